Background: an optimization exercise with open tools, aiming at small area, a short achievable clock period and few clock cycles per item. Do not read the settings as production practice. Where RTL was checked, it was by simulation tests only, not by an equivalence proof against the original. Runs are listed by start time; runs that overlapped did not see each other's results, and the first one shown may already differ from the original design. The series may have gaps, and a smaller design here may also do less where the tests do not look. No functional check of the RTL was part of runs 3, 4 and 7.

--- flow/design.v ---
module sha256_unit (
    input  wire         clk,
    input  wire         rst,           
    input  wire         blk_valid,
    output wire         blk_ready,
    input  wire         blk_first,
    input  wire [511:0] blk_data,
    output reg          dig_valid,
    input  wire         dig_ready,
    output wire [255:0] dig_data
);
    localparam S_IDLE  = 2'd0;
    localparam S_RUN   = 2'd1;
    localparam S_FINAL = 2'd2;
    localparam [255:0] IV = {32'h6a09e667, 32'hbb67ae85, 32'h3c6ef372, 32'ha54ff53a,
                             32'h510e527f, 32'h9b05688c, 32'h1f83d9ab, 32'h5be0cd19};
    reg [1:0]   fsm;
    reg [5:0]   t;
    reg [31:0]  a, b, c, d, e, f, g, h;
    reg [511:0] w;         
    reg [255:0] hv;        
    assign dig_data  = hv;
    assign blk_ready = (fsm == S_IDLE) && !dig_valid;
    wire accept = blk_valid && blk_ready;
    function [31:0] rotr(input [31:0] x, input integer n);
        rotr = (x >> n) | (x << (32 - n));
    endfunction
    wire [31:0] wt     = w[511:480];
    wire [31:0] big_s1 = rotr(e, 6) ^ rotr(e, 11) ^ rotr(e, 25);
    wire [31:0] ch     = (e & f) ^ (~e & g);
    wire [31:0] kt;
    sha256_k u_k (.i(t), .k(kt));
    wire [31:0] t1     = h + big_s1 + ch + kt + wt;
    wire [31:0] big_s0 = rotr(a, 2) ^ rotr(a, 13) ^ rotr(a, 22);
    wire [31:0] maj    = (a & b) ^ (a & c) ^ (b & c);
    wire [31:0] t2     = big_s0 + maj;
    wire [31:0] w1  = w[479:448];
    wire [31:0] w9  = w[223:192];
    wire [31:0] w14 = w[63:32];
    wire [31:0] sm0 = rotr(w1, 7) ^ rotr(w1, 18) ^ (w1 >> 3);
    wire [31:0] sm1 = rotr(w14, 17) ^ rotr(w14, 19) ^ (w14 >> 10);
    wire [31:0] wnew = sm1 + w9 + sm0 + wt;
    always @(posedge clk) begin
        if (rst) begin
            fsm       <= S_IDLE;
            t         <= 6'd0;
            dig_valid <= 1'b0;
        end else begin
            if (dig_valid && dig_ready)
                dig_valid <= 1'b0;
            case (fsm)
                S_IDLE: begin
                    if (accept) begin
                        if (blk_first) begin
                            hv <= IV;
                            {a, b, c, d, e, f, g, h} <= IV;
                        end else begin
                            {a, b, c, d, e, f, g, h} <= hv;
                        end
                        w   <= blk_data;
                        t   <= 6'd0;
                        fsm <= S_RUN;
                    end
                end
                S_RUN: begin
                    h <= g;
                    g <= f;
                    f <= e;
                    e <= d + t1;
                    d <= c;
                    c <= b;
                    b <= a;
                    a <= t1 + t2;
                    w <= {w[479:0], wnew};
                    t <= t + 6'd1;
                    if (t == 6'd63)
                        fsm <= S_FINAL;
                end
                S_FINAL: begin
                    hv <= {hv[255:224] + a, hv[223:192] + b, hv[191:160] + c, hv[159:128] + d,
                           hv[127:96]  + e, hv[95:64]   + f, hv[63:32]   + g, hv[31:0]    + h};
                    dig_valid <= 1'b1;
                    fsm       <= S_IDLE;
                end
                default: fsm <= S_IDLE;
            endcase
        end
    end
endmodule
module sha256_k (
    input  wire [5:0]  i,
    output reg  [31:0] k
);
    always @(*) begin
        case (i)
            6'd0: k = 32'h428a2f98;
            6'd1: k = 32'h71374491;
            6'd2: k = 32'hb5c0fbcf;
            6'd3: k = 32'he9b5dba5;
            6'd4: k = 32'h3956c25b;
            6'd5: k = 32'h59f111f1;
            6'd6: k = 32'h923f82a4;
            6'd7: k = 32'hab1c5ed5;
            6'd8: k = 32'hd807aa98;
            6'd9: k = 32'h12835b01;
            6'd10: k = 32'h243185be;
            6'd11: k = 32'h550c7dc3;
            6'd12: k = 32'h72be5d74;
            6'd13: k = 32'h80deb1fe;
            6'd14: k = 32'h9bdc06a7;
            6'd15: k = 32'hc19bf174;
            6'd16: k = 32'he49b69c1;
            6'd17: k = 32'hefbe4786;
            6'd18: k = 32'h0fc19dc6;
            6'd19: k = 32'h240ca1cc;
            6'd20: k = 32'h2de92c6f;
            6'd21: k = 32'h4a7484aa;
            6'd22: k = 32'h5cb0a9dc;
            6'd23: k = 32'h76f988da;
            6'd24: k = 32'h983e5152;
            6'd25: k = 32'ha831c66d;
            6'd26: k = 32'hb00327c8;
            6'd27: k = 32'hbf597fc7;
            6'd28: k = 32'hc6e00bf3;
            6'd29: k = 32'hd5a79147;
            6'd30: k = 32'h06ca6351;
            6'd31: k = 32'h14292967;
            6'd32: k = 32'h27b70a85;
            6'd33: k = 32'h2e1b2138;
            6'd34: k = 32'h4d2c6dfc;
            6'd35: k = 32'h53380d13;
            6'd36: k = 32'h650a7354;
            6'd37: k = 32'h766a0abb;
            6'd38: k = 32'h81c2c92e;
            6'd39: k = 32'h92722c85;
            6'd40: k = 32'ha2bfe8a1;
            6'd41: k = 32'ha81a664b;
            6'd42: k = 32'hc24b8b70;
            6'd43: k = 32'hc76c51a3;
            6'd44: k = 32'hd192e819;
            6'd45: k = 32'hd6990624;
            6'd46: k = 32'hf40e3585;
            6'd47: k = 32'h106aa070;
            6'd48: k = 32'h19a4c116;
            6'd49: k = 32'h1e376c08;
            6'd50: k = 32'h2748774c;
            6'd51: k = 32'h34b0bcb5;
            6'd52: k = 32'h391c0cb3;
            6'd53: k = 32'h4ed8aa4a;
            6'd54: k = 32'h5b9cca4f;
            6'd55: k = 32'h682e6ff3;
            6'd56: k = 32'h748f82ee;
            6'd57: k = 32'h78a5636f;
            6'd58: k = 32'h84c87814;
            6'd59: k = 32'h8cc70208;
            6'd60: k = 32'h90befffa;
            6'd61: k = 32'ha4506ceb;
            6'd62: k = 32'hbef9a3f7;
            6'd63: k = 32'hc67178f2;
            default: k = 32'h0;
        endcase
    end
endmodule
--- flow/run.sh ---
#!/bin/bash
# synth_recipe.tcl (not shown) runs the flow's synth.tcl, then flattens the netlist and writes it again
# the make line also repeats each setting of config.mk as NAME=value (left out here)
make -C /OpenROAD-flow-scripts/flow DESIGN_CONFIG=/design/flow/config.mk WORK_HOME=/design/flow/orfs CLKGATE_MAP_FILE= SYNTH_SCRIPT=/design/flow/synth_recipe.tcl finish
--- flow/config.mk ---
export PLATFORM = sky130hd
export DESIGN_NAME = sha256_unit
export DESIGN_NICKNAME = sha256_unit
export VERILOG_FILES = /design/flow/design.v
export SDC_FILE = /design/flow/constraint.sdc
export NUM_CORES = 4
export LEC_CHECK = 0
export CAP_MARGIN = 20
export CORE_MARGIN = 2
export CORE_UTILIZATION = 40
export SLEW_MARGIN = 20
--- flow/constraint.sdc ---
create_clock -name core_clock -period 10.0 [get_ports {clk}]
set_input_delay 2.0000 -clock core_clock [delete_from_list [all_inputs] [get_ports {clk}]]
set_output_delay 2.0000 -clock core_clock [all_outputs]
set_load 0.01 [all_outputs]
==> metrics.md, run 1 <==
| Metric | Value |
|---|---|
| Via density | 5.544 |
| Outcome | timing/DRC/antenna clean |
| GP Congestion | 0.9754 |
| Fin nets | 9,415 |
| Clock Tree Buf Depth | 3 |
| Post-Syn Area | 71,640 µm² |
| Critical Path Max Stage Delay | 0.64 ns |
| Clk root buf | clkbuf_16 |
| Die height | 427.2 µm |
| Fin crit period | 8.428 ns |
| Pins Over Slew Limit | 0 |
| Gates resized, CTS repair | 0 |
| Worst-Skew Late Latency | 0.83 ns |
| Finished Cell Area | 85,860 µm² |
| GRT overflow | 0 |
| Sequential cell area fraction in the yosys report | 0.4407 |
| Largest reg by FF count | w |
| CP Max Fanout | 7 |
| CP Capture Type | flop |
| Die Area | 182,500 µm² |
| Hold WC Path Type | flop to flop |
| Site row count | 155 |
| Post-synth EDFFs | 1,024 |
| Max_slew headroom | 0.1799 |
| Placed cell count | 10,530 |
| Fmax | 118.6 MHz |
| Endpoints failing setup | 0 |
| Share of cells above drive strength 1 | 0.03944 |
| Vias in the first global route | 56,530 |
| Synthesized Nets | 8,831 |
| Remaining DRCs | 0 |
| Most common cell after layout, fill and taps aside | nand2_1 |
| RSZ-0062 raised after global routing | no |
| Synth top area share | 0.4292 |
| DP Wirelength | 216.0 mm |
| Mapped Cells | 7,730 |
| CTS buffer count | 134 |
| Area Overhead vs Synth | 19.86% |
| Finished Layout Cells | 10,800 |
| Final Cycle Share | 0.8428 |
| DR pass1 iterations | 8 |
| Vias | 59,890 |
| Post-Route WL | 284.4 mm |
| Synth Area per Inst | 9.267 µm² |
| Largest net degree at the start of global routing | 217 |
| Yosys top cell by area | edfxtp_1 |
| Port Buffers | 774 |
| Slew @ Worst Pin | 1.230 ns |
| Top post-synthesis cells by area | edfxtp_1, nand2_1, ha_1 |
| Crit-path slowest cell | a2111oi_0 |
| CP required | 10.52 ns |
| Asr flop ratio synth | 0 |
| Die X | 427.2 µm |
| Highest-count cells in the layout ignoring fill and taps | nand2_1, edfxtp_1, clkdlybuf4s50_1 |
| Arr. time, crit path | 8.94 ns |
| Detailed Route Iter0 Violations | 6,841 |
| Average wire per standard cell | 26.32 µm |
| Warnings from Yosys | 2 |
| Yosys cell types | 90 |
| Number of flip-flops in the largest register | 512 |
| Initial antenna violation count | 55 |
| Largest registers | w x512, hv x256 |
| Global Route Usage Sum | 0.3016 |
| Worst-path clk slew | 0.06 ns |
| Max Cap Viol | 0 |
| Worst clock skew | 0.04148 ns |
| CTS H-tree lvls | 4 |
| Top Ports | 775 |
| Crit start category | flop |
| Post-route ant nets | 0 |
| First-pass GRT wire length | 400.2 mm |
| Flops & latches, synth | 1,065 |
| Hold Slack | 0.4901 ns |
| Core area | 178,200 µm² |
| Starting Density | 0.4019 |
| Top_reg_cell synth | edfxtp_1 |
| Setup slack, reg-to-reg | 1.57 ns |
| Hold-fix buffers, CTS | 0 |
| Clk sink count | 1,065 |
| Number of setup buffers added after CTS | 0 |
| Cell Area, Placed | 81,490 µm² |
| Most repeated library cell on the critical path | a21oi_1 |
| Crit path kind | flop to flop |
| CTS tree | built |
| Final Hold Fails | 0 |
cell usage after synthesis, drive strengths merged (12+ instances only):
cell type,n
ha,389
edfxtp,1024
nor2,335
fa,195
o31a,12
dfxtp,41
xor2,235
o21a,56
buf,37
nor3b,13
a21oi,338
xnor2,299
and2,22
mux2,29
a31oi,45
nand4,28
inv,512
nand3b,124
nor3,107
a21o,182
nand2,2119
a311oi,13
clkbuf,336
or3,20
nor4,15
mux2i,19
a221oi,16
o21bai,35
nand3,78
nor2b,61
o22ai,21
a21boi,13
a211oi,63
o21ai,537
o211ai,46
o31ai,41
nand2b,64
a211o,15
and3,31
or2,23
metrics by stage:
stage / util / TNS [ns] / setup WS [ns]
detailed placement: 0.4572 / 0 / 1.644
floorplan: - / -3098.57 / -4.035
finish: 0.4817 / 0 / 1.572
CTS: 0.4813 / 0 / 1.582
global route: 0.4817 / 0 / 0.8503
global placement: 0.4572 / 0 / 1.718
cell type report:
class	instances	area (µm²)
diodes	31	77.57
fillers	16860	92370
well taps	2355	2947
multi-input cells	5778	36800
repair buffers	821	8239
flip-flops and latches	1065	31570
clock inverters	79	817.0
inverters	514	1929
clock buffers	160	3480
path summary, 6_finish.rpt:
kind | cells past startpoint | from | to
setup / recovery | 32 | e[27]$_DFFE_PP_ | a[29]$_DFFE_PP_
hold / removal | 2 | w[237]$_DFFE_PP_ | w[269]$_DFFE_PP_
setup reg to reg | 32 | e[27]$_DFFE_PP_ | a[29]$_DFFE_PP_
hold reg to reg | 2 | w[237]$_DFFE_PP_ | w[269]$_DFFE_PP_
worst max-delay path, delay by kind of cell, from the launching register on:
kind / cells / cell delay, ns
xor gates and xnor gates: 3 / 0.75
DFF: 1 / 0.56
and+or+nand+nor: 2 / 0.26
buffers and inverters: 4 / 0.25
AOI/OAI and AO/OA: 17 / 3.73
adders and majority gates: 6 / 2.58
cell families (layout without fill, tap and decap cells):
kind of cell,count (synthesis),after routing,share of synthesized area
compound gates,1540,1540,0.1343
xor+xnor,536,536,0.06592
fa+ha+maj,587,587,0.1229
buf+inv,887,1574,0.04662
flops,1065,1065,0.4407
mux,48,48,0.007213
other cells,0,31,0
simple gates,3067,3067,0.1824
metal layers:
| metal | GRT usage | part of all wire | up-vias |
|---|---|---|---|
| li1 | - | - | 27820 |
| met1 | 0.4233 | 0.43 | 29130 |
| met2 | 0.4656 | 0.46 | 2528 |
| met3 | 0.05163 | 0.075 | 399 |
| met4 | 0.1124 | 0.038 | 16 |
| met5 | 0 | 0.00036 | - |
Testbench counts, summed over its fixed seeds: cycles 64,320, blocks 960.
Power of run 1 is not shown: default switching activity piles up to over one toggle a cycle in this logic, so the estimate is an artifact.
==> inputs of run 2 (changes only) <==
--- a/flow/design.v
+++ b/flow/design.v
@@ -9,81 +9,121 @@
     input  wire         dig_ready,
     output wire [255:0] dig_data
 );
-    localparam S_IDLE  = 2'd0;
-    localparam S_RUN   = 2'd1;
-    localparam S_FINAL = 2'd2;
-    localparam [255:0] IV = {32'h6a09e667, 32'hbb67ae85, 32'h3c6ef372, 32'ha54ff53a,
-                             32'h510e527f, 32'h9b05688c, 32'h1f83d9ab, 32'h5be0cd19};
-    reg [1:0]   fsm;
-    reg [5:0]   t;
-    reg [31:0]  a, b, c, d, e, f, g, h;
-    reg [511:0] w;         
-    reg [255:0] hv;        
-    assign dig_data  = hv;
-    assign blk_ready = (fsm == S_IDLE) && !dig_valid;
-    wire accept = blk_valid && blk_ready;
+    localparam [31:0] IV0 = 32'h6a09e667, IV1 = 32'hbb67ae85, IV2 = 32'h3c6ef372, IV3 = 32'ha54ff53a,
+                      IV4 = 32'h510e527f, IV5 = 32'h9b05688c, IV6 = 32'h1f83d9ab, IV7 = 32'h5be0cd19;
     function [31:0] rotr(input [31:0] x, input integer n);
         rotr = (x >> n) | (x << (32 - n));
     endfunction
-    wire [31:0] wt     = w[511:480];
+    reg         run;         
+    reg  [5:0]  t;           
+    reg         fin;         
+    reg         acc_done;    
+    reg  [1:0]  ph;          
+    reg         ivl;         
+    reg         nv_r;        
+    reg         first_r;     
+    wire waiting  = !run && !fin;
+    wire merge    = fin && nv_r && !first_r;             
+    wire ivload   = waiting && nv_r && first_r && !ivl && !dig_valid;
+    wire pre      = waiting && nv_r && (ph == 2'd3) && (ivl == first_r);
+    wire rot      = waiting && !dig_valid && (ph != 2'd3) && !ivload;
+    wire fstep    = run && acc_done && (t == 6'd61 || t == 6'd62 || t == 6'd63);
+    wire use_a    = fstep || fin;                        
+    wire cstep    = use_a || rot || pre;                 
+    wire start    = pre || merge;                        
+    assign blk_ready = run && !acc_done && !dig_valid && (t >= 6'd14) && (t <= 6'd60);
+    wire   accept    = blk_valid && blk_ready;
+    reg  [31:0] a, b, c, d, e, f, g;
+    reg  [31:0] p;                       
+    reg  [31:0] w [0:15];                
+    reg  [31:0] qa0, qa1, qa2, qa3;      
+    reg  [31:0] qe0, qe1, qe2, qe3;      
+    assign dig_data = {qa0, qa1, qa2, qa3, qe0, qe1, qe2, qe3};
     wire [31:0] big_s1 = rotr(e, 6) ^ rotr(e, 11) ^ rotr(e, 25);
     wire [31:0] ch     = (e & f) ^ (~e & g);
-    wire [31:0] kt;
-    sha256_k u_k (.i(t), .k(kt));
-    wire [31:0] t1     = h + big_s1 + ch + kt + wt;
     wire [31:0] big_s0 = rotr(a, 2) ^ rotr(a, 13) ^ rotr(a, 22);
     wire [31:0] maj    = (a & b) ^ (a & c) ^ (b & c);
-    wire [31:0] t2     = big_s0 + maj;
-    wire [31:0] w1  = w[479:448];
-    wire [31:0] w9  = w[223:192];
-    wire [31:0] w14 = w[63:32];
-    wire [31:0] sm0 = rotr(w1, 7) ^ rotr(w1, 18) ^ (w1 >> 3);
-    wire [31:0] sm1 = rotr(w14, 17) ^ rotr(w14, 19) ^ (w14 >> 10);
-    wire [31:0] wnew = sm1 + w9 + sm0 + wt;
+    wire [31:0] x_s = p ^ big_s1 ^ ch;
+    wire [31:0] x_c = {(p[30:0] & big_s1[30:0]) | (p[30:0] & ch[30:0]) | (big_s1[30:0] & ch[30:0]), 1'b0};
+    wire [31:0] e_new = x_s + x_c + d;
+    wire [31:0] a_new = x_s + x_c + big_s0 + maj;
+    wire [31:0] sum_a = qa3 + (a & {32{use_a}});
+    wire [31:0] sum_e = qe3 + (e & {32{use_a}});
+    wire [5:0]  kidx = run ? (t + 6'd1) : 6'd0;
+    wire [31:0] kt;
+    sha256_k u_k (.i(kidx), .k(kt));
+    wire [31:0] p_h   = run ? g : qe2;
+    wire [31:0] p_new = p_h + kt + w[0];
+    wire [31:0] sm0   = rotr(w[14], 7) ^ rotr(w[14], 18) ^ (w[14] >> 3);
+    wire [31:0] sm1   = rotr(w[1], 17) ^ rotr(w[1], 19) ^ (w[1] >> 10);
+    wire [31:0] w_sch = sm1 + w[6] + sm0 + w[15];
+    wire        in_sel = !run || (t <= 6'd13) || (t == 6'd63);
+    wire [3:0]  in_idx = run ? ((t == 6'd63) ? 4'd0 : (t[3:0] + 4'd2)) : (start ? 4'd1 : 4'd0);
+    wire [31:0] w_in   = blk_data[511 - 32*in_idx -: 32];
+    wire [31:0] w_head = in_sel ? w_in : w_sch;
+    integer k;
     always @(posedge clk) begin
+        if (run) begin
+            a <= a_new; b <= a; c <= b; d <= c;
+            e <= e_new; f <= e; g <= f;
+        end else begin
+            a <= sum_a; b <= qa0; c <= qa1; d <= qa2;
+            e <= sum_e; f <= qe0; g <= qe1;
+        end
+        p <= p_new;
+        w[0] <= w_head;
+        for (k = 1; k < 16; k = k + 1) w[k] <= w[k-1];
+        if (ivload) begin
+            qa0 <= IV1; qa1 <= IV2; qa2 <= IV3; qa3 <= IV0;
+            qe0 <= IV5; qe1 <= IV6; qe2 <= IV7; qe3 <= IV4;
+        end else if (cstep) begin
+            qa0 <= sum_a; qa1 <= qa0; qa2 <= qa1; qa3 <= qa2;
+            qe0 <= sum_e; qe1 <= qe0; qe2 <= qe1; qe3 <= qe2;
+        end
+    end
+    always @(posedge clk) begin
+        nv_r    <= blk_valid && !rst;
+        first_r <= blk_first;
         if (rst) begin
-            fsm       <= S_IDLE;
+            run       <= 1'b0;
             t         <= 6'd0;
+            fin       <= 1'b0;
+            acc_done  <= 1'b0;
+            ph        <= 2'd0;
+            ivl       <= 1'b0;
             dig_valid <= 1'b0;
         end else begin
             if (dig_valid && dig_ready)
                 dig_valid <= 1'b0;
-            case (fsm)
-                S_IDLE: begin
-                    if (accept) begin
-                        if (blk_first) begin
-                            hv <= IV;
-                            {a, b, c, d, e, f, g, h} <= IV;
-                        end else begin
-                            {a, b, c, d, e, f, g, h} <= hv;
-                        end
-                        w   <= blk_data;
-                        t   <= 6'd0;
-                        fsm <= S_RUN;
-                    end
+            if (accept)
+                acc_done <= 1'b1;
+            if (ivload) begin
+                ivl <= 1'b1;
+                ph  <= 2'd3;
+            end
+            if (rot)
+                ph <= ph + 2'd1;
+            if (run) begin
+                t <= t + 6'd1;
+                if (t == 6'd61 && !acc_done)
+                    run <= 1'b0;             
+                if (t == 6'd63) begin
+                    run <= 1'b0;
+                    fin <= 1'b1;
                 end
-                S_RUN: begin
-                    h <= g;
-                    g <= f;
-                    f <= e;
-                    e <= d + t1;
-                    d <= c;
-                    c <= b;
-                    b <= a;
-                    a <= t1 + t2;
-                    w <= {w[479:0], wnew};
-                    t <= t + 6'd1;
-                    if (t == 6'd63)
-                        fsm <= S_FINAL;
-                end
-                S_FINAL: begin
-                    hv <= {hv[255:224] + a, hv[223:192] + b, hv[191:160] + c, hv[159:128] + d,
-                           hv[127:96]  + e, hv[95:64]   + f, hv[63:32]   + g, hv[31:0]    + h};
-                    dig_valid <= 1'b1;
-                    fsm       <= S_IDLE;
-                end
-                default: fsm <= S_IDLE;
-            endcase
+            end
+            if (fin) begin
+                fin       <= 1'b0;
+                dig_valid <= 1'b1;
+                ph        <= 2'd0;
+            end
+            if (start) begin
+                run      <= 1'b1;
+                t        <= 6'd0;
+                acc_done <= 1'b0;
+                ivl      <= 1'b0;
+                ph       <= 2'd0;
+            end
         end
     end
 endmodule
==> run 2 against run 1 <==
Still clean. Synthesized cell count fell by 31%. First-iteration DRC count fell by 32%. Core utilization rose by 2.2 points. Sequential share of layout area fell by 5.0 points. Clock-buffer cell count fell by 28. Synthesized area fell by 27%. Hold slack got worse by 0.19 ns. Critical path depth fell by 9. Non-clock buffer count fell by 4. Die area fell by 26%. Flip-flop and latch count fell by 26. Critical path type unchanged. Critical endpoint is now p[31]$_DFF_P_. Highest routed layer unchanged.
==> metrics.md, run 2 <==
| Metric | Value |
|---|---|
| Setup slack, reg-to-reg | 1.74 ns (+0.17 ns) |
| Global Route Usage Sum | 0.3311 (+0.02943) |
| Starting Density | 0.4040 (+0.002051) |
| CTS tree | built |
| Sequential cell area fraction in the yosys report | 0.3961 (-0.04459) |
| Worst clock skew | 0.07632 ns (+0.03483 ns) |
| Post-Syn Area | 52,510 µm² (-27%) |
| Fin nets | 6,885 (-27%) |
| DP Wirelength | 184.0 mm (-15%) |
| Slew @ Worst Pin | 1.202 ns (-0.02797 ns) |
| Post-synth EDFFs | 0 (-100%) |
| Post-Route WL | 228.1 mm (-20%) |
| GP Congestion | 1.008 (+3.3%) |
| Final Cycle Share | 0.8256 (-0.01721) |
| Crit path to | p[31]$_DFF_P_ |
| Compound-cell area share of the yosys netlist | 0.1282 (-0.006073) |
| RSZ-0062 raised after global routing | no |
| CP required | 10.62 ns (+0.10 ns) |
| Worst Reg2Reg Path Length in Cells | 23 (-28%) |
| Yosys cell types | 82 (-8.9%) |
| Top Ports | 775 (unchanged) |
| Endpoints failing setup | 0 (unchanged) |
| Number of setup buffers added after CTS | 0 (unchanged) |
| Clk root buf | clkbuf_16 |
| Arr. time, crit path | 8.87 ns (-0.07 ns) |
| Total negative slack | 0 ns (unchanged) |
| Critical Path Max Stage Delay | 0.77 ns (+0.13 ns) |
| Largest net degree at the start of global routing | 178 (-18%) |
| Commonest cells post-synth | dfxtp_1, nand2_1, a21oi_1, xnor2_1, clkbuf_1 |
| CTS H-tree lvls | 3 (-1) |
| Hold WC Path Type | flop to flop |
| Post-synthesis mux area share | 0.1160 (+0.1088) |
| Filler instances | 11,980 (-29%) |
| Max Cap Viol | 0 (unchanged) |
| Worst path cell trace | clkinv_1 -> ha_1 -> nand2_1 -> inv_1 -> ha_1 -> inv_1 -> ha_1 -> or2_2 -> mux4_2 -> o21ai_0 -> fa_1 -> inv_1 -> ha_1 -> and2_1 -> a2111o_1 -> a211oi_1 -> nor3_1 -> o21bai_1 -> a21oi_1 -> o21ai_0 -> a211oi_1 -> a211oi_1 -> xnor2_1 |
| Top delay family on crit path | adder cells |
| Adder-cell share of the synthesized area | 0.1259 (+0.003002) |
| Yosys top cell by area | dfxtp_1 |
| Most repeated library cell on the critical path | ha_1 |
| Count leader, synth | dfxtp_1 |
| Highest-count cells in the layout ignoring fill and taps | dfxtp_1, clkdlybuf4s50_1, nand2_1 |
| Final Hold Fails | 0 (unchanged) |
| Crit-path slowest cell | ha_1 |
| Worst path bufs/invs | 4 (unchanged) |
| Port Buffers | 774 (unchanged) |
| Area Overhead vs Synth | 24.78% |
| Simple-Gate Fraction of Synth Area | 0.1169 (-0.06548) |
| Worst-Skew Late Latency | 0.75 ns (-0.08 ns) |
| Crit start category | flop |
| Pins Over Slew Limit | 0 (unchanged) |
| Synthesized Nets | 6,284 (-29%) |
| Number of flip-flops in the largest register | 512 (unchanged) |
| First-pass GRT wire length | 319.9 mm (-20%) |
| GRT overflow | 0 (unchanged) |
| Via density | 5.554 (+0.18%) |
| Worst path depth | 23 (-28%) |
| Clock Tree Buf Depth | 3 (unchanged) |
| Die Area | 134,200 µm² (-26%) |
| Mapped Cells | 5,355 (-31%) |
| CP Capture Type | flop |
| Xor and xnor area share after synthesis | 0.07689 (+0.01098) |
| CTS buffer count | 104 (-22%) |
| R2R Path End | p[31]$_DFF_P_ |
| Share of cells above drive strength 1 | 0.09892 (+0.05948) |
| Vias in the first global route | 41,630 (-26%) |
| Largest reg by FF count | w |
| Initial antenna violation count | 32 (-42%) |
| Crit path kind | flop to flop |
| Most common cell after layout, fill and taps aside | dfxtp_1 |
| Clk sink count | 1,039 (-2.4%) |
| Warnings from Yosys | 3 (+1) |
| Top post-synthesis cells by area | dfxtp_1, fa_1, ha_1 |
| Remaining DRCs | 0 (unchanged) |
| Flops & latches, synth | 1,039 (-2.4%) |
| Synth top area share | 0.3961 (-0.03313) |
| Max_slew headroom | 0.1985 (+0.01864) |
| Synth Area per Inst | 9.806 µm² (+5.8%) |
| Worst-path clk slew | 0.08 ns (+0.02 ns) |
| Post-route ant nets | 0 (unchanged) |
| Gates resized, CTS repair | 0 (unchanged) |
| Core area | 130,000 µm² (-27%) |
| Site row count | 132 (-15%) |
| Crit path from | t[0]$_SDFFE_PP0P_ |
| Top_reg_cell synth | dfxtp_1 |
| Average wire per standard cell | 29.25 µm (+11%) |
| Largest family of logic cells by synthesized area | compound AO/OA/AOI/OAI gates |
| Origin of the critical flop-to-flop path | t[0]$_SDFFE_PP0P_ |
| Detailed Route Iter0 Violations | 4,659 (-32%) |
| Vias | 43,320 (-28%) |
| Fmax | 121.1 MHz (+2.1%) |
| CP Max Fanout | 15 (+8) |
| Hold-fix buffers, CTS | 0 (unchanged) |
| Fin crit period | 8.256 ns (-0.1721 ns) |
| Die X | 366.3 µm (-14%) |
| DR pass1 iterations | 6 (-2) |
| Asr flop ratio synth | 0 (unchanged) |
| Die height | 366.3 µm (-14%) |
| Outcome | timing/DRC/antenna clean |
-- run 2: changes by cell type in the layout (fill, tap and decap cells not counted), moves of 116 or more --
| cell | before | now |
|---|---|---|
| mux2_2 | 29 | 195 |
| nor2_1 | 333 | 187 |
| mux4_2 | 0 | 129 |
| nand3b_1 | 124 | 8 |
| dfxtp_1 | 41 | 1038 |
| nand2_1 | 2116 | 717 |
| o21ai_0 | 526 | 208 |
| ha_1 | 389 | 248 |
| edfxtp_1 | 1024 | 0 |
| inv_1 | 511 | 219 |
-- run 2: worst min path at each step --
| stage | start | end | slack (ns) | cells after the start |
|---|---|---|---|---|
| after CTS | w[8][6]$_DFF_P_ | w[9][6]$_DFF_P_ | 0.28 | 0 |
| after floorplan | w[9][0]$_DFF_P_ | w[10][0]$_DFF_P_ | 0.31 | 0 |
| after detailed placement | w[13][29]$_DFF_P_ | w[14][29]$_DFF_P_ | 0.31 | 0 |
| after global placement | w[4][8]$_DFF_P_ | w[5][8]$_DFF_P_ | 0.31 | 0 |
| final | w[8][6]$_DFF_P_ | w[9][6]$_DFF_P_ | 0.30 | 0 |
| after global routing | w[8][6]$_DFF_P_ | w[9][6]$_DFF_P_ | 0.30 | 0 |
-- run 2: logic make-up (layout without fill, tap and decap cells) --
| group | Yosys count | in the layout |
|---|---|---|
| buffers and inverters | 544 | 1234 |
| AOI/OAI and AO/OA | 1075 | 1075 |
| muxes | 419 | 419 |
| other | 0 | 12 |
| DFF | 1039 | 1039 |
| adders and majority gates | 435 | 435 |
| xor gates and xnor gates | 461 | 461 |
| and+or+nand+nor | 1382 | 1382 |
-- run 2: per-layer routing --
layer,up-vias,global-route usage,wire length (µm)
li1,19790,-,-
met1,21650,0.4998,109800
met2,1666,0.4924,97880
met3,211,0.06337,16460
met4,10,0.05706,3928
met5,-,0,73
-- run 2: layout make-up --
| type | count | area, µm² | share of cell area |
|---|---|---|---|
| Clock inverter | 63 | 1003 | 0.01531 |
| Sequential cell | 1039 | 20800 | 0.3175 |
| Tap cell | 1742 | 2180 | 0.03326 |
| Inverter | 222 | 833.3 | 0.01272 |
| Clock buffer | 132 | 2838 | 0.04331 |
| Multi-Input combinational cell | 3772 | 29730 | 0.4537 |
| Antenna cell | 12 | 30.03 | 0.0004583 |
| Timing Repair Buffer | 817 | 8108 | 0.1237 |
-- run 2: metrics by stage --
step	setup slack (ns)	hold WS, ns	std cells	utilization	area (µm²)
2_1_floorplan	3.881	0.3096	5355	-	52510
3_3_place_gp	2.252	0.3096	7592	0.4743	61650
3_5_place_dp	1.961	0.3121	7592	0.4743	61650
4_1_cts	1.909	0.2841	7787	0.5039	65490
5_1_grt	1.272	0.2966	7790	0.5039	65500
6_report	1.744	0.3035	7799	0.5041	65520
Testbench counts for the RTL of run 2, summed over its fixed seeds: cycles 63,337, blocks 960.
Power of run 2 is left out for the same reason.
==> inputs of run 3 (changes only) <==
--- a/flow/design.v
+++ b/flow/design.v
@@ -16,6 +16,7 @@
     endfunction
     reg         run;         
     reg  [5:0]  t;           
+    reg  [5:0]  tk;          
     reg         fin;         
     reg         acc_done;    
     reg  [1:0]  ph;          
@@ -43,20 +44,28 @@
     wire [31:0] ch     = (e & f) ^ (~e & g);
     wire [31:0] big_s0 = rotr(a, 2) ^ rotr(a, 13) ^ rotr(a, 22);
     wire [31:0] maj    = (a & b) ^ (a & c) ^ (b & c);
-    wire [31:0] x_s = p ^ big_s1 ^ ch;
-    wire [31:0] x_c = {(p[30:0] & big_s1[30:0]) | (p[30:0] & ch[30:0]) | (big_s1[30:0] & ch[30:0]), 1'b0};
-    wire [31:0] e_new = x_s + x_c + d;
-    wire [31:0] a_new = x_s + x_c + big_s0 + maj;
+    function [63:0] csa(input [31:0] x, input [31:0] y, input [31:0] z);
+        csa = {x ^ y ^ z, {(x[30:0] & y[30:0]) | (x[30:0] & z[30:0]) | (y[30:0] & z[30:0]), 1'b0}};
+    endfunction
+    wire [63:0] x  = csa(p, big_s1, ch);
+    wire [63:0] xe = csa(x[63:32], x[31:0], d);
+    wire [63:0] xa = csa(x[63:32], x[31:0], big_s0);
+    wire [63:0] ya = csa(xa[63:32], xa[31:0], maj);
+    wire [31:0] e_new = xe[63:32] + xe[31:0];
+    wire [31:0] a_new = ya[63:32] + ya[31:0];
     wire [31:0] sum_a = qa3 + (a & {32{use_a}});
     wire [31:0] sum_e = qe3 + (e & {32{use_a}});
-    wire [5:0]  kidx = run ? (t + 6'd1) : 6'd0;
+    wire [5:0]  kidx = tk & {6{run}};
     wire [31:0] kt;
     sha256_k u_k (.i(kidx), .k(kt));
     wire [31:0] p_h   = run ? g : qe2;
-    wire [31:0] p_new = p_h + kt + w[0];
+    wire [63:0] xp    = csa(p_h, kt, w[0]);
+    wire [31:0] p_new = xp[63:32] + xp[31:0];
     wire [31:0] sm0   = rotr(w[14], 7) ^ rotr(w[14], 18) ^ (w[14] >> 3);
     wire [31:0] sm1   = rotr(w[1], 17) ^ rotr(w[1], 19) ^ (w[1] >> 10);
-    wire [31:0] w_sch = sm1 + w[6] + sm0 + w[15];
+    wire [63:0] xw0   = csa(sm1, w[6], sm0);
+    wire [63:0] xw1   = csa(xw0[63:32], xw0[31:0], w[15]);
+    wire [31:0] w_sch = xw1[63:32] + xw1[31:0];
     wire        in_sel = !run || (t <= 6'd13) || (t == 6'd63);
     wire [3:0]  in_idx = run ? ((t == 6'd63) ? 4'd0 : (t[3:0] + 4'd2)) : (start ? 4'd1 : 4'd0);
     wire [31:0] w_in   = blk_data[511 - 32*in_idx -: 32];
@@ -87,6 +96,7 @@
         if (rst) begin
             run       <= 1'b0;
             t         <= 6'd0;
+            tk        <= 6'd1;
             fin       <= 1'b0;
             acc_done  <= 1'b0;
             ph        <= 2'd0;
@@ -104,7 +114,8 @@
             if (rot)
                 ph <= ph + 2'd1;
             if (run) begin
-                t <= t + 6'd1;
+                t  <= t + 6'd1;
+                tk <= tk + 6'd1;
                 if (t == 6'd61 && !acc_done)
                     run <= 1'b0;             
                 if (t == 6'd63) begin
@@ -120,6 +131,7 @@
             if (start) begin
                 run      <= 1'b1;
                 t        <= 6'd0;
+                tk       <= 6'd1;
                 acc_done <= 1'b0;
                 ivl      <= 1'b0;
                 ph       <= 2'd0;
--- a/flow/config.mk
+++ b/flow/config.mk
@@ -8,4 +8,5 @@
 export CAP_MARGIN = 20
 export CORE_MARGIN = 2
 export CORE_UTILIZATION = 40
+export SETUP_SLACK_MARGIN = 5
 export SLEW_MARGIN = 20
==> run 3 against run 2 <==
Still clean on timing, DRC and antenna. First-iteration DRC count is 6.2% higher. Setup slack improved by 3.1 ns. Clock-buffer cell count grew 11. Synthesized area increased by 0.48%. Die area rose by 0.47%. Highest routed layer unchanged.
==> metrics.md, run 3 <==
| Metric | Value |
|---|---|
| Outcome | timing/DRC/antenna clean |
| Post-route ant nets | 0 (unchanged) |
| CP Capture Type | flop |
| DR pass1 iterations | 5 (-1) |
| Top delay family on crit path | compound AO/OA/AOI/OAI gates |
| First-pass GRT wire length | 323.8 mm (+1.2%) |
| Fin nets | 7,171 (+4.2%) |
| Worst path bufs/invs | 4 (unchanged) |
| Worst-path clk slew | 0.07 ns (about the same) |
| Hold-fix buffers, CTS | 0 (unchanged) |
| Die X | 367.2 µm (+0.23%) |
| GRT overflow | 0 (unchanged) |
| Warnings from Yosys | 3 (unchanged) |
| Slew @ Worst Pin | 1.131 ns (-0.07111 ns) |
| Sequential cell area fraction in the yosys report | 0.3965 (+0.0003979) |
| Detailed Route Iter0 Violations | 4,950 (+6.2%) |
| Synth Area per Inst | 9.595 µm² (-2.2%) |
| Final Hold Fails | 0 (unchanged) |
| Hold Slack | 0.3208 ns (+0.01730 ns) |
| Remaining DRCs | 0 (unchanged) |
| Cell Area, Placed | 62,070 µm² (+0.68%) |
| Yosys top cell by area | dfxtp_1 |
| Die Area | 134,800 µm² (+0.47%) |
| Die height | 367.2 µm (+0.23%) |
| Core area | 131,100 µm² (+0.89%) |
| Average wire per standard cell | 28.60 µm (-2.2%) |
| Pins Over Slew Limit | 0 (unchanged) |
| Top_reg_cell synth | dfxtp_1 |
| Worst path depth | 25 (+8.7%) |
| Initial antenna violation count | 29 (-9.4%) |
| CP required | 10.62 ns (about the same) |
| Clk root buf | clkbuf_16 |
| Number of flip-flops in the largest register | 512 (unchanged) |
| Total negative slack | 0 ns (unchanged) |
| Synthesized Nets | 6,447 (+2.6%) |
| Worst-Skew Late Latency | 0.75 ns (about the same) |
| Yosys cell types | 89 (+8.5%) |
| Starting Density | 0.4024 (-0.001638) |
| Largest reg by FF count | w |
| Top post-synthesis cells by area | dfxtp_1, fa_1, nand2_1 |
| Fin crit period | 5.203 ns (-3.053 ns) |
| Fin worst setup slack | 4.797 ns (+3.053 ns) |
| Clock Tree Buf Depth | 3 (unchanged) |
| WHS Path Cells | 0 (unchanged) |
| Filler instances | 11,910 (-0.63%) |
| Vias | 44,790 (+3.4%) |
| Endpoints failing setup | 0 (unchanged) |
| Port Buffers | 774 (unchanged) |
| RSZ-0062 raised after global routing | yes |
| Vias in the first global route | 42,740 (+2.7%) |
| DP Wirelength | 179.9 mm (-2.3%) |
| Share of cells above drive strength 1 | 0.1435 (+0.04459) |
| Hold WC Path Type | flop to flop |
| Via density | 5.543 (-0.21%) |
| Highest-count cells in the layout ignoring fill and taps | dfxtp_1, clkdlybuf4s50_1, nand2_1 |
| Crit start category | flop |
| CTS H-tree lvls | 3 (unchanged) |
| Post-Syn Area | 52,760 µm² (+0.48%) |
| CP Max Fanout | 6 (-9) |
| Final Cycle Share | 0.5203 (-0.3053) |
| Clk sink count | 1,045 (+0.58%) |
| Post-Route WL | 231.1 mm (+1.3%) |
| Worst clock skew | 0.04274 ns (-0.03358 ns) |
| Site row count | 133 (+0.76%) |
| Flops & latches, synth | 1,045 (+0.58%) |
| Mapped Cells | 5,499 (+2.7%) |
| Crit path kind | flop to flop |
| Critical Path Max Stage Delay | 0.56 ns (-0.21 ns) |
| Count leader, synth | dfxtp_1 |
| Fmax | 192.2 MHz (+59%) |
| Post-synth EDFFs | 0 (unchanged) |
| CTS buffer count | 105 (+0.96%) |
| Commonest cells post-synth | dfxtp_1, nand2_1, a21oi_1, inv_1, xnor2_1 |
| Global Route Usage Sum | 0.3329 (+0.001842) |
| Top Ports | 775 (unchanged) |
| Asr flop ratio synth | 0 (unchanged) |
| CTS tree | built |
| Largest net degree at the start of global routing | 155 (-13%) |
| Post-Place Worst Slack | 3.306 ns (+1.345 ns) |
| Area Overhead vs Synth | 29.72% |
| Finished Cell Area | 68,440 µm² (+4.5%) |
| Worst Reg2Reg Path Length in Cells | 25 (+8.7%) |
| Max_slew headroom | 0.2459 (+0.04741) |
| Crit-path slowest cell | fa_1 |
| Max Cap Viol | 0 (unchanged) |
| Synth top area share | 0.3965 (+0.0003979) |
| GP Congestion | 1.003 (-0.45%) |
| Arr. time, crit path | 5.82 ns (-3.05 ns) |
| Most common cell after layout, fill and taps aside | dfxtp_1 |
[run 3: cell count changes after synthesis, moves of 24 or more]
cell	change
inv_1	+112
and2_1	-70
nand2_1	+66
nor2b_1	+64
fa_1	+56
ha_1	-37
mux4_2	-33
mux2_1	-30
a221oi_1	-24
[run 3: final timing paths]
check                         start                 to  slack [ns]
hold reg to reg   w[10][28]$_DFF_P_  w[11][28]$_DFF_P_        0.32
hold / removal    w[10][28]$_DFF_P_  w[11][28]$_DFF_P_        0.32
setup / recovery     run$_SDFF_PP0_      p[31]$_DFF_P_        4.80
setup reg to reg     run$_SDFF_PP0_      p[31]$_DFF_P_        4.80
[run 3: per-layer routing]
metal / GRT usage / vias up / routed length (µm)
met5: 0 / - / 93
met4: 0.08614 / 14 / 6591
li1: - / 20230 / -
met1: 0.5044 / 22160 / 107600
met3: 0.09775 / 302 / 24900
met2: 0.4538 / 2083 / 91920
[run 3: kinds of logic after synthesis]
family	share of synthesized area
and+or+nand+nor	0.1184
buffers and inverters	0.04878
muxes	0.09372
xor gates and xnor gates	0.07252
adders and majority gates	0.1393
DFF	0.3965
AOI/OAI and AO/OA	0.1309
[run 3: area by class of cell]
cell class | instances | area, µm² | area share
well taps | 1755 | 2196 | 0.03208
repair buffers | 948 | 9657 | 0.1411
diodes | 13 | 32.53 | 0.0004753
multi-input cells | 3786 | 30580 | 0.4469
clock inverters | 54 | 674.4 | 0.009854
clock buffers | 143 | 3003 | 0.04388
flip-flops and latches | 1045 | 20990 | 0.3066
inverters | 337 | 1308 | 0.01910
[run 3: what timing repair did]
| item | in CTS | in global routing |
|---|---|---|
| setup buffers | 55 | 45 |
| endpoints found under the setup margin | 106 | 61 |
| cloned | 7 | 4 |
| gates resized for setup | 219 | 158 |
| pin swaps | 44 | 67 |
[run 3: through the flow]
stage,utilization,std cells
floorplan,-,5499
global placement,0.4733,7759
detailed placement,0.4734,7760
CTS,0.5133,8019
global route,0.5217,8071
finish,0.5219,8081
Power of run 3 is left out for the same reason.
==> inputs of run 4 (changes only) <==
==> flow/flow/run.sh (new file) <==
#!/bin/bash
# Own layout flow: the standard flow (standard synthesis unchanged), with
#  - the port buffers made of the smallest buffer cell, and
#  - timing repair aimed at a setup margin below the clock period (the SDC
#    and its clock period are unchanged).
set -euo pipefail
MARGIN=$(cat flow/margin.txt)
bash standard.sh \
  "BUFFER_PORTS_ARGS=-buffer_cell sky130_fd_sc_hd__buf_1" \
  "SETUP_SLACK_MARGIN=${MARGIN}" \
  finish > standard.log 2>&1
==> flow/flow/margin.txt (new file) <==
6
==> flow/standard.sh (new file) <==
#!/bin/bash
# synth_recipe.tcl (not shown) runs the flow's synth.tcl, then flattens the netlist and writes it again
# the make line also repeats each setting of config.mk as NAME=value (left out here)
make -C /OpenROAD-flow-scripts/flow DESIGN_CONFIG=/design/flow/config.mk WORK_HOME=/design/flow/orfs CLKGATE_MAP_FILE= SYNTH_SCRIPT=/design/flow/synth_recipe.tcl "${@:-finish}"
--- a/flow/config.mk
+++ b/flow/config.mk
@@ -8,5 +8,4 @@
 export CAP_MARGIN = 20
 export CORE_MARGIN = 2
 export CORE_UTILIZATION = 40
-export SETUP_SLACK_MARGIN = 5
 export SLEW_MARGIN = 20
removed: flow/run.sh
==> run 4 against run 3 <==
Synthesized cell count unchanged. Register-to-register slack better by 0.09 ns. Maximum frequency up 1.7%. Critical path depth decreased by 2. Critical endpoint unchanged. Non-clock buffer count increased by 210. Final area rose by 0.13%. Core utilization is 0.068 points higher.
==> metrics.md, run 4 <==
| Metric | Value |
|---|---|
| Hold WC Path Type | flop to flop |
| Commonest cells post-synth | dfxtp_1, nand2_1, a21oi_1, inv_1, xnor2_1 |
| Post-route ant nets | 0 (unchanged) |
| Origin of the critical flop-to-flop path | run$_SDFF_PP0_ |
| Worst clock skew | 0.04087 ns (-0.001866 ns) |
| Via density | 5.602 (+1.1%) |
| Largest reg by FF count | w |
| Clk sink count | 1,045 (unchanged) |
| CP Max Fanout | 6 (unchanged) |
| Yosys cell types | 89 (unchanged) |
| Arr. time, crit path | 5.72 ns (-0.10 ns) |
| Compound-cell area share of the yosys netlist | 0.1309 (unchanged) |
| Detailed Route Iter0 Violations | 4,761 (-3.8%) |
| Worst Reg2Reg Path Length in Cells | 23 (-8.0%) |
| Share of cells above drive strength 1 | 0.2263 (+0.08280) |
| DR pass1 iterations | 6 (+1) |
| Xor and xnor area share after synthesis | 0.07252 (unchanged) |
| CTS buffer count | 106 (+0.95%) |
| Highest-count cells in the layout ignoring fill and taps | dfxtp_1, buf_1, nand2_1 |
| Worst-path clk slew | 0.06 ns (about the same) |
| Crit-path slowest cell | fa_1 |
| Top post-synthesis cells by area | dfxtp_1, fa_1, nand2_1 |
| Fin crit period | 5.117 ns (-0.08640 ns) |
| WHS Path Cells | 0 (unchanged) |
| Count leader, synth | dfxtp_1 |
| Average wire per standard cell | 27.98 µm (-2.2%) |
| Initial antenna violation count | 30 (+3.4%) |
| Crit start category | flop |
| R2R Path End | p[31]$_DFF_P_ |
| Worst path bufs/invs | 4 (unchanged) |
| Core area | 131,100 µm² (unchanged) |
| CTS tree | built |
| Worst-Skew Late Latency | 0.75 ns (about the same) |
| Synth Area per Inst | 9.595 µm² (unchanged) |
| Top delay family on crit path | compound AO/OA/AOI/OAI gates |
| Post-Syn Area | 52,760 µm² (unchanged) |
| Final Cycle Share | 0.5117 (-0.008640) |
| DP Wirelength | 170.6 mm (-5.2%) |
| Warnings from Yosys | 3 (unchanged) |
| Area Overhead vs Synth | 29.89% |
| Max Cap Viol | 0 (unchanged) |
| Largest net degree at the start of global routing | 155 (unchanged) |
| CP required | 10.61 ns (about the same) |
| Top Ports | 775 (unchanged) |
| Global Route Usage Sum | 0.3290 (-0.003878) |
| Starting Density | 0.4024 (unchanged) |
| Die height | 367.2 µm (unchanged) |
| Vias | 46,440 (+3.7%) |
| Critical Path Max Stage Delay | 0.51 ns (-0.05 ns) |
| Fmax | 195.4 MHz (+1.7%) |
| Post-synth EDFFs | 0 (unchanged) |
| GRT overflow | 0 (unchanged) |
| Port Buffers | 774 (unchanged) |
| Top_reg_cell synth | dfxtp_1 |
| Largest family of logic cells by synthesized area | adder cells |
| GP Congestion | 0.9852 (-1.8%) |
| Outcome | timing/DRC/antenna clean |
| First-pass GRT wire length | 323.4 mm (-0.13%) |
| Synthesized Nets | 6,447 (unchanged) |
| Max_slew headroom | 0.2452 (-0.0006770) |
| Pins Over Slew Limit | 0 (unchanged) |
| Clk root buf | clkbuf_16 |
| Simple-Gate Fraction of Synth Area | 0.1184 (unchanged) |
| Total negative slack | 0 ns (unchanged) |
| Filler instances | 11,950 (+0.38%) |
| Mapped Cells | 5,499 (unchanged) |
| Number of flip-flops in the largest register | 512 (unchanged) |
| Sequential cell area fraction in the yosys report | 0.3965 (unchanged) |
| Post-Route WL | 231.9 mm (+0.34%) |
| Hold path start | w[9][13]$_DFF_P_ |
| Yosys top cell by area | dfxtp_1 |
| Worst path cell trace | buf_8 -> nand2_8 -> buf_4 -> ha_4 -> buf_2 -> nor2_2 -> a311oi_2 -> nor3_2 -> a21oi_2 -> fa_1 -> inv_1 -> ha_2 -> fa_2 -> a211oi_4 -> o21bai_2 -> a221o_1 -> a21o_1 -> a41oi_2 -> o21ai_2 -> a21boi_2 -> o31ai_2 -> o41a_1 -> xnor2_1 |
| Die Area | 134,800 µm² (unchanged) |
| Flops & latches, synth | 1,045 (unchanged) |
| CP Capture Type | flop |
| Hold EP | w[10][13]$_DFF_P_ |
| Most common cell after layout, fill and taps aside | dfxtp_1 |
| Synth top area share | 0.3965 (unchanged) |
| Adder-cell share of the synthesized area | 0.1393 (unchanged) |
| Fin nets | 7,384 (+3.0%) |
| Clock Tree Buf Depth | 3 (unchanged) |
| Post-synthesis mux area share | 0.09372 (unchanged) |
| Setup slack, reg-to-reg | 4.88 ns (+0.09 ns) |
| Die X | 367.2 µm (unchanged) |
| Endpoints failing setup | 0 (unchanged) |
| Final Hold Fails | 0 (unchanged) |
| Asr flop ratio synth | 0 (unchanged) |
| RSZ-0062 raised after global routing | yes |
| Crit path kind | flop to flop |
| Remaining DRCs | 0 (unchanged) |
| Site row count | 133 (unchanged) |
| CTS H-tree lvls | 3 (unchanged) |
| Slew @ Worst Pin | 1.132 ns (+0.001015 ns) |
| Vias in the first global route | 43,980 (+2.9%) |
==> run 4: cell counts after synthesis <==
No cell type changed its count.
==> run 4: metrics by stage <==
stage	setup slack (ns)	hold slack, ns	area, µm²	util	std cells
after detailed placement	3.636	0.3121	57460	0.4382	7753
after CTS	4.921	0.3007	66120	0.5042	8173
after global placement	3.678	0.3097	57460	0.4382	7753
after global routing	4.752	0.3070	68510	0.5224	8280
final	4.883	0.2956	68530	0.5226	8289
after floorplan	5.254	0.3096	53230	-	5499
==> run 4: cells by family after synthesis <==
| family | count (synthesis) |
|---|---|
| xor gates and xnor gates | 436 |
| buffers and inverters | 670 |
| and+or+nand+nor | 1424 |
| AOI/OAI and AO/OA | 1114 |
| muxes | 348 |
| DFF | 1045 |
| adders and majority gates | 462 |
==> run 4: timing repair <==
item	in CTS	in global routing
pin swaps	278	237
setup buffers	205	99
resized for setup	665	323
hold buffers	0	0
cloned	21	5
endpoints found under the setup margin	300	266
==> run 4: final cells by class <==
cell class / instances / area (µm²) / share of cell area
diodes: 12 / 30.03 / 0.0004382
clock buffers: 146 / 3013 / 0.04396
clock inverters: 48 / 668.1 / 0.009750
inverters: 337 / 1364 / 0.01990
multi-input cells: 3787 / 33000 / 0.4815
flip-flops and latches: 1045 / 21090 / 0.3078
well taps: 1755 / 2196 / 0.03204
repair buffers: 1158 / 7163 / 0.1045
repair inverters: 1 / 5.005 / 0.00007303
==> run 4: how the worst max path moves through the flow <==
stage                            start          endpoint  slack, ns  cells after the start
finish                  run$_SDFF_PP0_     p[31]$_DFF_P_       4.88                     23
global route            run$_SDFF_PP0_     p[31]$_DFF_P_       4.75                     25
CTS                 tk[3]$_SDFFE_PP0P_     p[31]$_DFF_P_       4.92                     22
detailed placement      run$_SDFF_PP0_  w[0][25]$_DFF_P_       3.64                     12
global placement        run$_SDFF_PP0_  w[0][25]$_DFF_P_       3.68                     12
floorplan               run$_SDFF_PP0_     p[31]$_DFF_P_       5.25                     26
==> run 4: metal layers <==
| metal | wire length [µm] | vias to the layer above | part of all wire | GRT usage |
|---|---|---|---|---|
| li1 | - | 20660 | - | - |
| met1 | 104500 | 23060 | 0.45 | 0.4863 |
| met3 | 24310 | 387 | 0.10 | 0.08720 |
| met2 | 94850 | 2316 | 0.41 | 0.4610 |
| met4 | 8226 | 8 | 0.035 | 0.1052 |
| met5 | 55 | - | 0.00024 | 0 |
Power of run 4 is left out for the same reason.
==> inputs of run 5 (changes only) <==
==> flow/design.v (replaced) <==
module sha256_unit (
    input  wire         clk,
    input  wire         rst,           
    input  wire         blk_valid,
    output wire         blk_ready,
    input  wire         blk_first,
    input  wire [511:0] blk_data,
    output reg          dig_valid,
    input  wire         dig_ready,
    output wire [255:0] dig_data
);
    localparam [31:0] IV0 = 32'h6a09e667, IV1 = 32'hbb67ae85, IV2 = 32'h3c6ef372, IV3 = 32'ha54ff53a,
                      IV4 = 32'h510e527f, IV5 = 32'h9b05688c, IV6 = 32'h1f83d9ab, IV7 = 32'h5be0cd19;
    function [31:0] rotr(input [31:0] x, input integer n);
        rotr = (x >> n) | (x << (32 - n));
    endfunction
    function [63:0] csa(input [31:0] x, input [31:0] y, input [31:0] z);
        csa = {x ^ y ^ z, {(x[30:0] & y[30:0]) | (x[30:0] & z[30:0]) | (y[30:0] & z[30:0]), 1'b0}};
    endfunction
    reg         run;
    reg  [5:0]  t;
    reg         fin;
    reg         fdig;
    reg         acc_done;    
    reg  [1:0]  ph;          
    reg         ivl;         
    reg         nv_r;        
    reg         nv2;         
    reg         first_r;     
    reg         use_a;       
    reg         use_e;       
    wire waiting  = !run && !fin;
    wire go       = fin && (fdig ? (nv2 && !first_r) : 1'b1);   
    wire ivload   = waiting && nv_r && first_r && !ivl && !dig_valid;
    wire pre      = waiting && nv_r && (ph == 2'd3) && (ivl == first_r);
    wire rot      = waiting && !dig_valid && (ph != 2'd3) && !ivload;
    wire last     = run && (t == 6'd63);
    wire cstep_a  = (run && use_a) || fin || pre || (rot && ph != 2'd2);
    wire cstep_e  = (run && use_e) || pre || rot;
    reg  ld_e;                                       
    reg  ld_b;                                       
    assign blk_ready = run && !acc_done && !dig_valid && (t >= 6'd13) && (t <= 6'd59);
    wire   accept    = blk_valid && blk_ready;
    reg  [31:0] a, b, c, e, f, g;
    reg  [31:0] t1, p, pd;
    reg  [31:0] kt;                      
    reg  [31:0] w [0:15];                
    reg  [31:0] qa0, qa1, qa2, qa3;      
    reg  [31:0] qe0, qe1, qe2, qe3;      
    assign dig_data = {qa0, qa1, qa2, qa3, qe0, qe1, qe2, qe3};
    wire [31:0] big_s0 = rotr(a, 2) ^ rotr(a, 13) ^ rotr(a, 22);
    wire [31:0] maj    = (a & b) ^ (a & c) ^ (b & c);
    wire [63:0] xa     = csa(t1, maj, big_s0);
    wire [31:0] a_new  = xa[63:32] + xa[31:0];
    wire [31:0] big_s1 = rotr(e, 6) ^ rotr(e, 11) ^ rotr(e, 25);
    wire [31:0] ch     = (e & f) ^ (~e & g);
    wire [63:0] xt     = csa(p, ch, big_s1);
    wire [31:0] t1_new = xt[63:32] + xt[31:0];
    wire [63:0] xe     = csa(pd, ch, big_s1);
    wire [31:0] e_new  = xe[63:32] + xe[31:0];
    wire [31:0] sum_a = qa3 + (a & {32{use_a}});
    wire [31:0] sum_e = qe3 + (e & {32{use_e}});
    wire [31:0] p_h    = ld_e ? qe2 : g;
    wire [31:0] p_d    = ld_e ? qa1 : b;
    wire [63:0] xp     = csa(p_h, kt, w[0]);
    wire [31:0] p_new  = xp[63:32] + xp[31:0];
    wire [63:0] xpd    = csa(xp[63:32], xp[31:0], p_d);
    wire [31:0] pd_new = xpd[63:32] + xpd[31:0];
    wire [31:0] sm0   = rotr(w[14], 7) ^ rotr(w[14], 18) ^ (w[14] >> 3);
    wire [31:0] sm1   = rotr(w[1], 17) ^ rotr(w[1], 19) ^ (w[1] >> 10);
    wire [63:0] xw0   = csa(sm1, w[6], sm0);
    wire [63:0] xw1   = csa(xw0[63:32], xw0[31:0], w[15]);
    wire [31:0] w_sch = xw1[63:32] + xw1[31:0];
    reg         in_sel;
    reg  [3:0]  in_idx_r;
    wire [3:0]  in_idx = pre ? 4'd1 : in_idx_r;
    wire [31:0] w_in   = blk_data[511 - 32*in_idx -: 32];
    wire [31:0] w_head = (in_sel || pre) ? w_in : w_sch;
    wire       abort = run && (t == 6'd60) && !acc_done;      
    wire       run_n = go || (run && !last && !abort);
    wire [5:0] t_n   = go ? 6'd0 : (t + 6'd1);
    wire       fin_n = last || pre;
    wire       acc_n = acc_done || accept;
    reg  [3:0] idx_n;
    reg        sel_n;
    reg  [5:0] kidx_n;
    always @(*) begin
        if (fin_n) begin                  
            idx_n = 4'd2; sel_n = 1'b1; kidx_n = 6'd1;
        end else if (run_n && t_n == 6'd63) begin    
            idx_n = 4'd1; sel_n = 1'b1; kidx_n = 6'd0;
        end else if (run_n && t_n == 6'd62) begin
            idx_n = 4'd0; sel_n = 1'b1; kidx_n = 6'd0;
        end else if (run_n) begin
            idx_n = t_n[3:0] + 4'd3; sel_n = (t_n <= 6'd12); kidx_n = t_n + 6'd2;
        end else begin                    
            idx_n = 4'd0; sel_n = 1'b1; kidx_n = 6'd0;
        end
    end
    wire [31:0] k_next;
    sha256_k u_k (.i(kidx_n), .k(k_next));
    integer k;
    always @(posedge clk) begin
        a  <= run ? a_new : sum_a;
        b  <= ld_b ? qa0 : a;
        c  <= b;
        e  <= ld_e ? sum_e : e_new;
        f  <= ld_e ? qe0 : e;
        g  <= ld_e ? qe1 : f;
        t1 <= t1_new;
        p  <= p_new;
        pd <= pd_new;
        kt <= k_next;
        w[0] <= w_head;
        for (k = 1; k < 16; k = k + 1) w[k] <= w[k-1];
        if (ivload) begin
            qa0 <= IV2; qa1 <= IV3; qa2 <= IV0; qa3 <= IV1;
            qe0 <= IV5; qe1 <= IV6; qe2 <= IV7; qe3 <= IV4;
        end else begin
            if (cstep_a) begin
                qa0 <= sum_a; qa1 <= qa0; qa2 <= qa1; qa3 <= qa2;
            end
            if (cstep_e) begin
                qe0 <= sum_e; qe1 <= qe0; qe2 <= qe1; qe3 <= qe2;
            end
        end
    end
    always @(posedge clk) begin
        nv_r    <= blk_valid && !rst;
        nv2     <= nv_r && !rst;
        first_r <= blk_first;
        if (rst) begin
            run       <= 1'b0;
            t         <= 6'd0;
            fin       <= 1'b0;
            fdig      <= 1'b0;
            acc_done  <= 1'b0;
            ph        <= 2'd0;
            ivl       <= 1'b0;
            dig_valid <= 1'b0;
            use_a     <= 1'b0;
            use_e     <= 1'b0;
            in_sel    <= 1'b1;
            in_idx_r  <= 4'd0;
            ld_e      <= 1'b1;
            ld_b      <= 1'b1;
        end else begin
            ld_e     <= !(run_n || fin_n) || (run_n && t_n == 6'd63);
            ld_b     <= !run_n || (run_n && t_n == 6'd63);
            in_sel   <= sel_n;
            in_idx_r <= idx_n;
            use_a    <= (run && acc_n && (t == 6'd60 || t == 6'd61 || t == 6'd62)) || last;
            use_e    <= run && acc_n && (t == 6'd59 || t == 6'd60 || t == 6'd61 || t == 6'd62);
            if (dig_valid && dig_ready)
                dig_valid <= 1'b0;
            acc_done <= acc_n && !go;
            if (ivload) begin
                ivl <= 1'b1;
                ph  <= 2'd3;
            end
            if (rot)
                ph <= ph + 2'd1;
            run <= run_n;
            t   <= t_n;
            fin <= fin_n;
            if (last) fdig <= 1'b1;
            if (pre) begin
                fdig <= 1'b0;
                ivl  <= 1'b0;
            end
            if (fin) begin
                ph <= 2'd0;
                if (fdig) dig_valid <= 1'b1;
            end
        end
    end
endmodule
module sha256_k (
    input  wire [5:0]  i,
    output reg  [31:0] k
);
    always @(*) begin
        case (i)
            6'd0: k = 32'h428a2f98;
            6'd1: k = 32'h71374491;
            6'd2: k = 32'hb5c0fbcf;
            6'd3: k = 32'he9b5dba5;
            6'd4: k = 32'h3956c25b;
            6'd5: k = 32'h59f111f1;
            6'd6: k = 32'h923f82a4;
            6'd7: k = 32'hab1c5ed5;
            6'd8: k = 32'hd807aa98;
            6'd9: k = 32'h12835b01;
            6'd10: k = 32'h243185be;
            6'd11: k = 32'h550c7dc3;
            6'd12: k = 32'h72be5d74;
            6'd13: k = 32'h80deb1fe;
            6'd14: k = 32'h9bdc06a7;
            6'd15: k = 32'hc19bf174;
            6'd16: k = 32'he49b69c1;
            6'd17: k = 32'hefbe4786;
            6'd18: k = 32'h0fc19dc6;
            6'd19: k = 32'h240ca1cc;
            6'd20: k = 32'h2de92c6f;
            6'd21: k = 32'h4a7484aa;
            6'd22: k = 32'h5cb0a9dc;
            6'd23: k = 32'h76f988da;
            6'd24: k = 32'h983e5152;
            6'd25: k = 32'ha831c66d;
            6'd26: k = 32'hb00327c8;
            6'd27: k = 32'hbf597fc7;
            6'd28: k = 32'hc6e00bf3;
            6'd29: k = 32'hd5a79147;
            6'd30: k = 32'h06ca6351;
            6'd31: k = 32'h14292967;
            6'd32: k = 32'h27b70a85;
            6'd33: k = 32'h2e1b2138;
            6'd34: k = 32'h4d2c6dfc;
            6'd35: k = 32'h53380d13;
            6'd36: k = 32'h650a7354;
            6'd37: k = 32'h766a0abb;
            6'd38: k = 32'h81c2c92e;
            6'd39: k = 32'h92722c85;
            6'd40: k = 32'ha2bfe8a1;
            6'd41: k = 32'ha81a664b;
            6'd42: k = 32'hc24b8b70;
            6'd43: k = 32'hc76c51a3;
            6'd44: k = 32'hd192e819;
            6'd45: k = 32'hd6990624;
            6'd46: k = 32'hf40e3585;
            6'd47: k = 32'h106aa070;
            6'd48: k = 32'h19a4c116;
            6'd49: k = 32'h1e376c08;
            6'd50: k = 32'h2748774c;
            6'd51: k = 32'h34b0bcb5;
            6'd52: k = 32'h391c0cb3;
            6'd53: k = 32'h4ed8aa4a;
            6'd54: k = 32'h5b9cca4f;
            6'd55: k = 32'h682e6ff3;
            6'd56: k = 32'h748f82ee;
            6'd57: k = 32'h78a5636f;
            6'd58: k = 32'h84c87814;
            6'd59: k = 32'h8cc70208;
            6'd60: k = 32'h90befffa;
            6'd61: k = 32'ha4506ceb;
            6'd62: k = 32'hbef9a3f7;
            6'd63: k = 32'hc67178f2;
            default: k = 32'h0;
        endcase
    end
endmodule
==> run 5 against run 4 <==
Critical path type unchanged. Setup slack better by 0.65 ns. Flip-flop and latch count is 69 higher. Critical endpoint is now pd[27]$_DFF_P_. Sequential share of layout area is 0.65 points higher. Die area is 9.8% higher. Register-to-register slack better by 0.65 ns. Still clean on timing, DRC and antenna.
==> metrics.md, run 5 <==
| Metric | Value |
|---|---|
| Vias | 49,680 (+7.0%) |
| Post-synth EDFFs | 0 (unchanged) |
| Average wire per standard cell | 28.34 µm (+1.3%) |
| Port Buffers | 774 (unchanged) |
| Worst clock skew | 0.07027 ns (+0.02939 ns) |
| Largest reg by FF count | w |
| CP Max Fanout | 7 (+1) |
| Hold path start | w[4][31]$_DFF_P_ |
| GP Congestion | 1.016 (+3.1%) |
| Synth top area share | 0.3847 (-0.01182) |
| CP required | 10.72 ns (+0.11 ns) |
| Starting Density | 0.4036 (+0.001206) |
| Worst-path clk slew | 0.06 ns (about the same) |
| Worst path cell trace | buf_12 -> buf_12 -> buf_12 -> mux2i_4 -> fa_1 -> inv_2 -> fa_1 -> ha_4 -> and3_4 -> nand4_1 -> o311a_1 -> o21ai_2 -> nand4_1 -> a31oi_4 -> buf_4 -> a21oi_2 -> o21bai_1 -> xor2_1 |
| Initial antenna violation count | 48 (+60%) |
| R2R Path End | pd[27]$_DFF_P_ |
| Setup slack, reg-to-reg | 5.53 ns (+0.65 ns) |
| Top post-synthesis cells by area | dfxtp_1, fa_1, ha_1 |
| Finished Layout Cells | 8,934 (+7.8%) |
| Critical Path Max Stage Delay | 0.48 ns (-0.03 ns) |
| Post-route ant nets | 0 (unchanged) |
| Yosys cell types | 91 (+2.2%) |
| Highest-count cells in the layout ignoring fill and taps | dfxtp_1, buf_1, nand2_1 |
| Pins Over Slew Limit | 0 (unchanged) |
| Top Ports | 775 (unchanged) |
| M3 GR Usage | 0.06561 (-0.02158) |
| Worst path depth | 18 (-22%) |
| Number of flip-flops in the largest register | 512 (unchanged) |
| Die X | 384.7 µm (+4.8%) |
| Placed cell count | 8,496 (+9.6%) |
| Global Route Usage Sum | 0.3294 (+0.0003352) |
| Total negative slack | 0 ns (unchanged) |
| GRT overflow | 0 (unchanged) |
| Largest net degree at the start of global routing | 88 (-43%) |
| Yosys top cell by area | dfxtp_1 |
| Area Overhead vs Synth | 24.01% |
| Slew @ Worst Pin | 1.093 ns (-0.03941 ns) |
| CP Capture Type | flop |
| Sequential Area | 22,600 µm² (+7.1%) |
| Post-Syn Area | 57,970 µm² (+9.9%) |
| Warnings from Yosys | 3 (unchanged) |
| CTS H-tree lvls | 3 (unchanged) |
| Crit start category | flop |
| Synthesized Nets | 7,129 (+11%) |
| Die Area | 148,000 µm² (+9.8%) |
| CTS tree | built |
| Share of cells above drive strength 1 | 0.1768 (-0.04949) |
| Most repeated library cell on the critical path | buf_12 |
| Top Usage Layer GRT | met2 |
| Met2 usage | 0.5482 (+0.08716) |
| Fmax | 223.6 MHz (+14%) |
| Core area | 143,700 µm² (+9.6%) |
| Sequential cell area fraction in the yosys report | 0.3847 (-0.01182) |
| Final Hold Fails | 0 (unchanged) |
| Clock Tree Buf Depth | 3 (unchanged) |
| Filler instances | 13,300 (+11%) |
| Detailed Route Iter0 Violations | 4,396 (-7.7%) |
| Commonest cells post-synth | dfxtp_1, nand2_1, inv_1, a21oi_1, xnor2_1 |
| Synth Area per Inst | 9.480 µm² (-1.2%) |
| WHS Path Cells | 0 (unchanged) |
| Endpoints failing setup | 0 (unchanged) |
| CTS buffer count | 115 (+8.5%) |
| Fin worst setup slack | 5.529 ns (+0.6455 ns) |
| Mapped Cells | 6,115 (+11%) |
| Worst-Skew Late Latency | 0.79 ns (+0.04 ns) |
| Max Cap Viol | 0 (unchanged) |
| Top delay family on crit path | adder cells |
| Die height | 384.7 µm (+4.8%) |
| Via density | 5.561 (-0.73%) |
| Hold WC Path Type | flop to flop |
| DR pass1 iterations | 23 (+17) |
| Top_reg_cell synth | dfxtp_1 |
| Most common cell after layout, fill and taps aside | dfxtp_1 |
| Final Cycle Share | 0.4471 (-0.06455) |
| Outcome | timing/DRC/antenna clean |
| Multi-input gate area | 35,480 µm² (+7.5%) |
| Count leader, synth | dfxtp_1 |
| Vias in the first global route | 47,870 (+8.8%) |
| Arr. time, crit path | 5.19 ns (-0.53 ns) |
| Asr flop ratio synth | 0 (unchanged) |
| Crit path kind | flop to flop |
| Remaining DRCs | 0 (unchanged) |
| First-pass GRT wire length | 348.0 mm (+7.6%) |
| Hold EP | w[5][31]$_DFF_P_ |
| Worst path bufs/invs | 5 (+1) |
| RSZ-0062 raised after global routing | yes |
| Clk sink count | 1,114 (+6.6%) |
| Flops & latches, synth | 1,114 (+6.6%) |
| Origin of the critical flop-to-flop path | ld_e$_SDFF_PP1_ |
| Worst Reg2Reg Path Length in Cells | 18 (-22%) |
| DP Wirelength | 196.6 mm (+15%) |
| Fin nets | 7,903 (+7.0%) |
| Post-Route WL | 253.2 mm (+9.2%) |
| Max_slew headroom | 0.2507 (+0.005435) |
| Fin crit period | 4.471 ns (-0.6455 ns) |
| Clk root buf | clkbuf_16 |
| Post-Place Worst Slack | 4.262 ns (+0.6261 ns) |
| Crit-path slowest cell | fa_1 |
| Site row count | 139 (+4.5%) |
| GR Util met1 | 0.3727 (-0.1136) |
## run 5: stage by stage
step | hold slack [ns] | instance area (µm²) | util
floorplan | 0.3096 | 58140 | -
global placement | 0.3097 | 62420 | 0.4345
detailed placement | 0.3121 | 62420 | 0.4345
CTS | 0.2914 | 69310 | 0.4825
global route | 0.3015 | 71880 | 0.5003
finish | 0.2981 | 71890 | 0.5005
## run 5: final cells by class
| cell class | instances | area share |
|---|---|---|
| multi-input combinational | 4144 | 0.4936 |
| antenna | 41 | 0.001427 |
| clock inverter | 54 | 0.01126 |
| sequential | 1114 | 0.3143 |
| inverter | 519 | 0.02788 |
| tap | 1903 | 0.03312 |
| clock buffer | 164 | 0.04662 |
| timing repair buffer | 995 | 0.07181 |
## run 5: how the worst max path moves through the flow
| stage | endpoint | startpoint | slack [ns] |
|---|---|---|---|
| CTS | w[0][31]$_DFF_P_ | w[14][19]$_DFF_P_ | 5.46 |
| floorplan | pd[31]$_DFF_P_ | ld_e$_SDFF_PP1_ | 5.84 |
| detailed placement | pd[30]$_DFF_P_ | ld_e$_SDFF_PP1_ | 4.26 |
| global placement | pd[30]$_DFF_P_ | ld_e$_SDFF_PP1_ | 4.30 |
| finish | pd[27]$_DFF_P_ | ld_e$_SDFF_PP1_ | 5.53 |
| global route | pd[31]$_DFF_P_ | ld_e$_SDFF_PP1_ | 5.40 |
## run 5: worst register-to-register path, stage by stage (launching register included)
cell and delay, ns:
dfxtp_4 0.46, buf_12 0.15, buf_12 0.10, buf_12 0.14, mux2i_4 0.31, fa_1 0.48, inv_2 0.10, fa_1 0.46
ha_4 0.34, and3_4 0.24, nand4_1 0.11, o311a_1 0.41, o21ai_2 0.19, nand4_1 0.19, a31oi_4 0.26, buf_4 0.15
a21oi_2 0.05, o21bai_1 0.17, xor2_1 0.15
## run 5: what timing repair did
item                                    in CTS  in global routing
hold buffers                                 0                  0
setup buffers                               89                 81
gates resized for setup                    423                371
pin swaps                                  135                181
endpoints found under the setup margin     159                131
gates cloned                                 6                  3
## run 5: logic make-up after synthesis
| logic type | count (synthesis) | share of synthesized area |
|---|---|---|
| AOI/OAI and AO/OA | 1329 | 0.1439 |
| xor gates and xnor gates | 493 | 0.07448 |
| adders and majority gates | 505 | 0.1375 |
| buffers and inverters | 858 | 0.05732 |
| DFF | 1114 | 0.3847 |
| muxes | 382 | 0.09041 |
| and+or+nand+nor | 1434 | 0.1117 |
## run 5: per-layer routing
| layer | routed length (µm) | vias up |
|---|---|---|
| met1 | 92800 | 24380 |
| met5 | 173 | - |
| li1 | - | 22480 |
| met4 | 22210 | 24 |
| met3 | 16590 | 616 |
| met2 | 121500 | 2183 |
Testbench counts for the RTL of run 5, summed over its fixed seeds: cycles 63,645, blocks 960.
Power of run 5 is left out for the same reason.
==> inputs of run 6 (changes only) <==
--- a/flow/design.v
+++ b/flow/design.v
@@ -32,7 +32,8 @@
     wire waiting  = !run && !fin;
     wire go       = fin && (fdig ? (nv2 && !first_r) : 1'b1);   
     wire ivload   = waiting && nv_r && first_r && !ivl && !dig_valid;
-    wire pre      = waiting && nv_r && (ph == 2'd3) && (ivl == first_r);
+    reg  pre;                                        
+    wire pre_d    = waiting && !pre && nv_r && (ph == 2'd3) && (ivl == first_r);
     wire rot      = waiting && !dig_valid && (ph != 2'd3) && !ivload;
     wire last     = run && (t == 6'd63);
     wire cstep_a  = (run && use_a) || fin || pre || (rot && ph != 2'd2);
@@ -60,17 +61,18 @@
     wire [31:0] e_new  = xe[63:32] + xe[31:0];
     wire [31:0] sum_a = qa3 + (a & {32{use_a}});
     wire [31:0] sum_e = qe3 + (e & {32{use_e}});
+    reg  [31:0] gb;
     wire [31:0] p_h    = ld_e ? qe2 : g;
-    wire [31:0] p_d    = ld_e ? qa1 : b;
     wire [63:0] xp     = csa(p_h, kt, w[0]);
     wire [31:0] p_new  = xp[63:32] + xp[31:0];
-    wire [63:0] xpd    = csa(xp[63:32], xp[31:0], p_d);
+    wire [63:0] xpd    = csa(gb, kt, w[0]);
     wire [31:0] pd_new = xpd[63:32] + xpd[31:0];
-    wire [31:0] sm0   = rotr(w[14], 7) ^ rotr(w[14], 18) ^ (w[14] >> 3);
+    reg  [63:0] q;
+    wire [31:0] sm0   = rotr(w[13], 7) ^ rotr(w[13], 18) ^ (w[13] >> 3);
+    wire [63:0] q_new = csa(w[5], sm0, w[14]);
     wire [31:0] sm1   = rotr(w[1], 17) ^ rotr(w[1], 19) ^ (w[1] >> 10);
-    wire [63:0] xw0   = csa(sm1, w[6], sm0);
-    wire [63:0] xw1   = csa(xw0[63:32], xw0[31:0], w[15]);
-    wire [31:0] w_sch = xw1[63:32] + xw1[31:0];
+    wire [63:0] xw    = csa(sm1, q[63:32], q[31:0]);
+    wire [31:0] w_sch = xw[63:32] + xw[31:0];
     reg         in_sel;
     reg  [3:0]  in_idx_r;
     wire [3:0]  in_idx = pre ? 4'd1 : in_idx_r;
@@ -85,7 +87,7 @@
     reg        sel_n;
     reg  [5:0] kidx_n;
     always @(*) begin
-        if (fin_n) begin                  
+        if (last) begin                   
             idx_n = 4'd2; sel_n = 1'b1; kidx_n = 6'd1;
         end else if (run_n && t_n == 6'd63) begin    
             idx_n = 4'd1; sel_n = 1'b1; kidx_n = 6'd0;
@@ -97,21 +99,30 @@
             idx_n = 4'd0; sel_n = 1'b1; kidx_n = 6'd0;
         end
     end
-    wire [31:0] k_next;
-    sha256_k u_k (.i(kidx_n), .k(k_next));
+    wire [31:0] k_rom;
+    sha256_k u_k (.i(kidx_n), .k(k_rom));
+    wire [31:0] k_next = pre ? 32'h71374491 : k_rom;    
+    wire [31:0] g_d   = ld_e ? qe1 : f;
+    wire [31:0] b_d   = ld_b ? qa0 : a;
+    wire        ld_e_n = !(run_n || fin_n) || (run_n && t_n == 6'd63);
+    reg         gb_w;        
+    reg         gb_q;        
+    wire [31:0] gb_new = (gb_w ? qe2 : (gb_q ? qe1 : f)) + (gb_w ? qa1 : ((gb_q || ld_b) ? qa0 : a));
     integer k;
     always @(posedge clk) begin
         a  <= run ? a_new : sum_a;
-        b  <= ld_b ? qa0 : a;
+        b  <= b_d;
         c  <= b;
         e  <= ld_e ? sum_e : e_new;
         f  <= ld_e ? qe0 : e;
-        g  <= ld_e ? qe1 : f;
+        g  <= g_d;
+        gb <= gb_new;
         t1 <= t1_new;
         p  <= p_new;
         pd <= pd_new;
         kt <= k_next;
         w[0] <= w_head;
+        q    <= q_new;
         for (k = 1; k < 16; k = k + 1) w[k] <= w[k-1];
         if (ivload) begin
             qa0 <= IV2; qa1 <= IV3; qa2 <= IV0; qa3 <= IV1;
@@ -144,11 +155,17 @@
             in_idx_r  <= 4'd0;
             ld_e      <= 1'b1;
             ld_b      <= 1'b1;
+            pre       <= 1'b0;
+            gb_w      <= 1'b1;
+            gb_q      <= 1'b1;
         end else begin
-            ld_e     <= !(run_n || fin_n) || (run_n && t_n == 6'd63);
+            ld_e     <= ld_e_n;
+            pre      <= pre_d;
+            gb_w     <= !run_n && !fin_n && !pre_d;
+            gb_q     <= ld_e_n || (run_n && t_n == 6'd62);
             ld_b     <= !run_n || (run_n && t_n == 6'd63);
             in_sel   <= sel_n;
-            in_idx_r <= idx_n;
+            in_idx_r <= pre ? 4'd2 : idx_n;
             use_a    <= (run && acc_n && (t == 6'd60 || t == 6'd61 || t == 6'd62)) || last;
             use_e    <= run && acc_n && (t == 6'd59 || t == 6'd60 || t == 6'd61 || t == 6'd62);
             if (dig_valid && dig_ready)
==> run 6 against run 5 <==
Maximum frequency up 7.2%. Still clean. Clock skew up 0.014 ns. Synthesized cell count up 8.2%. Via count up 4.7%. Setup slack better by 0.30 ns. Synthesized area up 6.3%. Clock-buffer cell count down 7. Hold slack worse by 0.018 ns. Global-route usage down 2.5 points. First-iteration DRC count up 11%.
==> metrics.md, run 6 <==
| Metric | Value |
|---|---|
| Outcome | timing/DRC/antenna clean |
| Final Cycle Share | 0.4169 (-0.03020) |
| Vias | 52,040 (+4.7%) |
| Endpoints failing setup | 0 (unchanged) |
| Worst-Skew Late Latency | 0.79 ns (about the same) |
| Hold-fix buffers, CTS | 0 (unchanged) |
| Sequential cell area fraction in the yosys report | 0.3833 (-0.001343) |
| DR pass1 iterations | 7 (-70%) |
| Yosys top cell by area | dfxtp_1 |
| Pins Over Slew Limit | 0 (unchanged) |
| Average wire per standard cell | 25.98 µm (-8.3%) |
| Highest-count cells in the layout ignoring fill and taps | dfxtp_1, nand2_1, buf_1 |
| Die height | 396.5 µm (+3.1%) |
| Yosys cell types | 102 (+12%) |
| GRT overflow | 0 (unchanged) |
| Crit start category | flop |
| DP Wirelength | 190.4 mm (-3.1%) |
| Vias in the first global route | 50,070 (+4.6%) |
| Post-synth EDFFs | 0 (unchanged) |
| Detailed Route Iter0 Violations | 4,891 (+11%) |
| Multi-input gate area | 36,160 µm² (+1.9%) |
| Post-Place Worst Slack | 4.766 ns (+0.5040 ns) |
| GR Util met1 | 0.4038 (+0.03115) |
| Count leader, synth | dfxtp_1 |
| CTS H-tree lvls | 3 (unchanged) |
| Clock Tree Buf Depth | 3 (unchanged) |
| CP required | 10.70 ns (-0.02 ns) |
| Clk sink count | 1,180 (+5.9%) |
| Fin worst setup slack | 5.831 ns (+0.3020 ns) |
| Area Overhead vs Synth | 20.59% |
| Number of flip-flops in the largest register | 480 (-6.3%) |
| Largest net degree at the start of global routing | 129 (+47%) |
| M3 GR Usage | 0.05355 (-0.01206) |
| Clk root buf | clkbuf_16 |
| First-pass GRT wire length | 349.1 mm (+0.32%) |
| Largest registers | w x480, q x63 |
| Initial antenna violation count | 22 (-54%) |
| Commonest cells post-synth | dfxtp_1, nand2_1, inv_1, a21oi_1, o21ai_0 |
| Most common cell after layout, fill and taps aside | dfxtp_1 |
| Share of cells above drive strength 1 | 0.1447 (-0.03213) |
| Starting Density | 0.4014 (-0.002124) |
| Warnings from Yosys | 3 (unchanged) |
| Max_slew headroom | 0.2109 (-0.03979) |
| Sequential Area | 23,840 µm² (+5.5%) |
| Slew @ Worst Pin | 1.171 ns (+0.07857 ns) |
| Top Usage Layer GRT | met2 |
| Largest reg by FF count | w |
| CP Max Fanout | 8 (+1) |
| Global Route Usage Sum | 0.3043 (-0.02507) |
| Post-Syn Area | 61,620 µm² (+6.3%) |
| Die X | 396.5 µm (+3.1%) |
| Filler instances | 14,580 (+9.6%) |
| Top_reg_cell synth | dfxtp_1 |
| Max Cap Viol | 0 (unchanged) |
| Site row count | 144 (+3.6%) |
| Die Area | 157,200 µm² (+6.2%) |
| CTS tree | built |
| Asr flop ratio synth | 0 (unchanged) |
| Fin crit period | 4.169 ns (-0.3020 ns) |
| GP Congestion | 1.015 (about the same) |
| Arr. time, crit path | 4.87 ns (-0.32 ns) |
| Core area | 153,500 µm² (+6.9%) |
| Met2 usage | 0.4860 (-0.06222) |
| Fmax | 239.8 MHz (+7.2%) |
| Top Ports | 775 (unchanged) |
| Worst clock skew | 0.08440 ns (+0.01413 ns) |
| Top post-synthesis cells by area | dfxtp_1, fa_1, ha_1 |
| Final Hold Fails | 0 (unchanged) |
| Mapped Cells | 6,619 (+8.2%) |
| Post-route ant nets | 0 (unchanged) |
| Post-Route WL | 247.3 mm (-2.3%) |
| Via density | 5.467 (-1.7%) |
| Worst-path clk slew | 0.07 ns (about the same) |
| Hold WC Path Type | flop to flop |
| CP Capture Type | flop |
| Total negative slack | 0 ns (unchanged) |
| RSZ-0062 raised after global routing | yes |
| Synth Area per Inst | 9.310 µm² (-1.8%) |
| CTS buffer count | 120 (+4.3%) |
| Port Buffers | 774 (unchanged) |
| Flops & latches, synth | 1,180 (+5.9%) |
| Remaining DRCs | 0 (unchanged) |
| Core Util, Final | 0.4841 (-0.01637) |
| Crit path kind | flop to flop |
| Synthesized Nets | 7,665 (+7.5%) |
| Fin nets | 8,416 (+6.5%) |
| Synth top area share | 0.3833 (-0.001343) |
run 6: changes by cell type after synthesis, moves of 28 or more:
| cell | before | now |
|---|---|---|
| o21ai_0 | 226 | 398 |
| nor2_1 | 257 | 229 |
| ha_1 | 274 | 304 |
| inv_1 | 516 | 603 |
| nand2_1 | 671 | 814 |
| a211oi_1 | 87 | 42 |
| dfxtp_1 | 1114 | 1180 |
run 6: layout make-up:
type                            instances  share of cell area
Timing Repair Buffer                  979             0.06701
Multi-Input combinational cell       4483              0.4866
Sequential cell                      1180              0.3209
Tap cell                             2044             0.03442
Clock buffer                          157             0.04607
Clock inverter                         66             0.01406
Inverter                              606             0.03091
Antenna cell                            3           0.0001010
run 6: timing repair:
| item | CTS | global route |
|---|---|---|
| pin swaps | 74 | 115 |
| gates resized for setup | 316 | 211 |
| setup buffers | 70 | 63 |
| gates cloned | 10 | 1 |
| endpoints found under the setup margin | 155 | 98 |
run 6: through the flow:
stage                     instance area [µm²]  instances  hold WS (ns)
after global placement                  66290       9147        0.3097
after global routing                    74310       9517        0.2738
final                                   74310       9518        0.2798
after floorplan                         61710       6619        0.3096
after detailed placement                66300       9148        0.3121
after CTS                               72860       9451        0.2759
run 6: cells by family (layout without fill, tap and decap cells):
family	Yosys count	in the layout	synth area share
AO/OA/AOI/OAI	1448	1448	0.1433
XOR/XNOR	512	512	0.07289
adder cells (fa/ha/maj)	531	531	0.1351
buffers and inverters	956	1808	0.06049
flip-flops	1180	1180	0.3833
multiplexers	404	404	0.08855
other	0	3	0
AND/OR/NAND/NOR	1588	1588	0.1163
run 6: critical path: stages, from the launching register on:
cell and delay, ns:
dfxtp_4 0.38, buf_16 0.14, mux2_4 0.31, fa_1 0.44, ha_2 0.20, fa_2 0.34, a21o_1 0.16, a21o_1 0.18
a21oi_2 0.17, o21ai_2 0.09, a22oi_2 0.26, o21ai_2 0.14, a221o_1 0.34, or4b_1 0.49, a31o_1 0.20, a21oi_2 0.13
xnor2_1 0.12
run 6: metal layers:
metal | vias to the layer above | share of wire | wire length (µm)
li1 | 23890 | - | -
met1 | 25490 | 0.42 | 102700
met2 | 2192 | 0.46 | 112700
met3 | 454 | 0.078 | 19180
met4 | 6 | 0.051 | 12700
met5 | - | 0.00017 | 41
run 6: path summary, 6_finish.rpt:
path                            cells past startpoint  slack, ns                to              from
worst max register to register                     16       5.83     p[31]$_DFF_P_   ld_e$_SDFF_PP1_
worst min-delay path                                0       0.28  w[4][10]$_DFF_P_  w[3][10]$_DFF_P_
worst max-delay path                               16       5.83     p[31]$_DFF_P_   ld_e$_SDFF_PP1_
worst min register to register                      0       0.28  w[4][10]$_DFF_P_  w[3][10]$_DFF_P_
Testbench counts for the RTL of run 6, summed over its fixed seeds: cycles 63,953, blocks 960.
Power of run 6 is not shown: the default activity estimate is doubtful for this run.
==> inputs of run 7 (changes only) <==
--- a/flow/design.v
+++ b/flow/design.v
@@ -31,9 +31,9 @@
     reg         use_e;       
     wire waiting  = !run && !fin;
     wire go       = fin && (fdig ? (nv2 && !first_r) : 1'b1);   
-    wire ivload   = waiting && nv_r && first_r && !ivl && !dig_valid;
+    wire ivload   = waiting && nv_r && first_r && !ivl && (!dig_valid || dig_ready);
     reg  pre;                                        
-    wire pre_d    = waiting && !pre && nv_r && (ph == 2'd3) && (ivl == first_r);
+    wire pre_d    = waiting && !pre && nv_r && (((ph == 2'd3) && (ivl == first_r)) || ivload);
     wire rot      = waiting && !dig_valid && (ph != 2'd3) && !ivload;
     wire last     = run && (t == 6'd63);
     wire cstep_a  = (run && use_a) || fin || pre || (rot && ph != 2'd2);
@@ -107,7 +107,8 @@
     wire        ld_e_n = !(run_n || fin_n) || (run_n && t_n == 6'd63);
     reg         gb_w;        
     reg         gb_q;        
-    wire [31:0] gb_new = (gb_w ? qe2 : (gb_q ? qe1 : f)) + (gb_w ? qa1 : ((gb_q || ld_b) ? qa0 : a));
+    wire [31:0] gb_sum = (gb_w ? qe2 : (gb_q ? qe1 : f)) + (gb_w ? qa1 : ((gb_q || ld_b) ? qa0 : a));
+    wire [31:0] gb_new = ivload ? (IV7 + IV3) : gb_sum;          
     integer k;
     always @(posedge clk) begin
         a  <= run ? a_new : sum_a;
--- a/flow/config.mk
+++ b/flow/config.mk
@@ -5,7 +5,8 @@
 export SDC_FILE = /design/flow/constraint.sdc
 export NUM_CORES = 4
 export LEC_CHECK = 0
-export CAP_MARGIN = 20
+export CAP_MARGIN = 10
 export CORE_MARGIN = 2
 export CORE_UTILIZATION = 40
-export SLEW_MARGIN = 20
+export CTS_BUF_LIST = sky130_fd_sc_hd__clkbuf_8
+export SLEW_MARGIN = 10
==> run 7 against run 6 <==
Synthesized area up 1.1%. Maximum frequency shrank 6.5%. Non-clock buffer count is 3 lower. Core utilization is 0.080 points lower. Die area grew 1.1%. Critical endpoint is now t1[31]$_DFF_P_. First-iteration DRC count is 5.1% higher. Clock-buffer cell count is 88 higher. Register-to-register slack got worse by 0.29 ns. Hold slack gained 0.0041 ns. Sequential share of layout area decreased by 0.14 points.
==> metrics.md, run 7 <==
| Metric | Value |
|---|---|
| Outcome | timing/DRC/antenna clean |
| Fin crit period | 4.460 ns (+0.2901 ns) |
| Worst-path clk slew | 0.06 ns (about the same) |
| Detailed Route Iter0 Violations | 5,142 (+5.1%) |
| First-pass GRT wire length | 352.3 mm (+0.91%) |
| Vias | 53,420 (+2.7%) |
| Post-route ant nets | 0 (unchanged) |
| Highest-count cells in the layout ignoring fill and taps | dfxtp_1, nand2_1, buf_1 |
| Hold WC Path Type | flop to flop |
| Clk root buf | clkbuf_8 |
| Yosys cell types | 95 (-6.9%) |
| Most common cell after layout, fill and taps aside | dfxtp_1 |
| Commonest cells post-synth | dfxtp_1, nand2_1, inv_1, a21oi_1, o21ai_0 |
| Fmax | 224.2 MHz (-6.5%) |
| Vias in the first global route | 51,220 (+2.3%) |
| Final Cycle Share | 0.4460 (+0.02901) |
| CP Max Fanout | 3 (-5) |
| Port Buffers | 774 (unchanged) |
| Multi-input gate area | 36,820 µm² (+1.8%) |
| Crit path kind | flop to flop |
| Mapped Cells | 6,727 (+1.6%) |
| Max_slew headroom | 0.2244 (+0.01354) |
| Worst-Skew Late Latency | 0.95 ns (+0.16 ns) |
| Worst clock skew | 0.07678 ns (-0.007616 ns) |
| Hold-fix buffers, CTS | 0 (unchanged) |
| Core area | 154,400 µm² (+0.59%) |
| Slew @ Worst Pin | 1.156 ns (-0.01569 ns) |
| CTS tree | built |
| Sequential cell area fraction in the yosys report | 0.3792 (-0.004142) |
| Asr flop ratio synth | 0 (unchanged) |
| Share of cells above drive strength 1 | 0.1497 (+0.004963) |
| Largest net degree at the start of global routing | 93 (-28%) |
| Post-Syn Area | 62,300 µm² (+1.1%) |
| Average wire per standard cell | 25.57 µm (-1.6%) |
| Initial antenna violation count | 22 (unchanged) |
| Sequential Area | 23,840 µm² (about the same) |
| Synth Area per Inst | 9.261 µm² (-0.53%) |
| Max Cap Viol | 0 (unchanged) |
| Pins Over Slew Limit | 0 (unchanged) |
| Count leader, synth | dfxtp_1 |
| Die height | 398.6 µm (+0.54%) |
| Filler instances | 14,750 (+1.2%) |
| Yosys top cell by area | dfxtp_1 |
| Area Overhead vs Synth | 19.79% |
| Largest registers | w x480, q x63 |
| CP required | 10.85 ns (+0.15 ns) |
| Via density | 5.481 (+0.24%) |
| Number of flip-flops in the largest register | 480 (unchanged) |
| Arr. time, crit path | 5.31 ns (+0.44 ns) |
| Post-synth EDFFs | 0 (unchanged) |
| Final Hold Fails | 0 (unchanged) |
| GP Congestion | 0.9981 (-1.7%) |
| Post-Route WL | 249.3 mm (+0.79%) |
| CTS buffer count | 192 (+60%) |
| CP Capture Type | flop |
| Fin nets | 8,586 (+2.0%) |
| Die Area | 158,900 µm² (+1.1%) |
| Total negative slack | 0 ns (unchanged) |
| Endpoints failing setup | 0 (unchanged) |
| RSZ-0062 raised after global routing | yes |
| Warnings from Yosys | 3 (unchanged) |
| Site row count | 144 (unchanged) |
| Remaining DRCs | 0 (unchanged) |
| Crit start category | flop |
| Top Ports | 775 (unchanged) |
| Top_reg_cell synth | dfxtp_1 |
| Top post-synthesis cells by area | dfxtp_1, fa_1, ha_1 |
| DR pass1 iterations | 7 (unchanged) |
| Largest reg by FF count | w |
| Die X | 398.6 µm (+0.54%) |
| Flops & latches, synth | 1,180 (unchanged) |
| Synthesized Nets | 7,773 (+1.4%) |
| Clock Tree Buf Depth | 3 (unchanged) |
| GRT overflow | 0 (unchanged) |
| CTS H-tree lvls | 4 (+1) |
| DP Wirelength | 189.8 mm (-0.30%) |
| Synth top area share | 0.3792 (-0.004142) |
| Global Route Usage Sum | 0.3036 (-0.0006923) |
| Starting Density | 0.4035 (+0.002017) |
| Clk sink count | 1,180 (unchanged) |
==> run 7: cell types whose count changed after synthesis, sizes merged, moves of 9 or more <==
| cell | delta |
|---|---|
| and4 | +9 |
| nor2 | +65 |
| nand4 | +11 |
| nor3 | +12 |
| a211oi | +12 |
| a211o | +12 |
| a21oi | -37 |
| nand2 | -11 |
| a21o | +16 |
| xnor2 | -10 |
| o21ai | -22 |
==> run 7: layout make-up <==
type,count,area share
Timing Repair Buffer,976,0.06548
Clock inverter,100,0.01140
Sequential cell,1180,0.3195
Antenna cell,13,0.0004359
Multi-Input combinational cell,4591,0.4934
Clock buffer,245,0.04519
Inverter,599,0.03033
Tap cell,2044,0.03427
==> run 7: timing repair <==
action | in CTS | in global routing
endpoints found under the setup margin | 174 | 111
setup buffers | 54 | 66
pin swaps | 46 | 103
gates cloned | 9 | 4
gates resized for setup | 269 | 243
==> run 7: metrics by stage <==
| step | worst slack (ns) | cell area [µm²] | utilization | std cells | hold WS [ns] |
|---|---|---|---|---|---|
| 3_3_place_gp | 4.770 | 67060 | 0.4343 | 9257 | 0.3096 |
| 6_report | 5.540 | 74620 | 0.4833 | 9748 | 0.2839 |
| 4_1_cts | 5.639 | 73000 | 0.4727 | 9665 | 0.2750 |
| 2_1_floorplan | 5.902 | 62350 | - | 6727 | 0.3096 |
| 5_1_grt | 5.465 | 74600 | 0.4831 | 9739 | 0.2691 |
| 3_5_place_dp | 4.649 | 67060 | 0.4343 | 9257 | 0.3121 |
==> run 7: path summary, 6_finish.rpt <==
kind         slack (ns)           endpoint  cells after the start         startpoint
max                5.54     t1[31]$_DFF_P_                     16      e[26]$_DFF_P_
min                0.28  w[11][24]$_DFF_P_                      0  w[10][24]$_DFF_P_
max reg2reg        5.54     t1[31]$_DFF_P_                     16      e[26]$_DFF_P_
min reg2reg        0.28  w[11][24]$_DFF_P_                      0  w[10][24]$_DFF_P_
==> run 7: routing by layer <==
metal  vias to the layer above  track usage  routed length (µm)
met2                      2212       0.4766              112400
met1                     26250       0.4195              109600
li1                      24550            -                   -
met4                         4       0.1022                8838
met3                       407      0.05563               18380
met5                         -            0                  26
==> run 7: worst max-delay path, stage by stage, from the launching register on <==
cell and delay, ns:
dfxtp_4 0.41, xor2_2 0.20, xnor2_2 0.15, fa_1 0.53, inv_1 0.04, ha_2 0.17, fa_2 0.34, a211o_1 0.31
a2111oi_4 0.46, o32ai_4 0.17, a22oi_2 0.26, a31oi_4 0.15, a21bo_1 0.23, or4_4 0.44, a31o_1 0.22, a21oi_2 0.15
xnor2_1 0.13
==> run 7: cells by family (layout without fill, tap and decap cells) <==
kind of cell / after synthesis / count (layout) / share of synthesized area
AOI/OAI and AO/OA: 1465 / 1467 / 0.1474
xor gates and xnor gates: 510 / 510 / 0.07170
adders and majority gates: 531 / 531 / 0.1337
buffers and inverters: 960 / 1920 / 0.05897
DFF: 1180 / 1180 / 0.3792
muxes: 405 / 405 / 0.08767
other: 0 / 13 / 0
and+or+nand+nor: 1676 / 1678 / 0.1214
Power of run 7 is not shown: the default activity estimate is doubtful for this run.
==> inputs of run 8 (changes only) <==
--- a/flow/design.v
+++ b/flow/design.v
@@ -31,9 +31,9 @@
     reg         use_e;       
     wire waiting  = !run && !fin;
     wire go       = fin && (fdig ? (nv2 && !first_r) : 1'b1);   
-    wire ivload   = waiting && nv_r && first_r && !ivl && (!dig_valid || dig_ready);
+    wire ivload   = waiting && nv_r && first_r && !ivl && !dig_valid;
     reg  pre;                                        
-    wire pre_d    = waiting && !pre && nv_r && (((ph == 2'd3) && (ivl == first_r)) || ivload);
+    wire pre_d    = waiting && !pre && nv_r && (ph == 2'd3) && (ivl == first_r);
     wire rot      = waiting && !dig_valid && (ph != 2'd3) && !ivload;
     wire last     = run && (t == 6'd63);
     wire cstep_a  = (run && use_a) || fin || pre || (rot && ph != 2'd2);
@@ -107,8 +107,7 @@
     wire        ld_e_n = !(run_n || fin_n) || (run_n && t_n == 6'd63);
     reg         gb_w;        
     reg         gb_q;        
-    wire [31:0] gb_sum = (gb_w ? qe2 : (gb_q ? qe1 : f)) + (gb_w ? qa1 : ((gb_q || ld_b) ? qa0 : a));
-    wire [31:0] gb_new = ivload ? (IV7 + IV3) : gb_sum;          
+    wire [31:0] gb_new = (gb_w ? qe2 : (gb_q ? qe1 : f)) + (gb_w ? qa1 : ((gb_q || ld_b) ? qa0 : a));
     integer k;
     always @(posedge clk) begin
         a  <= run ? a_new : sum_a;
--- a/flow/config.mk
+++ b/flow/config.mk
@@ -5,8 +5,8 @@
 export SDC_FILE = /design/flow/constraint.sdc
 export NUM_CORES = 4
 export LEC_CHECK = 0
-export CAP_MARGIN = 10
+export CAP_MARGIN = 20
 export CORE_MARGIN = 2
 export CORE_UTILIZATION = 40
 export CTS_BUF_LIST = sky130_fd_sc_hd__clkbuf_8
-export SLEW_MARGIN = 10
+export SLEW_MARGIN = 20
==> run 8 against run 7 <==
Critical path depth is the same. Setup slack better by 0.29 ns. Hold slack improved by 0.0050 ns. Final cell count is 1.0% lower. Global-route usage up 0.13 points. Clock-buffer cell count fell by 4. Sequential share of layout area up 0.23 points. Core utilization about the same. Synthesized area is 1.1% lower. Final area decreased by 0.64%. Maximum frequency up 7.0%.
==> metrics.md, run 8 <==
| Metric | Value |
|---|---|
| Worst-path clk slew | 0.06 ns (about the same) |
| Share of cells above drive strength 1 | 0.1556 (+0.005912) |
| Crit start category | flop |
| Yosys top cell by area | dfxtp_1 |
| Sequential Area | 23,860 µm² (about the same) |
| CTS H-tree lvls | 4 (unchanged) |
| Arr. time, crit path | 5.02 ns (-0.29 ns) |
| Number of flip-flops in the largest register | 480 (unchanged) |
| Largest reg by FF count | w |
| Clk root buf | clkbuf_8 |
| Mapped Cells | 6,619 (-1.6%) |
| GP Congestion | 1.015 (+1.7%) |
| Most common cell after layout, fill and taps aside | dfxtp_1 |
| Site row count | 144 (unchanged) |
| Final Hold Fails | 0 (unchanged) |
| Clock Tree Buf Depth | 3 (unchanged) |
| Core area | 153,500 µm² (-0.58%) |
| Slew @ Worst Pin | 1.297 ns (+0.1411 ns) |
| Yosys cell types | 102 (+7.4%) |
| CP Max Fanout | 9 (+6) |
| Multi-input gate area | 36,280 µm² (-1.5%) |
| Flops & latches, synth | 1,180 (unchanged) |
| Die height | 396.5 µm (-0.54%) |
| Post-synth EDFFs | 0 (unchanged) |
| First-pass GRT wire length | 349.7 mm (-0.73%) |
| Outcome | timing/DRC/antenna clean |
| Top_reg_cell synth | dfxtp_1 |
| CTS buffer count | 193 (+0.52%) |
| Global Route Usage Sum | 0.3049 (+0.001344) |
| Pins Over Slew Limit | 0 (unchanged) |
| Hold-fix buffers, CTS | 0 (unchanged) |
| Synth top area share | 0.3833 (+0.004142) |
| Hold path start | w[10][31]$_DFF_P_ |
| Placed cell count | 9,148 (-1.2%) |
| Worst-Skew Late Latency | 0.92 ns (-0.03 ns) |
| Fin nets | 8,490 (-1.1%) |
| Endpoints failing setup | 0 (unchanged) |
| Initial antenna violation count | 30 (+36%) |
| Area Overhead vs Synth | 20.32% |
| Starting Density | 0.4014 (-0.002017) |
| Vias | 52,470 (-1.8%) |
| Post-Syn Area | 61,620 µm² (-1.1%) |
| Vias in the first global route | 50,610 (-1.2%) |
| Highest-count cells in the layout ignoring fill and taps | dfxtp_1, nand2_1, buf_1 |
| DR pass1 iterations | 6 (-1) |
| CP required | 10.85 ns (about the same) |
| Fin crit period | 4.169 ns (-0.2905 ns) |
| Sequential cell area fraction in the yosys report | 0.3833 (+0.004142) |
| Post-Route WL | 249.2 mm (about the same) |
| Top post-synthesis cells by area | dfxtp_1, fa_1, ha_1 |
| DP Wirelength | 190.4 mm (+0.30%) |
| Crit path kind | flop to flop |
| Crit path to | p[31]$_DFF_P_ |
| Critical Path Max Stage Delay | 0.50 ns (-0.03 ns) |
| Core Util, Final | 0.4830 (about the same) |
| Max_slew headroom | 0.1264 (-0.09804) |
| Crit-path slowest cell | or4b_1 |
| Worst path bufs/invs | 1 (unchanged) |
| Setup slack, reg-to-reg | 5.83 ns (+0.29 ns) |
| Warnings from Yosys | 3 (unchanged) |
| CTS tree | built |
| Worst path cell trace | buf_16 -> mux2_4 -> fa_1 -> ha_2 -> fa_2 -> a21o_1 -> a21o_1 -> a21oi_2 -> o21ai_2 -> a22oi_2 -> o21ai_2 -> a221o_1 -> or4b_1 -> a31o_1 -> a21oi_2 -> xnor2_1 |
| Finished Layout Cells | 9,649 (-1.0%) |
| Final Cycle Share | 0.4169 (-0.02905) |
| Synthesized Nets | 7,665 (-1.4%) |
| Largest net degree at the start of global routing | 129 (+39%) |
| Worst clock skew | 0.06772 ns (-0.009059 ns) |
| Worst path depth | 16 (unchanged) |
| Commonest cells post-synth | dfxtp_1, nand2_1, inv_1, a21oi_1, o21ai_0 |
| Synth Area per Inst | 9.310 µm² (+0.53%) |
| GRT overflow | 0 (unchanged) |
| Count leader, synth | dfxtp_1 |
| Hold WC Path Type | flop to flop |
| Average wire per standard cell | 25.82 µm (+0.98%) |
| R2R Path End | p[31]$_DFF_P_ |
| CP Capture Type | flop |
| Crit path from | ld_e$_SDFF_PP1_ |
| Top delay family on crit path | compound AO/OA/AOI/OAI gates |
| Port Buffers | 774 (unchanged) |
| Origin of the critical flop-to-flop path | ld_e$_SDFF_PP1_ |
| Detailed Route Iter0 Violations | 4,869 (-5.3%) |
| Top Ports | 775 (unchanged) |
| Die Area | 157,200 µm² (-1.1%) |
| Largest registers | w x480, q x63 |
| Remaining DRCs | 0 (unchanged) |
| Total negative slack | 0 ns (unchanged) |
| Post-route ant nets | 0 (unchanged) |
| Fmax | 239.9 MHz (+7.0%) |
| Filler instances | 14,710 (-0.25%) |
| Asr flop ratio synth | 0 (unchanged) |
| Via density | 5.438 (-0.77%) |
| Max Cap Viol | 0 (unchanged) |
| Die X | 396.5 µm (-0.54%) |
| Clk sink count | 1,180 (unchanged) |
| Worst Reg2Reg Path Length in Cells | 16 (unchanged) |
| WHS Path Cells | 0 (unchanged) |
| RSZ-0062 raised after global routing | yes |
## run 8: per-stage QoR
step	cell area, µm²	hold slack (ns)	worst slack [ns]
detailed placement	66300	0.3121	4.766
floorplan	61710	0.3096	5.940
global route	74140	0.2855	5.696
finish	74140	0.2889	5.831
global placement	66290	0.3097	4.775
CTS	72400	0.2833	5.836
## run 8: kinds of logic after synthesis
| logic type | synth area share |
|---|---|
| fa+ha+maj | 0.1351 |
| xor+xnor | 0.07289 |
| flops | 0.3833 |
| buf+inv | 0.06049 |
| mux | 0.08855 |
| compound gates | 0.1433 |
| simple gates | 0.1163 |
## run 8: repair_timing
item,CTS,global route
setup buffers,65,69
resized for setup,308,253
hold endpoints to repair,0,0
gates cloned,9,2
pin swaps,67,140
endpoints found under the setup margin,157,102
## run 8: routing by layer
metal,GRT usage,share of wire,up-vias,routed length [µm]
met5,0,0.00020,-,51
met4,0.1327,0.047,8,11640
met3,0.05080,0.074,452,18390
met2,0.4883,0.46,2201,115000
met1,0.4049,0.42,25730,104100
li1,-,-,24090,-
## run 8: how the worst min path moves through the flow
stage,end
5_1_grt,w[12][7]$_DFF_P_
6_report,w[11][31]$_DFF_P_
2_1_floorplan,w[10][0]$_DFF_P_
3_3_place_gp,w[11][6]$_DFF_P_
3_5_place_dp,w[10][11]$_DFF_P_
4_1_cts,w[4][9]$_DFF_P_
## run 8: worst register-to-register path: stages, from the launching register on
cell and delay (ns):
dfxtp_4 0.37, buf_16 0.14, mux2_4 0.32, fa_1 0.44, ha_2 0.20, fa_2 0.35, a21o_1 0.16, a21o_1 0.18
a21oi_2 0.17, o21ai_2 0.09, a22oi_2 0.26, o21ai_2 0.14, a221o_1 0.34, or4b_1 0.50, a31o_1 0.20, a21oi_2 0.13
xnor2_1 0.12
## run 8: final cells by class
cell class,instances,share of cell area
clock inverter,108,0.01139
multi-input combinational,4483,0.4893
sequential,1180,0.3218
antenna,7,0.0002363
tap,2044,0.03449
timing repair buffer,980,0.06720
clock buffer,241,0.04474
inverter,606,0.03088
Testbench counts for the RTL of run 8, summed over its fixed seeds: cycles 63,953, blocks 960.
Power of run 8 is not shown: the default activity estimate is doubtful for this run.
==> inputs of run 9 (changes only) <==
--- a/flow/config.mk
+++ b/flow/config.mk
@@ -9,4 +9,5 @@
 export CORE_MARGIN = 2
 export CORE_UTILIZATION = 40
 export CTS_BUF_LIST = sky130_fd_sc_hd__clkbuf_8
+export CTS_CLUSTER_SIZE = 20
 export SLEW_MARGIN = 20
==> run 9 against run 8 <==
Still clean. Flip-flop and latch count did not move. First-iteration DRC count up 3.3%. Register-to-register slack hardly changed. Non-clock buffer count fell by 5. Final cell count about the same. Hold slack got worse by 0.0015 ns. Setup slack got worse by 0.0093 ns. Critical path depth fell by 2. Clock-buffer cell count fell by 2. Critical endpoint is now t1[20]$_DFF_P_. Largest cell class unchanged.
==> metrics.md, run 9 <==
| Metric | Value |
|---|---|
| Outcome | timing/DRC/antenna clean |
| Largest registers | w x480, q x63 |
| Top post-synthesis cells by area | dfxtp_1, fa_1, ha_1 |
| Worst path cell trace | xor2_2 -> xnor2_2 -> buf_4 -> fa_1 -> inv_2 -> ha_4 -> a211oi_1 -> o21bai_1 -> a21oi_2 -> nor4_2 -> o22ai_2 -> o21ai_2 -> buf_4 -> xor2_1 |
| CP required | 10.73 ns (-0.12 ns) |
| Core Util, Final | 0.4820 (-0.0009700) |
| Worst path depth | 14 (-2) |
| Vias | 52,460 (-0.023%) |
| CTS H-tree lvls | 4 (unchanged) |
| Hold WC Path Type | flop to flop |
| Synth top area share | 0.3833 (unchanged) |
| Area Overhead vs Synth | 20.08% |
| Post-synth EDFFs | 0 (unchanged) |
| Sequential Area | 23,850 µm² (about the same) |
| RSZ-0062 raised after global routing | yes |
| Worst-Skew Late Latency | 0.94 ns (+0.02 ns) |
| CTS tree | built |
| GRT overflow | 0 (unchanged) |
| Mapped Cells | 6,619 (unchanged) |
| Max Cap Viol | 0 (unchanged) |
| Pins Over Slew Limit | 0 (unchanged) |
| Final Cycle Share | 0.4178 (+0.0009310) |
| Sequential cell area fraction in the yosys report | 0.3833 (unchanged) |
| Site row count | 144 (unchanged) |
| Clock Tree Buf Depth | 3 (unchanged) |
| Slew @ Worst Pin | 1.078 ns (-0.2188 ns) |
| Post-Syn Area | 61,620 µm² (unchanged) |
| WHS Path Cells | 0 (unchanged) |
| Synthesized Nets | 7,665 (unchanged) |
| Post-Route WL | 248.9 mm (-0.12%) |
| Worst path bufs/invs | 3 (+2) |
| Worst-path clk slew | 0.06 ns (about the same) |
| Top Ports | 775 (unchanged) |
| DP Wirelength | 190.4 mm (unchanged) |
| Flops & latches, synth | 1,180 (unchanged) |
| CP Max Fanout | 5 (-4) |
| Arr. time, crit path | 4.91 ns (-0.11 ns) |
| Yosys top cell by area | dfxtp_1 |
| Commonest cells post-synth | dfxtp_1, nand2_1, inv_1, a21oi_1, o21ai_0 |
| Synth Area per Inst | 9.310 µm² (unchanged) |
| Most common cell after layout, fill and taps aside | dfxtp_1 |
| Warnings from Yosys | 3 (unchanged) |
| Total negative slack | 0 ns (unchanged) |
| Critical Path Max Stage Delay | 0.81 ns (+0.31 ns) |
| Asr flop ratio synth | 0 (unchanged) |
| Count leader, synth | dfxtp_1 |
| Fin nets | 8,484 (-0.071%) |
| Top delay family on crit path | XOR/XNOR gates |
| CP Capture Type | flop |
| Clk root buf | clkbuf_8 |
| Crit path kind | flop to flop |
| Clk sink count | 1,180 (unchanged) |
| Fmax | 239.3 MHz (-0.22%) |
| Vias in the first global route | 50,590 (-0.034%) |
| Global Route Usage Sum | 0.3051 (about the same) |
| Final Hold Fails | 0 (unchanged) |
| Max_slew headroom | 0.2738 (+0.1474) |
| GP Congestion | 1.015 (unchanged) |
| Most repeated library cell on the critical path | buf_4 |
| Die X | 396.5 µm (unchanged) |
| Top_reg_cell synth | dfxtp_1 |
| Worst Reg2Reg Path Length in Cells | 14 (-2) |
| Fin crit period | 4.178 ns (+0.009310 ns) |
| Largest net degree at the start of global routing | 129 (unchanged) |
| Initial antenna violation count | 30 (unchanged) |
| Via density | 5.440 (about the same) |
| Starting Density | 0.4014 (unchanged) |
| CTS buffer count | 192 (-0.52%) |
| Highest-count cells in the layout ignoring fill and taps | dfxtp_1, nand2_1, buf_1 |
| Share of cells above drive strength 1 | 0.1532 (-0.002360) |
| Number of flip-flops in the largest register | 480 (unchanged) |
| Multi-input gate area | 36,210 µm² (-0.19%) |
| First-pass GRT wire length | 349.9 mm (about the same) |
| Crit start category | flop |
| Worst clock skew | 0.07081 ns (+0.003085 ns) |
| Core area | 153,500 µm² (unchanged) |
| Crit-path slowest cell | xor2_1 |
| Die height | 396.5 µm (unchanged) |
| Endpoints failing setup | 0 (unchanged) |
| Filler instances | 14,730 (+0.13%) |
| Remaining DRCs | 0 (unchanged) |
| Port Buffers | 774 (unchanged) |
| Detailed Route Iter0 Violations | 5,030 (+3.3%) |
| DR pass1 iterations | 9 (+3) |
| Post-route ant nets | 0 (unchanged) |
| Die Area | 157,200 µm² (unchanged) |
| Largest reg by FF count | w |
| Average wire per standard cell | 25.80 µm (about the same) |
| Yosys cell types | 102 (unchanged) |
[run 9: cell counts after synthesis]
No cell type changed its count.
[run 9: logic make-up after synthesis]
kind of cell               synth area share
adders and majority gates            0.1351
and+or+nand+nor                      0.1163
muxes                               0.08855
buffers and inverters               0.06049
DFF                                  0.3833
AOI/OAI and AO/OA                    0.1433
xor gates and xnor gates            0.07289
[run 9: repair_timing]
action,CTS,global route
endpoints found under the hold margin,0,0
hold buffers,0,0
setup buffers,64,65
gates resized for setup,308,234
cloned,9,2
setup endpoints to repair,157,101
pin swaps,67,116
[run 9: metal layers]
layer | wire (µm) | track usage
met1 | 103800 | 0.4072
met2 | 114200 | 0.4880
met3 | 18620 | 0.04863
met4 | 12150 | 0.1323
met5 | 43 | 0
[run 9: final cells by class]
type / instances / area share
Tap cell: 2044 / 0.03456
Clock buffer: 239 / 0.04445
Clock inverter: 108 / 0.01141
Sequential cell: 1180 / 0.3223
Multi-Input combinational cell: 4483 / 0.4893
Timing Repair Buffer: 975 / 0.06667
Inverter: 606 / 0.03091
Antenna cell: 9 / 0.0003044
[run 9: worst register-to-register path: stages (launching register included)]
cell	delay, ns
dfxtp_4	0.39
xor2_2	0.21
xnor2_2	0.14
buf_4	0.16
fa_1	0.53
inv_2	0.07
ha_4	0.27
a211oi_1	0.07
o21bai_1	0.24
a21oi_2	0.13
nor4_2	0.35
o22ai_2	0.17
o21ai_2	0.27
buf_4	0.16
xor2_1	0.81
[run 9: final timing paths]
| path | startpoint | to | slack (ns) |
|---|---|---|---|
| worst max-delay path | e[27]$_DFF_P_ | t1[20]$_DFF_P_ | 5.82 |
| worst max register to register | e[27]$_DFF_P_ | t1[20]$_DFF_P_ | 5.82 |
| worst min register to register | w[10][31]$_DFF_P_ | w[11][31]$_DFF_P_ | 0.29 |
| worst min-delay path | w[10][31]$_DFF_P_ | w[11][31]$_DFF_P_ | 0.29 |
[run 9: per-stage QoR]
step / std cells / hold WS, ns / setup slack (ns) / instance area (µm²)
final: 9644 / 0.2874 / 5.822 / 73990
after global routing: 9638 / 0.2855 / 5.696 / 73980
after CTS: 9568 / 0.2738 / 5.826 / 72380
after detailed placement: 9148 / 0.3121 / 4.766 / 66300
after global placement: 9147 / 0.3097 / 4.775 / 66290
after floorplan: 6619 / 0.3096 / 5.940 / 61710
Power of run 9 is not shown: the default activity estimate is doubtful for this run.

-- static timing again, ports no longer ideal --
How much do the figures lean on ideal ports? The routed layouts below were timed once more, with nothing changed but the port constraints.
Step 1 assumes that a clkbuf_16 drives the clock port and a buf_2 every other input.
Step 2 adds t to the input delays and takes it off the output delays; t is the mean of the earliest and latest rising clock arrival at the registers after step 1. Input paths then give back, and output paths get back, about the clock's delay inside the block.
Three values: ideal ports, drivers, drivers and shift; two values: the first two.
| run | t, ns | setup slack, ns | hold slack, ns | worst data-port slew with drivers (ns) | cell pins on the clock port's net |
|---|---|---|---|---|---|
| run 1 | 0.895 | 1.572 / 1.572 / 1.572 | 0.490 / 0.490 / 0.490 | 0.22 | 1 |
| run 2 | 0.785 | 1.744 / 1.744 / 1.744 | 0.303 / 0.303 / 0.303 | 0.21 | 1 |
| run 3 | 0.805 | 4.797 / 4.797 / 4.797 | 0.321 / 0.321 / 0.321 | 0.22 | 1 |
| run 4 | 0.808 | 4.883 / 4.883 / 4.883 | 0.296 / 0.296 / 0.296 | 0.20 | 1 |
| run 5 | 0.833 | 5.529 / 5.529 / 5.529 | 0.298 / 0.298 / 0.298 | 0.24 | 1 |
| run 6 | 0.835 | 5.831 / 5.831 / 5.716 | 0.280 / 0.280 / 0.280 | 0.19 | 1 |
| run 7 | 0.991 | 5.540 / 5.540 / 5.207 | 0.284 / 0.284 / 0.284 | 0.17 | 1 |
| run 8 | 0.970 | 5.831 / 5.822 / 5.639 | 0.289 / 0.289 / 0.289 | 0.18 | 1 |
| run 9 | 0.982 | 5.822 / 5.796 / 5.684 | 0.287 / 0.287 / 0.287 | 0.17 | 1 |
After both steps every run listed still meets setup and hold. For run 7, which loses most, drivers alone change the setup slack by 0.000 ns; drivers and shift together by -0.333 ns.
